This is an optimization exercise on Yosys and OpenROAD, whose aim is small area, a short achievable clock period and few clock cycles per item, not a production implementation.
In this exercise RTL edits were held to simulation tests only and were not proved equivalent to the original.
Runs are listed by start time; runs that overlapped did not see each other's results, and the first one shown may already differ from the original design.
The series may have gaps, and a smaller design here may also do less where the tests do not look.

**design/flow/config.mk**
```make
export PLATFORM = sky130hd
export DESIGN_NAME = far_rs_dec
export DESIGN_NICKNAME = far_rs_dec
export VERILOG_FILES = /design/flow/design.v
export SDC_FILE = /design/flow/constraint.sdc
export NUM_CORES = 4
export LEC_CHECK = 0
export CAP_MARGIN = 20
export CORE_MARGIN = 2
export CORE_UTILIZATION = 40
export SLEW_MARGIN = 20
```
**design/flow/constraint.sdc**
```tcl
create_clock -name core_clock -period 56.0 [get_ports {clk}]
set_input_delay 11.2000 -clock core_clock [delete_from_list [all_inputs] [get_ports {clk}]]
set_output_delay 11.2000 -clock core_clock [all_outputs]
set_load 0.01 [all_outputs]
```
**design/flow/design.v**
```verilog
module far_rs_dec (
    input  wire         clk,
    input  wire         rst,
    input  wire         in_valid,
    output wire         in_ready,
    input  wire [159:0] in_cw,
    output reg          out_valid,
    output reg  [127:0] out_data,
    output reg  [1:0]   out_status,
    output reg  [19:0]  out_err_mask
);
    localparam [1:0] ST_CLEAN = 2'd0, ST_ONE = 2'd1, ST_TWO = 2'd2, ST_FAIL = 2'd3;
    function automatic [7:0] gf_mul(input [7:0] a, input [7:0] b);
        integer i;
        reg [7:0] p, x;
        begin
            p = 8'd0;
            x = a;
            for (i = 0; i < 8; i = i + 1) begin
                if (b[i]) p = p ^ x;
                x = {x[6:0], 1'b0} ^ (x[7] ? 8'h1D : 8'h00);
            end
            gf_mul = p;
        end
    endfunction
    function automatic [7:0] gf_alpha(input integer e);
        begin
            case (e % 255)
                  0: gf_alpha = 8'h01;   1: gf_alpha = 8'h02;   2: gf_alpha = 8'h04;   3: gf_alpha = 8'h08;   4: gf_alpha = 8'h10;   5: gf_alpha = 8'h20;   6: gf_alpha = 8'h40;   7: gf_alpha = 8'h80;
                  8: gf_alpha = 8'h1D;   9: gf_alpha = 8'h3A;  10: gf_alpha = 8'h74;  11: gf_alpha = 8'hE8;  12: gf_alpha = 8'hCD;  13: gf_alpha = 8'h87;  14: gf_alpha = 8'h13;  15: gf_alpha = 8'h26;
                 16: gf_alpha = 8'h4C;  17: gf_alpha = 8'h98;  18: gf_alpha = 8'h2D;  19: gf_alpha = 8'h5A;  20: gf_alpha = 8'hB4;  21: gf_alpha = 8'h75;  22: gf_alpha = 8'hEA;  23: gf_alpha = 8'hC9;
                 24: gf_alpha = 8'h8F;  25: gf_alpha = 8'h03;  26: gf_alpha = 8'h06;  27: gf_alpha = 8'h0C;  28: gf_alpha = 8'h18;  29: gf_alpha = 8'h30;  30: gf_alpha = 8'h60;  31: gf_alpha = 8'hC0;
                 32: gf_alpha = 8'h9D;  33: gf_alpha = 8'h27;  34: gf_alpha = 8'h4E;  35: gf_alpha = 8'h9C;  36: gf_alpha = 8'h25;  37: gf_alpha = 8'h4A;  38: gf_alpha = 8'h94;  39: gf_alpha = 8'h35;
                 40: gf_alpha = 8'h6A;  41: gf_alpha = 8'hD4;  42: gf_alpha = 8'hB5;  43: gf_alpha = 8'h77;  44: gf_alpha = 8'hEE;  45: gf_alpha = 8'hC1;  46: gf_alpha = 8'h9F;  47: gf_alpha = 8'h23;
                 48: gf_alpha = 8'h46;  49: gf_alpha = 8'h8C;  50: gf_alpha = 8'h05;  51: gf_alpha = 8'h0A;  52: gf_alpha = 8'h14;  53: gf_alpha = 8'h28;  54: gf_alpha = 8'h50;  55: gf_alpha = 8'hA0;
                 56: gf_alpha = 8'h5D;  57: gf_alpha = 8'hBA;  58: gf_alpha = 8'h69;  59: gf_alpha = 8'hD2;  60: gf_alpha = 8'hB9;  61: gf_alpha = 8'h6F;  62: gf_alpha = 8'hDE;  63: gf_alpha = 8'hA1;
                 64: gf_alpha = 8'h5F;  65: gf_alpha = 8'hBE;  66: gf_alpha = 8'h61;  67: gf_alpha = 8'hC2;  68: gf_alpha = 8'h99;  69: gf_alpha = 8'h2F;  70: gf_alpha = 8'h5E;  71: gf_alpha = 8'hBC;
                 72: gf_alpha = 8'h65;  73: gf_alpha = 8'hCA;  74: gf_alpha = 8'h89;  75: gf_alpha = 8'h0F;  76: gf_alpha = 8'h1E;  77: gf_alpha = 8'h3C;  78: gf_alpha = 8'h78;  79: gf_alpha = 8'hF0;
                 80: gf_alpha = 8'hFD;  81: gf_alpha = 8'hE7;  82: gf_alpha = 8'hD3;  83: gf_alpha = 8'hBB;  84: gf_alpha = 8'h6B;  85: gf_alpha = 8'hD6;  86: gf_alpha = 8'hB1;  87: gf_alpha = 8'h7F;
                 88: gf_alpha = 8'hFE;  89: gf_alpha = 8'hE1;  90: gf_alpha = 8'hDF;  91: gf_alpha = 8'hA3;  92: gf_alpha = 8'h5B;  93: gf_alpha = 8'hB6;  94: gf_alpha = 8'h71;  95: gf_alpha = 8'hE2;
                 96: gf_alpha = 8'hD9;  97: gf_alpha = 8'hAF;  98: gf_alpha = 8'h43;  99: gf_alpha = 8'h86; 100: gf_alpha = 8'h11; 101: gf_alpha = 8'h22; 102: gf_alpha = 8'h44; 103: gf_alpha = 8'h88;
                104: gf_alpha = 8'h0D; 105: gf_alpha = 8'h1A; 106: gf_alpha = 8'h34; 107: gf_alpha = 8'h68; 108: gf_alpha = 8'hD0; 109: gf_alpha = 8'hBD; 110: gf_alpha = 8'h67; 111: gf_alpha = 8'hCE;
                112: gf_alpha = 8'h81; 113: gf_alpha = 8'h1F; 114: gf_alpha = 8'h3E; 115: gf_alpha = 8'h7C; 116: gf_alpha = 8'hF8; 117: gf_alpha = 8'hED; 118: gf_alpha = 8'hC7; 119: gf_alpha = 8'h93;
                120: gf_alpha = 8'h3B; 121: gf_alpha = 8'h76; 122: gf_alpha = 8'hEC; 123: gf_alpha = 8'hC5; 124: gf_alpha = 8'h97; 125: gf_alpha = 8'h33; 126: gf_alpha = 8'h66; 127: gf_alpha = 8'hCC;
                128: gf_alpha = 8'h85; 129: gf_alpha = 8'h17; 130: gf_alpha = 8'h2E; 131: gf_alpha = 8'h5C; 132: gf_alpha = 8'hB8; 133: gf_alpha = 8'h6D; 134: gf_alpha = 8'hDA; 135: gf_alpha = 8'hA9;
                136: gf_alpha = 8'h4F; 137: gf_alpha = 8'h9E; 138: gf_alpha = 8'h21; 139: gf_alpha = 8'h42; 140: gf_alpha = 8'h84; 141: gf_alpha = 8'h15; 142: gf_alpha = 8'h2A; 143: gf_alpha = 8'h54;
                144: gf_alpha = 8'hA8; 145: gf_alpha = 8'h4D; 146: gf_alpha = 8'h9A; 147: gf_alpha = 8'h29; 148: gf_alpha = 8'h52; 149: gf_alpha = 8'hA4; 150: gf_alpha = 8'h55; 151: gf_alpha = 8'hAA;
                152: gf_alpha = 8'h49; 153: gf_alpha = 8'h92; 154: gf_alpha = 8'h39; 155: gf_alpha = 8'h72; 156: gf_alpha = 8'hE4; 157: gf_alpha = 8'hD5; 158: gf_alpha = 8'hB7; 159: gf_alpha = 8'h73;
                160: gf_alpha = 8'hE6; 161: gf_alpha = 8'hD1; 162: gf_alpha = 8'hBF; 163: gf_alpha = 8'h63; 164: gf_alpha = 8'hC6; 165: gf_alpha = 8'h91; 166: gf_alpha = 8'h3F; 167: gf_alpha = 8'h7E;
                168: gf_alpha = 8'hFC; 169: gf_alpha = 8'hE5; 170: gf_alpha = 8'hD7; 171: gf_alpha = 8'hB3; 172: gf_alpha = 8'h7B; 173: gf_alpha = 8'hF6; 174: gf_alpha = 8'hF1; 175: gf_alpha = 8'hFF;
                176: gf_alpha = 8'hE3; 177: gf_alpha = 8'hDB; 178: gf_alpha = 8'hAB; 179: gf_alpha = 8'h4B; 180: gf_alpha = 8'h96; 181: gf_alpha = 8'h31; 182: gf_alpha = 8'h62; 183: gf_alpha = 8'hC4;
                184: gf_alpha = 8'h95; 185: gf_alpha = 8'h37; 186: gf_alpha = 8'h6E; 187: gf_alpha = 8'hDC; 188: gf_alpha = 8'hA5; 189: gf_alpha = 8'h57; 190: gf_alpha = 8'hAE; 191: gf_alpha = 8'h41;
                192: gf_alpha = 8'h82; 193: gf_alpha = 8'h19; 194: gf_alpha = 8'h32; 195: gf_alpha = 8'h64; 196: gf_alpha = 8'hC8; 197: gf_alpha = 8'h8D; 198: gf_alpha = 8'h07; 199: gf_alpha = 8'h0E;
                200: gf_alpha = 8'h1C; 201: gf_alpha = 8'h38; 202: gf_alpha = 8'h70; 203: gf_alpha = 8'hE0; 204: gf_alpha = 8'hDD; 205: gf_alpha = 8'hA7; 206: gf_alpha = 8'h53; 207: gf_alpha = 8'hA6;
                208: gf_alpha = 8'h51; 209: gf_alpha = 8'hA2; 210: gf_alpha = 8'h59; 211: gf_alpha = 8'hB2; 212: gf_alpha = 8'h79; 213: gf_alpha = 8'hF2; 214: gf_alpha = 8'hF9; 215: gf_alpha = 8'hEF;
                216: gf_alpha = 8'hC3; 217: gf_alpha = 8'h9B; 218: gf_alpha = 8'h2B; 219: gf_alpha = 8'h56; 220: gf_alpha = 8'hAC; 221: gf_alpha = 8'h45; 222: gf_alpha = 8'h8A; 223: gf_alpha = 8'h09;
                224: gf_alpha = 8'h12; 225: gf_alpha = 8'h24; 226: gf_alpha = 8'h48; 227: gf_alpha = 8'h90; 228: gf_alpha = 8'h3D; 229: gf_alpha = 8'h7A; 230: gf_alpha = 8'hF4; 231: gf_alpha = 8'hF5;
                232: gf_alpha = 8'hF7; 233: gf_alpha = 8'hF3; 234: gf_alpha = 8'hFB; 235: gf_alpha = 8'hEB; 236: gf_alpha = 8'hCB; 237: gf_alpha = 8'h8B; 238: gf_alpha = 8'h0B; 239: gf_alpha = 8'h16;
                240: gf_alpha = 8'h2C; 241: gf_alpha = 8'h58; 242: gf_alpha = 8'hB0; 243: gf_alpha = 8'h7D; 244: gf_alpha = 8'hFA; 245: gf_alpha = 8'hE9; 246: gf_alpha = 8'hCF; 247: gf_alpha = 8'h83;
                248: gf_alpha = 8'h1B; 249: gf_alpha = 8'h36; 250: gf_alpha = 8'h6C; 251: gf_alpha = 8'hD8; 252: gf_alpha = 8'hAD; 253: gf_alpha = 8'h47; 254: gf_alpha = 8'h8E;
                default: gf_alpha = 8'h00;
            endcase
        end
    endfunction
    function automatic [7:0] gf_inv(input [7:0] x);
        integer i;
        reg [7:0] r;
        begin
            r = x;
            for (i = 0; i < 6; i = i + 1) r = gf_mul(gf_mul(r, r), x);  
            gf_inv = gf_mul(r, r);                                      
        end
    endfunction
    reg         v_q;
    reg [159:0] cw_q;
    assign in_ready = 1'b1;
    always @(posedge clk) begin
        if (rst) v_q <= 1'b0;
        else     v_q <= in_valid;
        if (in_valid) cw_q <= in_cw;
    end
    reg [7:0]   sym [0:19];
    reg [7:0]   s0, s1, s2, s3;
    reg [7:0]   det, piv, piv_inv, l1, l2, l1_inv, ea, eb;
    reg [7:0]   chien, yval;
    reg [19:0]  root;             
    reg [4:0]   nroots;
    reg [1:0]   status;
    reg [159:0] fixed;
    integer     k, p;
    always @(*) begin
        for (k = 0; k < 20; k = k + 1) sym[k] = cw_q[8*k +: 8];
        s0 = 8'd0; s1 = 8'd0; s2 = 8'd0; s3 = 8'd0;
        for (k = 0; k < 20; k = k + 1) begin
            s0 = s0 ^ sym[k];
            s1 = gf_mul(s1, gf_alpha(1)) ^ sym[k];
            s2 = gf_mul(s2, gf_alpha(2)) ^ sym[k];
            s3 = gf_mul(s3, gf_alpha(3)) ^ sym[k];
        end
        det = gf_mul(s1, s1) ^ gf_mul(s0, s2);
        piv = (det != 8'd0) ? det : s0;
        piv_inv = gf_inv(piv);
        if (det != 8'd0) begin
            l1 = gf_mul(gf_mul(s1, s2) ^ gf_mul(s0, s3), piv_inv);
            l2 = gf_mul(gf_mul(s1, s3) ^ gf_mul(s2, s2), piv_inv);
        end else begin
            l1 = gf_mul(s1, piv_inv);
            l2 = 8'd0;
        end
        l1_inv = gf_inv(l1);
        ea = gf_mul(s0, l1_inv);
        eb = gf_mul(s1, l1_inv) ^ s0;
        nroots = 5'd0;
        fixed = cw_q;
        for (k = 0; k < 20; k = k + 1) begin
            p = 19 - k;
            chien = 8'd1 ^ gf_mul(l1, gf_alpha(255 - p)) ^ gf_mul(l2, gf_alpha(510 - 2 * p));
            root[k] = (chien == 8'd0);
            nroots = nroots + {4'd0, root[k]};
            yval = gf_mul(ea, gf_alpha(p)) ^ eb;
            if (root[k]) fixed[8*k +: 8] = sym[k] ^ yval;
        end
        if ({s0, s1, s2, s3} == 32'd0)
            status = ST_CLEAN;
        else if (det != 8'd0)
            status = (nroots == 5'd2) ? ST_TWO : ST_FAIL;
        else if (s0 != 8'd0 && nroots == 5'd1 && s3 == gf_mul(l1, s2))
            status = ST_ONE;
        else
            status = ST_FAIL;
    end
    always @(posedge clk) begin
        if (rst) out_valid <= 1'b0;
        else     out_valid <= v_q;
        out_status <= status;
        if (status == ST_ONE || status == ST_TWO) begin
            out_data     <= fixed[127:0];
            out_err_mask <= root;
        end else begin
            out_data     <= cw_q[127:0];
            out_err_mask <= 20'd0;
        end
    end
endmodule
```
**design/flow/run.sh**
```bash
#!/bin/bash
# synth_recipe.tcl (not shown) runs the flow's synth.tcl, then flattens the netlist and writes it again
# the make line also repeats each setting of config.mk as NAME=value (left out here)
make -C /OpenROAD-flow-scripts/flow DESIGN_CONFIG=/design/flow/config.mk WORK_HOME=/design/flow/orfs CLKGATE_MAP_FILE= SYNTH_SCRIPT=/design/flow/synth_recipe.tcl finish
```
==> results of run 1 <==
[final cells by class]
class / count / area, um^2 / share of cell area, %
multi-input combinational: 7075 / 62640 / 75.71
sequential: 312 / 7848 / 9.485
timing repair buffer: 888 / 7559 / 9.135
tap: 2480 / 3103 / 3.750
clock buffer: 40 / 839.6 / 1.015
inverter: 139 / 574.3 / 0.6941
clock inverter: 16 / 170.2 / 0.2057
antenna: 2 / 5.005 / 0.006049
[cell usage after synthesis (46+ instances only)]
| master | n | area, um^2 |
|---|---|---|
| sky130_fd_sc_hd__nand2_1 | 585 | 2196 |
| sky130_fd_sc_hd__xnor2_1 | 2105 | 18440 |
| sky130_fd_sc_hd__xnor3_1 | 271 | 6103 |
| sky130_fd_sc_hd__nor2b_1 | 46 | 287.8 |
| sky130_fd_sc_hd__o21ai_0 | 147 | 735.7 |
| sky130_fd_sc_hd__a21oi_1 | 264 | 1321 |
| sky130_fd_sc_hd__xnor2_2 | 141 | 2293 |
| sky130_fd_sc_hd__buf_2 | 50 | 250.2 |
| sky130_fd_sc_hd__inv_1 | 105 | 394.1 |
| sky130_fd_sc_hd__clkbuf_1 | 199 | 747.0 |
| sky130_fd_sc_hd__buf_6 | 104 | 1171 |
| sky130_fd_sc_hd__o22ai_1 | 79 | 494.2 |
| sky130_fd_sc_hd__ha_1 | 46 | 575.6 |
| sky130_fd_sc_hd__clkbuf_8 | 169 | 2326 |
| sky130_fd_sc_hd__nor2_1 | 1048 | 3934 |
| sky130_fd_sc_hd__nand3_1 | 128 | 640.6 |
| sky130_fd_sc_hd__xor2_1 | 594 | 5202 |
| sky130_fd_sc_hd__nand2b_1 | 49 | 306.5 |
| sky130_fd_sc_hd__mux2i_1 | 125 | 1251 |
| sky130_fd_sc_hd__edfxtp_1 | 160 | 4805 |
| sky130_fd_sc_hd__dfxtp_1 | 152 | 3043 |
| sky130_fd_sc_hd__xnor3_2 | 152 | 3613 |
| sky130_fd_sc_hd__nor3_1 | 134 | 670.6 |
| sky130_fd_sc_hd__xor3_1 | 47 | 1117 |
| sky130_fd_sc_hd__xor2_2 | 59 | 959.7 |
[metal layers]
layer / track usage, % / vias up
met5: 0 / -
met4: 7.659 / 6
met3: 4.670 / 475
met2: 44.93 / 2813
met1: 38.76 / 30141
li1: - / 27657
[kinds of logic after synthesis]
group | count (synthesis) | synth area share, %
xor gates and xnor gates | 3476 | 54.08
and+or+nand+nor | 2362 | 14.40
AOI/OAI and AO/OA | 996 | 9.614
buffers and inverters | 732 | 7.634
DFF | 312 | 10.47
muxes | 178 | 2.655
adders and majority gates | 60 | 1.141
other | 1 | 0.005001
[final timing paths]
| kind | startpoint | to | slack (ps) | depth (start not counted) |
|---|---|---|---|---|
| setup reg to reg | cw_q[23] | out_data[127] | 1760 | 180 |
| hold reg to reg | v_q | out_valid | 440 | 1 |
| setup / recovery | cw_q[23] | out_data[127] | 1760 | 180 |
| hold / removal | v_q | out_valid | 440 | 1 |
[timing repair]
action / CTS / global route
gates cloned: 1 / 1
setup buffers: 9 / 98
resized for setup: 13 / 105
hold buffers: 0 / 0
endpoints found under the setup margin: 102 / 128
endpoints found under the hold margin: 0 / 0
pin swaps: 2 / 37
[flip-flops by register name, summed over array words and instances (netlist names)]
register / cells
out_status: 2
out_err_mask: 20
cw_q: 160
v_q: 1
out_data: 128
out_valid: 1
[through the flow]
stage / hold slack [ps] / setup TNS [ps] / instance area, um^2 / setup WS [ps] / instances
5_1_grt: 461.3 / -2021 / 82730 / -124.3 / 10950
3_3_place_gp: 420.5 / 0 / 80040 / 192.3 / 10784
6_report: 443.9 / 0 / 82740 / 1757 / 10952
3_5_place_dp: 430.3 / -33230 / 80070 / -839.3 / 10785
2_1_floorplan: 413.8 / 0 / 75060 / 132.7 / 8117
4_1_cts: 446.2 / 0 / 81250 / 16.70 / 10851
==> out/qor.txt, run 1 <==
GLOBAL ROUTING
------------------------------------------------------------------------------------
Initial antenna violation count                                                    5
Maximum number of pins on one net before global-route repair                      95
Remaining Overflow, GRT                                                            0
Total routing resource utilization after global routing                       28.03%
Global-route wire length before repair                                     405400 um
Number of global-route vias before repair                                      58422

DETAILED ROUTING
------------------------------------------------------------------------------------
Wire length per cell after detailed routing                                 25.50 um
Remaining antenna violation count after routing                                    0
WL met3                                                                     24910 um
Vias per std cell                                                              5.578
Total length of routed met2 wires                                          126500 um
Number of DRC violations after detailed routing                                    0
Post-detailed-routing wire length                                          279200 um
Violation count after the first detailed-route iteration                        6758
Routed via count                                                               61092
Highest metal layer with signal wires                                           met5
Sum of routed wire segments on met1                                        118400 um
Detailed-router iteration count before antenna repair                              6

CTS
------------------------------------------------------------------------------------
Deepest level of the CTS H-tree                                                    1
Clock Pin Slew Worst Setup and Hold Paths                                      70 ps
Sink count of the clock tree                                                     312
Number of buffers created by CTS                                                  30
Buffer cell driving the clock tree root                                 sky130_fd_sc_hd__clkbuf_16
Worst-skew pair later-pin latency                                             610 ps
CTS tree                                                                        done
CTS max path bufs                                                                  3

CELLS AND AREA
------------------------------------------------------------------------------------
Layout Area Growth over Synthesis                                             10.34%
Final core area utilization                                                   44.52%
Most frequent cells in the layout                                       sky130_fd_sc_hd__xnor2_1, sky130_fd_sc_hd__nor2_1, sky130_fd_sc_hd__nand2_1
Final net count                                                                 8669
Filler cells                                                                   18053
Most common cell after layout, fill and taps aside                      sky130_fd_sc_hd__xnor2_1
Share of post-route cells with drive strength above 1                         17.95%

WORST SETUP PATH
------------------------------------------------------------------------------------
Highest cell delay on the worst timing path                                   880 ps
Required time of the critical path                                          56450 ps
Max stage delay cell, worst path                                        sky130_fd_sc_hd__xnor2_4
Startpoint kind of the worst setup timing path                              register
CP delay by family, top                                                 XOR/XNOR gates
Critical path data arrival time                                             54700 ps
Cell repeated most along the worst path                                 sky130_fd_sc_hd__xnor3_2
Highest net fanout along the worst path                                           23
CP Capture Type                                                             register
Worst path bufs/invs                                                              26
Kind of critical path                                                   register to register

PLACEMENT
------------------------------------------------------------------------------------
Number of buffer cells added on primary ports                                    313
Routability-driven placement congestion ratio                                  1.008
Dpl hpwl                                                                   214600 um

LOGIC SYNTHESIS
------------------------------------------------------------------------------------
Post-synthesis cell area                                                  74990 um^2
Part of the Yosys area used for sequential elements                           10.47%
Number of flip-flops and latches in the synthesized netlist                      312
Primary flip-flop cell chosen by synthesis mapping                      sky130_fd_sc_hd__edfxtp_1
Ys Warns                                                                           2
Post-Synthesis Cells                                                            8117
Number of distinct library cells after synthesis                                 181
Number of synthesized flops with an enable pin                                   160
Proportion of synthesized flip-flops having asynchronous set or reset             0%
Mean Syn Cell Area                                                        9.238 um^2

DIE
------------------------------------------------------------------------------------
Vertical die dimension                                                      437.0 um
Placeable core region                                                    185800 um^2
Initial core utilization                                                      40.35%
# rows                                                                           158
Die extent in x                                                             437.0 um
Io pins                                                                          315
Full die area                                                            190900 um^2

STATUS
------------------------------------------------------------------------------------
Outcome                                                     timing/DRC/antenna clean

STA
------------------------------------------------------------------------------------
Final number of max-transition violations                                          0
Final count of negative-setup-slack endpoints                                      0
Final period utilization                                                      96.86%
Least-Margin Pin Slew                                                        1226 ps
Number of hold-slack violations in the final timing report                         0
Skew final                                                                  38.32 ps
Slew HR                                                                       17.69%
Maximum frequency from static timing analysis                              18.44 MHz
Period minus WS final                                                       54240 ps

HOLD PATH
------------------------------------------------------------------------------------
Path class of the lowest-slack min-delay path                           register to register

FLOW RUN
------------------------------------------------------------------------------------
MaxCap Viol Count                                                                  0

Testbench counts, summed over its fixed seeds: cycles 16,016, items 16,000.
Power of run 1 is not shown: default switching activity piles up to over one toggle a cycle in this logic, so the estimate is an artifact.
==> run 2, diff against run 1 <==
==> design/flow/design.v (replaced) <==
module far_rs_dec (
    input  wire         clk,
    input  wire         rst,
    input  wire         in_valid,
    output wire         in_ready,
    input  wire [159:0] in_cw,
    output reg          out_valid,
    output reg  [127:0] out_data,
    output reg  [1:0]   out_status,
    output reg  [19:0]  out_err_mask
);
    function automatic [3:0] m16(input [3:0] a, input [3:0] b);
        reg [6:0] p;
        begin
            p = ({3'b0, a} & {7{b[0]}})
              ^ ({2'b0, a, 1'b0} & {7{b[1]}})
              ^ ({1'b0, a, 2'b0} & {7{b[2]}})
              ^ ({a, 3'b0} & {7{b[3]}});
            m16 = p[3:0] ^ {p[6:4], 1'b0} ^ {1'b0, p[6:4]};
        end
    endfunction
    function automatic [3:0] inv16(input [3:0] x);
        begin
            case (x)
                4'd0: inv16 = 4'd0;
                4'd1: inv16 = 4'd1;
                4'd2: inv16 = 4'd9;
                4'd3: inv16 = 4'd14;
                4'd4: inv16 = 4'd13;
                4'd5: inv16 = 4'd11;
                4'd6: inv16 = 4'd7;
                4'd7: inv16 = 4'd6;
                4'd8: inv16 = 4'd15;
                4'd9: inv16 = 4'd2;
                4'd10: inv16 = 4'd12;
                4'd11: inv16 = 4'd5;
                4'd12: inv16 = 4'd10;
                4'd13: inv16 = 4'd4;
                4'd14: inv16 = 4'd3;
                4'd15: inv16 = 4'd8;
                default: inv16 = 4'd0;
            endcase
        end
    endfunction
    function automatic [7:0] cmul(input [7:0] a, input [7:0] b);
        reg [3:0] hh, ll, mm;
        begin
            hh = m16(a[7:4], b[7:4]);
            ll = m16(a[3:0], b[3:0]);
            mm = m16(a[7:4] ^ a[3:0], b[7:4] ^ b[3:0]);
            cmul = {mm ^ ll, ll ^ m16(hh, 4'd9)};
        end
    endfunction
    function automatic [7:0] cinv(input [7:0] a);
        reg [3:0] d, di;
        begin
            d  = m16(m16(a[7:4], a[7:4]), 4'd9) ^ m16(a[7:4], a[3:0]) ^ m16(a[3:0], a[3:0]);
            di = inv16(d);
            cinv = {m16(a[7:4], di), m16(a[7:4] ^ a[3:0], di)};
        end
    endfunction
    function automatic [7:0] csq(input [7:0] x);
        begin
            csq[0] = x[0] ^ x[2] ^ x[4];
            csq[1] = x[2] ^ x[5] ^ x[7];
            csq[2] = x[1] ^ x[3] ^ x[7];
            csq[3] = x[3] ^ x[4] ^ x[6];
            csq[4] = x[4] ^ x[6];
            csq[5] = x[6];
            csq[6] = x[5] ^ x[7];
            csq[7] = x[7];
        end
    endfunction
    function automatic [7:0] qsolve(input [7:0] x);
        begin
            qsolve[0] = 'b0;
            qsolve[1] = x[0] ^ x[1] ^ x[3] ^ x[6];
            qsolve[2] = x[0] ^ x[3] ^ x[4] ^ x[7];
            qsolve[3] = x[1] ^ x[2] ^ x[4] ^ x[5];
            qsolve[4] = x[3] ^ x[4] ^ x[7];
            qsolve[5] = x[4] ^ x[5];
            qsolve[6] = x[4] ^ x[7];
            qsolve[7] = x[5] ^ x[6];
        end
    endfunction
    function automatic [7:0] to_poly(input [7:0] x);
        begin
            to_poly[0] = x[0];
            to_poly[1] = x[2] ^ x[3] ^ x[4];
            to_poly[2] = x[2] ^ x[7];
            to_poly[3] = x[1] ^ x[2] ^ x[3] ^ x[5] ^ x[6];
            to_poly[4] = x[1] ^ x[4] ^ x[5] ^ x[7];
            to_poly[5] = x[7];
            to_poly[6] = x[2] ^ x[5];
            to_poly[7] = x[1] ^ x[7];
        end
    endfunction
    reg         v1;
    reg [159:0] cw1;
    assign in_ready = 1'b1;
    always @(posedge clk) begin
        v1  <= in_valid & ~rst;
        cw1 <= in_cw;
    end
    wire [518:0] sx;
    assign sx[159:0] = cw1;
    assign sx[160] = sx[69] ^ sx[157];
    assign sx[161] = sx[5] ^ sx[93];
    assign sx[162] = sx[21] ^ sx[45];
    assign sx[163] = sx[101] ^ sx[160];
    assign sx[164] = sx[20] ^ sx[44];
    assign sx[165] = sx[125] ^ sx[161];
    assign sx[166] = sx[58] ^ sx[74];
    assign sx[167] = sx[6] ^ sx[15];
    assign sx[168] = sx[17] ^ sx[164];
    assign sx[169] = sx[41] ^ sx[52];
    assign sx[170] = sx[13] ^ sx[29];
    assign sx[171] = sx[31] ^ sx[47];
    assign sx[172] = sx[37] ^ sx[85];
    assign sx[173] = sx[61] ^ sx[141];
    assign sx[174] = sx[34] ^ sx[66];
    assign sx[175] = sx[4] ^ sx[14];
    assign sx[176] = sx[12] ^ sx[121];
    assign sx[177] = sx[7] ^ sx[39];
    assign sx[178] = sx[23] ^ sx[71];
    assign sx[179] = sx[77] ^ sx[162];
    assign sx[180] = sx[138] ^ sx[149];
    assign sx[181] = sx[22] ^ sx[102];
    assign sx[182] = sx[30] ^ sx[78];
    assign sx[183] = sx[86] ^ sx[134];
    assign sx[184] = sx[140] ^ sx[150];
    assign sx[185] = sx[75] ^ sx[83];
    assign sx[186] = sx[0] ^ sx[48];
    assign sx[187] = sx[53] ^ sx[109];
    assign sx[188] = sx[55] ^ sx[127];
    assign sx[189] = sx[63] ^ sx[151];
    assign sx[190] = sx[163] ^ sx[172];
    assign sx[191] = sx[2] ^ sx[18];
    assign sx[192] = sx[130] ^ sx[154];
    assign sx[193] = sx[146] ^ sx[166];
    assign sx[194] = sx[25] ^ sx[169];
    assign sx[195] = sx[33] ^ sx[132];
    assign sx[196] = sx[49] ^ sx[94];
    assign sx[197] = sx[57] ^ sx[84];
    assign sx[198] = sx[97] ^ sx[124];
    assign sx[199] = sx[108] ^ sx[135];
    assign sx[200] = sx[110] ^ sx[142];
    assign sx[201] = sx[98] ^ sx[118];
    assign sx[202] = sx[1] ^ sx[11];
    assign sx[203] = sx[3] ^ sx[91];
    assign sx[204] = sx[107] ^ sx[139];
    assign sx[205] = sx[137] ^ sx[147];
    assign sx[206] = sx[80] ^ sx[90];
    assign sx[207] = sx[56] ^ sx[112];
    assign sx[208] = sx[111] ^ sx[119];
    assign sx[209] = sx[117] ^ sx[165];
    assign sx[210] = sx[133] ^ sx[170];
    assign sx[211] = sx[143] ^ sx[171];
    assign sx[212] = sx[9] ^ sx[36];
    assign sx[213] = sx[28] ^ sx[100];
    assign sx[214] = sx[38] ^ sx[62];
    assign sx[215] = sx[68] ^ sx[79];
    assign sx[216] = sx[81] ^ sx[148];
    assign sx[217] = sx[105] ^ sx[168];
    assign sx[218] = sx[42] ^ sx[167];
    assign sx[219] = sx[104] ^ sx[115];
    assign sx[220] = sx[120] ^ sx[131];
    assign sx[221] = sx[32] ^ sx[64];
    assign sx[222] = sx[95] ^ sx[189];
    assign sx[223] = sx[173] ^ sx[190];
    assign sx[224] = sx[10] ^ sx[26];
    assign sx[225] = sx[50] ^ sx[180];
    assign sx[226] = sx[114] ^ sx[174];
    assign sx[227] = sx[54] ^ sx[126];
    assign sx[228] = sx[60] ^ sx[129];
    assign sx[229] = sx[65] ^ sx[76];
    assign sx[230] = sx[70] ^ sx[159];
    assign sx[231] = sx[73] ^ sx[176];
    assign sx[232] = sx[89] ^ sx[116];
    assign sx[233] = sx[153] ^ sx[156];
    assign sx[234] = sx[175] ^ sx[181];
    assign sx[235] = sx[59] ^ sx[123];
    assign sx[236] = sx[24] ^ sx[144];
    assign sx[237] = sx[87] ^ sx[177];
    assign sx[238] = sx[179] ^ sx[210];
    assign sx[239] = sx[187] ^ sx[209];
    assign sx[240] = sx[122] ^ sx[191];
    assign sx[241] = sx[92] ^ sx[103];
    assign sx[242] = sx[113] ^ sx[198];
    assign sx[243] = sx[158] ^ sx[184];
    assign sx[244] = sx[178] ^ sx[183];
    assign sx[245] = sx[188] ^ sx[194];
    assign sx[246] = sx[212] ^ sx[242];
    assign sx[247] = sx[27] ^ sx[205];
    assign sx[248] = sx[35] ^ sx[202];
    assign sx[249] = sx[99] ^ sx[204];
    assign sx[250] = sx[8] ^ sx[206];
    assign sx[251] = sx[185] ^ sx[207];
    assign sx[252] = sx[88] ^ sx[201];
    assign sx[253] = sx[136] ^ sx[186];
    assign sx[254] = sx[223] ^ sx[238];
    assign sx[255] = sx[239] ^ sx[254];
    assign sx[256] = sx[82] ^ sx[192];
    assign sx[257] = sx[193] ^ sx[225];
    assign sx[258] = sx[46] ^ sx[199];
    assign sx[259] = sx[145] ^ sx[232];
    assign sx[260] = sx[182] ^ sx[215];
    assign sx[261] = sx[195] ^ sx[217];
    assign sx[262] = sx[200] ^ sx[214];
    assign sx[263] = sx[67] ^ sx[196];
    assign sx[264] = sx[3] ^ sx[51];
    assign sx[265] = sx[40] ^ sx[96];
    assign sx[266] = sx[208] ^ sx[211];
    assign sx[267] = sx[197] ^ sx[216];
    assign sx[268] = sx[213] ^ sx[231];
    assign sx[269] = sx[222] ^ sx[243];
    assign sx[270] = sx[228] ^ sx[233];
    assign sx[271] = sx[234] ^ sx[241];
    assign sx[272] = sx[246] ^ sx[259];
    assign sx[273] = sx[106] ^ sx[227];
    assign sx[274] = sx[226] ^ sx[244];
    assign sx[275] = sx[43] ^ sx[249];
    assign sx[276] = sx[72] ^ sx[157];
    assign sx[277] = sx[219] ^ sx[264];
    assign sx[278] = sx[143] ^ sx[221];
    assign sx[279] = sx[128] ^ sx[236];
    assign sx[280] = sx[103] ^ sx[135];
    assign sx[281] = sx[224] ^ sx[240];
    assign sx[282] = sx[256] ^ sx[257];
    assign sx[283] = sx[229] ^ sx[261];
    assign sx[284] = sx[262] ^ sx[271];
    assign sx[285] = sx[12] ^ sx[218];
    assign sx[286] = sx[124] ^ sx[260];
    assign sx[287] = sx[19] ^ sx[203];
    assign sx[288] = sx[235] ^ sx[247];
    assign sx[289] = sx[248] ^ sx[268];
    assign sx[290] = sx[85] ^ sx[263];
    assign sx[291] = sx[48] ^ sx[252];
    assign sx[292] = sx[122] ^ sx[220];
    assign sx[293] = sx[158] ^ sx[253];
    assign sx[294] = sx[31] ^ sx[130];
    assign sx[295] = sx[44] ^ sx[55];
    assign sx[296] = sx[245] ^ sx[250];
    assign sx[297] = sx[45] ^ sx[82];
    assign sx[298] = sx[104] ^ sx[265];
    assign sx[299] = sx[15] ^ sx[222];
    assign sx[300] = sx[149] ^ sx[255];
    assign sx[301] = sx[237] ^ sx[266];
    assign sx[302] = sx[42] ^ sx[90];
    assign sx[303] = sx[255] ^ sx[281];
    assign sx[304] = sx[282] ^ sx[303];
    assign sx[305] = sx[1] ^ sx[227];
    assign sx[306] = sx[196] ^ sx[258];
    assign sx[307] = sx[230] ^ sx[245];
    assign sx[308] = sx[267] ^ sx[270];
    assign sx[309] = sx[36] ^ sx[84];
    assign sx[310] = sx[116] ^ sx[273];
    assign sx[311] = sx[148] ^ sx[156];
    assign sx[312] = sx[230] ^ sx[274];
    assign sx[313] = sx[51] ^ sx[115];
    assign sx[314] = sx[131] ^ sx[289];
    assign sx[315] = sx[194] ^ sx[275];
    assign sx[316] = sx[11] ^ sx[26];
    assign sx[317] = sx[53] ^ sx[101];
    assign sx[318] = sx[56] ^ sx[152];
    assign sx[319] = sx[66] ^ sx[197];
    assign sx[320] = sx[208] ^ sx[319];
    assign sx[321] = sx[16] ^ sx[217];
    assign sx[322] = sx[32] ^ sx[96];
    assign sx[323] = sx[50] ^ sx[77];
    assign sx[324] = sx[65] ^ sx[74];
    assign sx[325] = sx[92] ^ sx[251];
    assign sx[326] = sx[95] ^ sx[214];
    assign sx[327] = sx[98] ^ sx[121];
    assign sx[328] = sx[126] ^ sx[276];
    assign sx[329] = sx[324] ^ sx[325];
    assign sx[330] = sx[21] ^ sx[64];
    assign sx[331] = sx[23] ^ sx[134];
    assign sx[332] = sx[100] ^ sx[109];
    assign sx[333] = sx[133] ^ sx[151];
    assign sx[334] = sx[136] ^ sx[203];
    assign sx[335] = sx[163] ^ sx[182];
    assign sx[336] = sx[200] ^ sx[291];
    assign sx[337] = sx[0] ^ sx[54];
    assign sx[338] = sx[18] ^ sx[179];
    assign sx[339] = sx[86] ^ sx[292];
    assign sx[340] = sx[105] ^ sx[114];
    assign sx[341] = sx[30] ^ sx[129];
    assign sx[342] = sx[119] ^ sx[141];
    assign sx[343] = sx[75] ^ sx[111];
    assign sx[344] = sx[142] ^ sx[192];
    assign sx[345] = sx[54] ^ sx[186];
    assign sx[346] = sx[120] ^ sx[294];
    assign sx[347] = sx[29] ^ sx[168];
    assign sx[348] = sx[47] ^ sx[278];
    assign sx[349] = sx[59] ^ sx[216];
    assign sx[350] = sx[187] ^ sx[287];
    assign sx[351] = sx[7] ^ sx[295];
    assign sx[352] = sx[13] ^ sx[22];
    assign sx[353] = sx[62] ^ sx[169];
    assign sx[354] = sx[176] ^ sx[224];
    assign sx[355] = sx[277] ^ sx[353];
    assign sx[356] = sx[78] ^ sx[128];
    assign sx[357] = sx[97] ^ sx[108];
    assign sx[358] = sx[34] ^ sx[202];
    assign sx[359] = sx[191] ^ sx[193];
    assign sx[360] = sx[218] ^ sx[296];
    assign sx[361] = sx[61] ^ sx[72];
    assign sx[362] = sx[93] ^ sx[297];
    assign sx[363] = sx[8] ^ sx[88];
    assign sx[364] = sx[207] ^ sx[298];
    assign sx[365] = sx[221] ^ sx[253];
    assign sx[366] = sx[159] ^ sx[280];
    assign sx[367] = sx[188] ^ sx[301];
    assign sx[368] = sx[299] ^ sx[366];
    assign sx[369] = sx[226] ^ sx[302];
    assign sx[370] = sx[304] ^ sx[369];
    assign sx[371] = sx[118] ^ sx[244];
    assign sx[372] = sx[137] ^ sx[305];
    assign sx[373] = sx[167] ^ sx[260];
    assign sx[374] = sx[269] ^ sx[283];
    assign sx[375] = sx[272] ^ sx[307];
    assign sx[376] = sx[373] ^ sx[374];
    assign sx[377] = sx[52] ^ sx[285];
    assign sx[378] = sx[60] ^ sx[213];
    assign sx[379] = sx[76] ^ sx[286];
    assign sx[380] = sx[94] ^ sx[132];
    assign sx[381] = sx[201] ^ sx[258];
    assign sx[382] = sx[284] ^ sx[380];
    assign sx[383] = sx[309] ^ sx[312];
    assign sx[384] = sx[310] ^ sx[311];
    assign sx[385] = sx[6] ^ sx[14];
    assign sx[386] = sx[94] ^ sx[183];
    assign sx[387] = sx[150] ^ sx[181];
    assign sx[388] = sx[385] ^ sx[387];
    assign sx[389] = sx[4] ^ sx[155];
    assign sx[390] = sx[49] ^ sx[313];
    assign sx[391] = sx[67] ^ sx[68];
    assign sx[392] = sx[140] ^ sx[272];
    assign sx[393] = sx[185] ^ sx[288];
    assign sx[394] = sx[283] ^ sx[314];
    assign sx[395] = sx[308] ^ sx[391];
    assign sx[396] = sx[2] ^ sx[35];
    assign sx[397] = sx[40] ^ sx[178];
    assign sx[398] = sx[48] ^ sx[316];
    assign sx[399] = sx[106] ^ sx[198];
    assign sx[400] = sx[161] ^ sx[229];
    assign sx[401] = sx[166] ^ sx[290];
    assign sx[402] = sx[167] ^ sx[318];
    assign sx[403] = sx[171] ^ sx[317];
    assign sx[404] = sx[320] ^ sx[399];
    assign sx[405] = sx[396] ^ sx[398];
    assign sx[406] = sx[110] ^ sx[132];
    assign sx[407] = sx[130] ^ sx[232];
    assign sx[408] = sx[170] ^ sx[215];
    assign sx[409] = sx[173] ^ sx[321];
    assign sx[410] = sx[199] ^ sx[209];
    assign sx[411] = sx[234] ^ sx[267];
    assign sx[412] = sx[235] ^ sx[315];
    assign sx[413] = sx[250] ^ sx[323];
    assign sx[414] = sx[266] ^ sx[327];
    assign sx[415] = sx[322] ^ sx[408];
    assign sx[416] = sx[326] ^ sx[328];
    assign sx[417] = sx[407] ^ sx[413];
    assign sx[418] = sx[410] ^ sx[411];
    assign sx[419] = sx[416] ^ sx[417];
    assign sx[420] = sx[24] ^ sx[42];
    assign sx[421] = sx[33] ^ sx[148];
    assign sx[422] = sx[60] ^ sx[237];
    assign sx[423] = sx[102] ^ sx[335];
    assign sx[424] = sx[127] ^ sx[231];
    assign sx[425] = sx[165] ^ sx[336];
    assign sx[426] = sx[204] ^ sx[334];
    assign sx[427] = sx[256] ^ sx[330];
    assign sx[428] = sx[329] ^ sx[421];
    assign sx[429] = sx[332] ^ sx[424];
    assign sx[430] = sx[427] ^ sx[429];
    assign sx[431] = sx[27] ^ sx[88];
    assign sx[432] = sx[41] ^ sx[68];
    assign sx[433] = sx[106] ^ sx[235];
    assign sx[434] = sx[133] ^ sx[195];
    assign sx[435] = sx[142] ^ sx[236];
    assign sx[436] = sx[147] ^ sx[159];
    assign sx[437] = sx[237] ^ sx[270];
    assign sx[438] = sx[246] ^ sx[338];
    assign sx[439] = sx[269] ^ sx[337];
    assign sx[440] = sx[285] ^ sx[433];
    assign sx[441] = sx[339] ^ sx[434];
    assign sx[442] = sx[340] ^ sx[436];
    assign sx[443] = sx[83] ^ sx[113];
    assign sx[444] = sx[101] ^ sx[243];
    assign sx[445] = sx[123] ^ sx[443];
    assign sx[446] = sx[145] ^ sx[342];
    assign sx[447] = sx[157] ^ sx[341];
    assign sx[448] = sx[177] ^ sx[241];
    assign sx[449] = sx[7] ^ sx[149];
    assign sx[450] = sx[11] ^ sx[206];
    assign sx[451] = sx[20] ^ sx[189];
    assign sx[452] = sx[38] ^ sx[112];
    assign sx[453] = sx[211] ^ sx[293];
    assign sx[454] = sx[219] ^ sx[331];
    assign sx[455] = sx[240] ^ sx[276];
    assign sx[456] = sx[343] ^ sx[454];
    assign sx[457] = sx[344] ^ sx[450];
    assign sx[458] = sx[13] ^ sx[218];
    assign sx[459] = sx[18] ^ sx[146];
    assign sx[460] = sx[63] ^ sx[162];
    assign sx[461] = sx[110] ^ sx[212];
    assign sx[462] = sx[138] ^ sx[247];
    assign sx[463] = sx[139] ^ sx[279];
    assign sx[464] = sx[345] ^ sx[462];
    assign sx[465] = sx[346] ^ sx[458];
    assign sx[466] = sx[2] ^ sx[37];
    assign sx[467] = sx[39] ^ sx[347];
    assign sx[468] = sx[71] ^ sx[82];
    assign sx[469] = sx[112] ^ sx[117];
    assign sx[470] = sx[125] ^ sx[348];
    assign sx[471] = sx[466] ^ sx[470];
    assign sx[472] = sx[468] ^ sx[469];
    assign sx[473] = sx[15] ^ sx[57];
    assign sx[474] = sx[24] ^ sx[25];
    assign sx[475] = sx[67] ^ sx[175];
    assign sx[476] = sx[73] ^ sx[165];
    assign sx[477] = sx[87] ^ sx[248];
    assign sx[478] = sx[96] ^ sx[184];
    assign sx[479] = sx[219] ^ sx[478];
    assign sx[480] = sx[280] ^ sx[476];
    assign sx[481] = sx[351] ^ sx[473];
    assign sx[482] = sx[10] ^ sx[251];
    assign sx[483] = sx[89] ^ sx[172];
    assign sx[484] = sx[162] ^ sx[173];
    assign sx[485] = sx[274] ^ sx[352];
    assign sx[486] = sx[56] ^ sx[220];
    assign sx[487] = sx[113] ^ sx[160];
    assign sx[488] = sx[184] ^ sx[355];
    assign sx[489] = sx[288] ^ sx[487];
    assign sx[490] = sx[306] ^ sx[354];
    assign sx[491] = sx[117] ^ sx[356];
    assign sx[492] = sx[357] ^ sx[491];
    assign sx[493] = sx[9] ^ sx[19];
    assign sx[494] = sx[10] ^ sx[286];
    assign sx[495] = sx[228] ^ sx[358];
    assign sx[496] = sx[29] ^ sx[53];
    assign sx[497] = sx[58] ^ sx[71];
    assign sx[498] = sx[121] ^ sx[174];
    assign sx[499] = sx[177] ^ sx[497];
    assign sx[500] = sx[5] ^ sx[155];
    assign sx[501] = sx[28] ^ sx[77];
    assign sx[502] = sx[197] ^ sx[252];
    assign sx[503] = sx[199] ^ sx[233];
    assign sx[504] = sx[203] ^ sx[205];
    assign sx[505] = sx[290] ^ sx[359];
    assign sx[506] = sx[501] ^ sx[502];
    assign sx[507] = sx[74] ^ sx[107];
    assign sx[508] = sx[278] ^ sx[507];
    assign sx[509] = sx[70] ^ sx[265];
    assign sx[510] = sx[195] ^ sx[220];
    assign sx[511] = sx[128] ^ sx[211];
    assign sx[512] = sx[22] ^ sx[64];
    assign sx[513] = sx[33] ^ sx[293];
    assign sx[514] = sx[63] ^ sx[361];
    assign sx[515] = sx[362] ^ sx[512];
    assign sx[516] = sx[261] ^ sx[350];
    assign sx[517] = sx[360] ^ sx[516];
    assign sx[518] = sx[175] ^ sx[263];
    wire [31:0] syn;
    assign syn[0] = sx[16] ^ sx[72] ^ sx[80] ^ sx[120] ^ sx[152] ^ sx[279] ^ sx[363] ^ sx[364] ^ sx[365];
    assign syn[1] = sx[79] ^ sx[178] ^ sx[300] ^ sx[367] ^ sx[368];
    assign syn[2] = sx[98] ^ sx[106] ^ sx[370];
    assign syn[3] = sx[268] ^ sx[284] ^ sx[301] ^ sx[306] ^ sx[308] ^ sx[371] ^ sx[372] ^ sx[375] ^ sx[376];
    assign syn[4] = sx[90] ^ sx[164] ^ sx[269] ^ sx[304] ^ sx[367] ^ sx[377] ^ sx[378] ^ sx[379] ^ sx[381] ^ sx[382] ^ sx[383] ^ sx[384];
    assign syn[5] = sx[46] ^ sx[70] ^ sx[158] ^ sx[182] ^ sx[201] ^ sx[262] ^ sx[273] ^ sx[370] ^ sx[386] ^ sx[388];
    assign syn[6] = sx[92] ^ sx[108] ^ sx[287] ^ sx[300] ^ sx[315] ^ sx[389] ^ sx[390] ^ sx[392] ^ sx[393] ^ sx[394] ^ sx[395];
    assign syn[7] = sx[300];
    assign syn[8] = sx[115] ^ sx[151] ^ sx[168] ^ sx[185] ^ sx[210] ^ sx[284] ^ sx[363] ^ sx[397] ^ sx[400] ^ sx[401] ^ sx[402] ^ sx[403] ^ sx[404] ^ sx[405];
    assign syn[9] = sx[150] ^ sx[312] ^ sx[317] ^ sx[329] ^ sx[405] ^ sx[406] ^ sx[409] ^ sx[412] ^ sx[414] ^ sx[415] ^ sx[418] ^ sx[419];
    assign syn[10] = sx[14] ^ sx[80] ^ sx[143] ^ sx[259] ^ sx[313] ^ sx[331] ^ sx[333] ^ sx[404] ^ sx[420] ^ sx[422] ^ sx[423] ^ sx[425] ^ sx[426] ^ sx[428] ^ sx[430];
    assign syn[11] = sx[69] ^ sx[141] ^ sx[182] ^ sx[225] ^ sx[277] ^ sx[322] ^ sx[431] ^ sx[432] ^ sx[435] ^ sx[437] ^ sx[438] ^ sx[439] ^ sx[440] ^ sx[441] ^ sx[442];
    assign syn[12] = sx[118] ^ sx[139] ^ sx[180] ^ sx[229] ^ sx[292] ^ sx[311] ^ sx[334] ^ sx[364] ^ sx[401] ^ sx[406] ^ sx[430] ^ sx[442] ^ sx[444] ^ sx[445] ^ sx[446] ^ sx[447] ^ sx[448];
    assign syn[13] = sx[45] ^ sx[66] ^ sx[131] ^ sx[210] ^ sx[249] ^ sx[273] ^ sx[327] ^ sx[392] ^ sx[418] ^ sx[431] ^ sx[449] ^ sx[451] ^ sx[452] ^ sx[453] ^ sx[455] ^ sx[456] ^ sx[457];
    assign syn[14] = sx[93] ^ sx[176] ^ sx[181] ^ sx[264] ^ sx[320] ^ sx[335] ^ sx[389] ^ sx[428] ^ sx[437] ^ sx[459] ^ sx[460] ^ sx[461] ^ sx[463] ^ sx[464] ^ sx[465];
    assign syn[15] = sx[21] ^ sx[30] ^ sx[183] ^ sx[188] ^ sx[224] ^ sx[249] ^ sx[289] ^ sx[349] ^ sx[350] ^ sx[381] ^ sx[419] ^ sx[432] ^ sx[467] ^ sx[471] ^ sx[472];
    assign syn[16] = sx[38] ^ sx[85] ^ sx[95] ^ sx[105] ^ sx[110] ^ sx[124] ^ sx[183] ^ sx[185] ^ sx[213] ^ sx[226] ^ sx[229] ^ sx[250] ^ sx[310] ^ sx[318] ^ sx[338] ^ sx[346] ^ sx[474] ^ sx[475] ^ sx[477] ^ sx[479] ^ sx[480] ^ sx[481];
    assign syn[17] = sx[32] ^ sx[119] ^ sx[171] ^ sx[198] ^ sx[239] ^ sx[240] ^ sx[247] ^ sx[262] ^ sx[275] ^ sx[277] ^ sx[296] ^ sx[337] ^ sx[368] ^ sx[394] ^ sx[420] ^ sx[447] ^ sx[449] ^ sx[482] ^ sx[483] ^ sx[484] ^ sx[485];
    assign syn[18] = sx[42] ^ sx[166] ^ sx[192] ^ sx[236] ^ sx[252] ^ sx[309] ^ sx[333] ^ sx[345] ^ sx[379] ^ sx[409] ^ sx[471] ^ sx[485] ^ sx[486] ^ sx[488] ^ sx[489] ^ sx[490];
    assign syn[19] = sx[5] ^ sx[51] ^ sx[61] ^ sx[62] ^ sx[94] ^ sx[111] ^ sx[179] ^ sx[221] ^ sx[257] ^ sx[291] ^ sx[307] ^ sx[395] ^ sx[397] ^ sx[426] ^ sx[444] ^ sx[465] ^ sx[477] ^ sx[492];
    assign syn[20] = sx[37] ^ sx[84] ^ sx[114] ^ sx[133] ^ sx[134] ^ sx[154] ^ sx[196] ^ sx[230] ^ sx[257] ^ sx[298] ^ sx[330] ^ sx[384] ^ sx[453] ^ sx[463] ^ sx[467] ^ sx[489] ^ sx[493] ^ sx[494] ^ sx[495];
    assign syn[21] = sx[41] ^ sx[43] ^ sx[47] ^ sx[91] ^ sx[111] ^ sx[223] ^ sx[279] ^ sx[339] ^ sx[344] ^ sx[349] ^ sx[376] ^ sx[390] ^ sx[464] ^ sx[480] ^ sx[482] ^ sx[493] ^ sx[496] ^ sx[498] ^ sx[499];
    assign syn[22] = sx[8] ^ sx[20] ^ sx[59] ^ sx[65] ^ sx[81] ^ sx[87] ^ sx[125] ^ sx[145] ^ sx[163] ^ sx[326] ^ sx[340] ^ sx[352] ^ sx[365] ^ sx[377] ^ sx[456] ^ sx[494] ^ sx[500] ^ sx[503] ^ sx[504] ^ sx[505] ^ sx[506];
    assign syn[23] = sx[31] ^ sx[51] ^ sx[84] ^ sx[97] ^ sx[161] ^ sx[205] ^ sx[314] ^ sx[333] ^ sx[360] ^ sx[382] ^ sx[445] ^ sx[455] ^ sx[472] ^ sx[484] ^ sx[508];
    assign syn[24] = sx[23] ^ sx[34] ^ sx[43] ^ sx[59] ^ sx[78] ^ sx[99] ^ sx[180] ^ sx[305] ^ sx[332] ^ sx[336] ^ sx[343] ^ sx[351] ^ sx[354] ^ sx[355] ^ sx[402] ^ sx[441] ^ sx[460] ^ sx[475] ^ sx[483] ^ sx[508] ^ sx[509];
    assign syn[25] = sx[4] ^ sx[109] ^ sx[148] ^ sx[160] ^ sx[170] ^ sx[228] ^ sx[231] ^ sx[251] ^ sx[295] ^ sx[297] ^ sx[299] ^ sx[323] ^ sx[348] ^ sx[356] ^ sx[361] ^ sx[372] ^ sx[383] ^ sx[412] ^ sx[425] ^ sx[479] ^ sx[505] ^ sx[510];
    assign syn[26] = sx[0] ^ sx[28] ^ sx[55] ^ sx[72] ^ sx[83] ^ sx[88] ^ sx[99] ^ sx[119] ^ sx[139] ^ sx[174] ^ sx[178] ^ sx[200] ^ sx[203] ^ sx[206] ^ sx[223] ^ sx[248] ^ sx[282] ^ sx[347] ^ sx[388] ^ sx[400] ^ sx[422] ^ sx[438] ^ sx[474] ^ sx[490] ^ sx[510] ^ sx[511];
    assign syn[27] = sx[6] ^ sx[12] ^ sx[23] ^ sx[208] ^ sx[213] ^ sx[216] ^ sx[225] ^ sx[302] ^ sx[321] ^ sx[358] ^ sx[375] ^ sx[386] ^ sx[393] ^ sx[403] ^ sx[448] ^ sx[452] ^ sx[503] ^ sx[513] ^ sx[514] ^ sx[515];
    assign syn[28] = sx[156] ^ sx[174] ^ sx[190] ^ sx[193] ^ sx[215] ^ sx[220] ^ sx[230] ^ sx[238] ^ sx[271] ^ sx[281] ^ sx[349] ^ sx[357] ^ sx[446] ^ sx[457] ^ sx[481] ^ sx[504] ^ sx[513];
    assign syn[29] = sx[39] ^ sx[73] ^ sx[116] ^ sx[136] ^ sx[147] ^ sx[154] ^ sx[180] ^ sx[190] ^ sx[234] ^ sx[275] ^ sx[316] ^ sx[341] ^ sx[359] ^ sx[362] ^ sx[415] ^ sx[439] ^ sx[461] ^ sx[498] ^ sx[506] ^ sx[511] ^ sx[517];
    assign syn[30] = sx[35] ^ sx[50] ^ sx[83] ^ sx[146] ^ sx[233] ^ sx[258] ^ sx[272] ^ sx[378] ^ sx[414] ^ sx[423] ^ sx[435] ^ sx[486] ^ sx[499] ^ sx[500] ^ sx[514] ^ sx[517] ^ sx[518];
    assign syn[31] = sx[9] ^ sx[186] ^ sx[204] ^ sx[251] ^ sx[294] ^ sx[328] ^ sx[342] ^ sx[371] ^ sx[440] ^ sx[451] ^ sx[459] ^ sx[488] ^ sx[492] ^ sx[495] ^ sx[496] ^ sx[509] ^ sx[515] ^ sx[518];
    wire [7:0] s0 = syn[7:0], s1 = syn[15:8], s2 = syn[23:16], s3 = syn[31:24];
    wire [7:0] a_ = csq(s1) ^ cmul(s0, s2);
    wire [7:0] b_ = cmul(s1, s2) ^ cmul(s0, s3);
    wire [7:0] c_ = cmul(s1, s3) ^ csq(s2);
    wire       anz = |a_;
    reg         v2;
    reg [127:0] d2;
    reg [7:0]   s0_2, s1_2, p2, r2, a2, c2;
    reg         clean2, anz2, bnz2;
    always @(posedge clk) begin
        v2     <= v1 & ~rst;
        d2     <= cw1[127:0];
        s0_2   <= s0;
        s1_2   <= s1;
        p2     <= anz ? a_ : s0;
        r2     <= anz ? b_ : s1;
        a2     <= a_;
        c2     <= c_;
        clean2 <= ~|syn;
        anz2   <= anz;
        bnz2   <= |b_;
    end
    wire [7:0] ip  = cinv(p2);
    wire [7:0] ir  = cinv(r2);
    wire [7:0] l1  = cmul(r2, ip);           
    wire [7:0] il1 = cmul(p2, ir);           
    wire [7:0] k   = cmul(cmul(a2, c2), csq(ir));
    wire       trok = ~(k[7]);
    wire [7:0] y   = qsolve(k);
    wire [7:0] x1  = cmul(l1, y);
    wire [7:0] x2  = x1 ^ l1;
    wire [7:0] e2  = cmul(s1_2, il1) ^ cmul(s0_2, y);
    wire [7:0] e1  = e2 ^ s0_2;
    wire [7:0] e2p = to_poly(e2);
    wire [7:0] e1p = to_poly(e1);
    wire [19:0] m1, m2;
    assign m1[0] = (x1 == 8'h68);
    assign m2[0] = (x2 == 8'h68);
    assign m1[1] = (x1 == 8'h83);
    assign m2[1] = (x2 == 8'h83);
    assign m1[2] = (x1 == 8'h02);
    assign m2[2] = (x2 == 8'h02);
    assign m1[3] = (x1 == 8'h4C);
    assign m2[3] = (x2 == 8'h4C);
    assign m1[4] = (x1 == 8'h8A);
    assign m2[4] = (x2 == 8'h8A);
    assign m1[5] = (x1 == 8'h11);
    assign m2[5] = (x2 == 8'h11);
    assign m1[6] = (x1 == 8'h67);
    assign m2[6] = (x2 == 8'h67);
    assign m1[7] = (x1 == 8'h57);
    assign m2[7] = (x2 == 8'h57);
    assign m1[8] = (x1 == 8'h94);
    assign m2[8] = (x2 == 8'h94);
    assign m1[9] = (x1 == 8'hA2);
    assign m2[9] = (x2 == 8'hA2);
    assign m1[10] = (x1 == 8'hA6);
    assign m2[10] = (x2 == 8'hA6);
    assign m1[11] = (x1 == 8'h2D);
    assign m2[11] = (x2 == 8'h2D);
    assign m1[12] = (x1 == 8'h1A);
    assign m2[12] = (x2 == 8'h1A);
    assign m1[13] = (x1 == 8'h38);
    assign m2[13] = (x2 == 8'h38);
    assign m1[14] = (x1 == 8'hF6);
    assign m2[14] = (x2 == 8'hF6);
    assign m1[15] = (x1 == 8'h58);
    assign m2[15] = (x2 == 8'h58);
    assign m1[16] = (x1 == 8'h40);
    assign m2[16] = (x2 == 8'h40);
    assign m1[17] = (x1 == 8'h34);
    assign m2[17] = (x2 == 8'h34);
    assign m1[18] = (x1 == 8'h48);
    assign m2[18] = (x2 == 8'h48);
    assign m1[19] = (x1 == 8'h01);
    assign m2[19] = (x2 == 8'h01);
    wire ok2 = anz2 & bnz2 & trok & (|m1) & (|m2);
    wire ok1 = ~anz2 & ~bnz2 & (|s0_2) & (|m2);
    wire ok  = ok1 | ok2;
    wire [19:0] g1 = m1 & {20{ok}};
    wire [19:0] g2 = m2 & {20{ok}};
    reg [127:0] fixed;
    integer j;
    always @(*) begin
        for (j = 0; j < 16; j = j + 1)
            fixed[8*j +: 8] = d2[8*j +: 8] ^ ({8{g1[j]}} & e1p) ^ ({8{g2[j]}} & e2p);
    end
    always @(posedge clk) begin
        out_valid    <= v2 & ~rst;
        out_status   <= clean2 ? 2'd0 : ok2 ? 2'd2 : ok1 ? 2'd1 : 2'd3;
        out_data     <= fixed;
        out_err_mask <= g1 | g2;
    end
endmodule
==> out/qor.txt, run 2 <==
STATUS
------------------------------------------------------------------------------------
Outcome                                                     timing/DRC/antenna clean   unchanged

CTS
------------------------------------------------------------------------------------
Clock Pin Slew Worst Setup and Hold Paths                                      70 ps   about the same
Post-CTS Hold Buffers                                                              0   unchanged
Buffer cell driving the clock tree root                                 sky130_fd_sc_hd__clkbuf_16   unchanged
CTS tree                                                                        done   unchanged
Sink count of the clock tree                                                     492   was 312
Count of instances resized after the clock tree is built                           0   was 13
Worst-skew pair later-pin latency                                             650 ps   was 610 ps
Deepest level of the CTS H-tree                                                    2   was 1
Buffers inserted by post-CTS timing repair                                         0   was 9
CTS max path bufs                                                                  3   unchanged
Number of buffers created by CTS                                                  53   was 30

GLOBAL ROUTING
------------------------------------------------------------------------------------
Maximum number of pins on one net before global-route repair                      66   was 95
Global-route wire length before repair                                     195200 um   was 405400 um
Initial antenna violation count                                                   11   was 5
Number of global-route vias before repair                                      27886   was 58422
Total routing resource utilization after global routing                       29.32%   was 28.03%
Remaining Overflow, GRT                                                            0   unchanged

LOGIC SYNTHESIS
------------------------------------------------------------------------------------
Mean Syn Cell Area                                                        9.023 um^2   was 9.238 um^2
Ys Warns                                                                           1   was 2
Most frequent cell after synthesis                                      sky130_fd_sc_hd__xnor2_1   unchanged
Part of the Yosys area used for sequential elements                           27.52%   was 10.47%
Top-area cell type share of the netlist area                                  30.05%   was 24.59%
Cell type with the largest total area after synthesis                   sky130_fd_sc_hd__xnor2_1   unchanged
Number of distinct library cells after synthesis                                  93   was 181
Number of flip-flops and latches in the synthesized netlist                      492   was 312
Post-synthesis cell area                                                  35790 um^2   was 74990 um^2
Post-Synthesis Cells                                                            3967   was 8117
Cell types with the largest area share after synthesis                  sky130_fd_sc_hd__xnor2_1, sky130_fd_sc_hd__dfxtp_1, sky130_fd_sc_hd__xor2_1   was sky130_fd_sc_hd__xnor2_1, sky130_fd_sc_hd__xnor3_1, sky130_fd_sc_hd__xor2_1
Proportion of synthesized flip-flops having asynchronous set or reset             0%   unchanged
Leading cell types by count after synthesis                             sky130_fd_sc_hd__xnor2_1, sky130_fd_sc_hd__dfxtp_1, sky130_fd_sc_hd__xor2_1, sky130_fd_sc_hd__nand2_1, sky130_fd_sc_hd__nor2_1   was sky130_fd_sc_hd__xnor2_1, sky130_fd_sc_hd__nor2_1, sky130_fd_sc_hd__xor2_1, sky130_fd_sc_hd__nand2_1, sky130_fd_sc_hd__xnor3_1
Primary flip-flop cell chosen by synthesis mapping                      sky130_fd_sc_hd__dfxtp_1   was sky130_fd_sc_hd__edfxtp_1
Number of synthesized flops with an enable pin                                     0   was 160

CELLS AND AREA
------------------------------------------------------------------------------------
Most common cell after layout, fill and taps aside                      sky130_fd_sc_hd__xnor2_1   unchanged
Filler cells                                                                    8396   was 18053
Share of post-route cells with drive strength above 1                         7.121%   was 17.95%
Biggest regs                                                            cw1: 160 flops, d2: 128 flops, out_data: 128 flops   was cw_q: 160 flops, out_data: 128 flops, out_err_mask: 20 flops
Layout Area Growth over Synthesis                                             18.24%   was 10.34%
Multi-input gate area in the final layout                                 25150 um^2   was 62640 um^2
Max reg flops                                                                    160   unchanged
FF+latch area                                                              9849 um^2   was 7848 um^2
Most frequent cells in the layout                                       sky130_fd_sc_hd__xnor2_1, sky130_fd_sc_hd__dfxtp_1, sky130_fd_sc_hd__nand2_1   was sky130_fd_sc_hd__xnor2_1, sky130_fd_sc_hd__nor2_1, sky130_fd_sc_hd__nand2_1
Final net count                                                                 4442   was 8669
Largest register by flop count                                                   cw1   was cw_q

STA
------------------------------------------------------------------------------------
Least-Margin Pin Slew                                                        1077 ps   was 1226 ps
Period minus WS final                                                       13020 ps   was 54240 ps
Final count of negative-setup-slack endpoints                                      0   unchanged
Maximum frequency from static timing analysis                              76.80 MHz   was 18.44 MHz
Final number of max-transition violations                                          0   unchanged
Skew final                                                                  39.42 ps   was 38.32 ps
Final setup TNS                                                                 0 ps   unchanged
Number of hold-slack violations in the final timing report                         0   unchanged
Slew HR                                                                       28.14%   was 17.69%
RSZ-0062 raised after global routing                                              no
Final period utilization                                                      23.25%   was 96.86%

DIE
------------------------------------------------------------------------------------
# rows                                                                           109   was 158
Full die area                                                             91890 um^2   was 190900 um^2
Placeable core region                                                     88510 um^2   was 185800 um^2
Io pins                                                                          315   unchanged
Vertical die dimension                                                      303.1 um   was 437.0 um
Initial core utilization                                                      40.44%   was 40.35%
Die extent in x                                                             303.1 um   was 437.0 um

DETAILED ROUTING
------------------------------------------------------------------------------------
Remaining antenna violation count after routing                                    0   unchanged
Post-detailed-routing wire length                                          138900 um   was 279200 um
Vias per std cell                                                              5.343   was 5.578
Routed via count                                                               29231   was 61092
Number of DRC violations after detailed routing                                    0   unchanged
Wire length per cell after detailed routing                                 25.39 um   was 25.50 um
Violation count after the first detailed-route iteration                        3239   was 6758
Detailed-router iteration count before antenna repair                              8   was 6

WORST SETUP PATH
------------------------------------------------------------------------------------
CP delay by family, top                                                 buffers and inverters   was XOR/XNOR gates
CP Capture Type                                                           output pin   was register
Startpoint kind of the worst setup timing path                              register   unchanged
Max stage delay cell, worst path                                        sky130_fd_sc_hd__clkdlybuf4s50_1   was sky130_fd_sc_hd__xnor2_4
Worst path bufs/invs                                                               1   was 26
Kind of critical path                                                   register to output pin   was register to register
Required time of the critical path                                          44800 ps   was 56450 ps
Highest cell delay on the worst timing path                                   620 ps   was 880 ps
Critical path cell sequence                                             clkdlybuf4s50_1
Critical path data arrival time                                              1820 ps   was 54700 ps
Highest net fanout along the worst path                                            1   was 23

HOLD PATH
------------------------------------------------------------------------------------
Path class of the lowest-slack min-delay path                           register to register   unchanged

PLACEMENT
------------------------------------------------------------------------------------
Routability-driven placement congestion ratio                                  1.026   was 1.008
Dpl hpwl                                                                   109900 um   was 214600 um
Number of buffer cells added on primary ports                                    313   unchanged

FLOW RUN
------------------------------------------------------------------------------------
MaxCap Viol Count                                                                  0   unchanged

-- run 2: cell types whose count changed after synthesis, moves of 145 or more --
cell / change
sky130_fd_sc_hd__nor2_1: -719
sky130_fd_sc_hd__nand2_1: -193
sky130_fd_sc_hd__clkbuf_8: -169
sky130_fd_sc_hd__xor2_1: -198
sky130_fd_sc_hd__xnor3_2: -145
sky130_fd_sc_hd__edfxtp_1: -160
sky130_fd_sc_hd__dfxtp_1: +340
sky130_fd_sc_hd__xnor3_1: -214
sky130_fd_sc_hd__xnor2_1: -877
sky130_fd_sc_hd__a21oi_1: -185
-- run 2: per-stage QoR --
stage | cells | utilization [%] | instance area, um^2 | setup slack (ps) | hold WS, ps
after global routing | 5468 | 47.81 | 42320 | 42890 | 370.9
after detailed placement | 5363 | 45.57 | 40340 | 43660 | 359.6
after CTS | 5462 | 47.77 | 42290 | 42960 | 368.3
after global placement | 5363 | 45.57 | 40340 | 43630 | 357.7
final | 5471 | 47.82 | 42320 | 42980 | 371.6
after floorplan | 3967 | - | 35790 | 44470 | 329.0
-- run 2: path summary, 6_finish.rpt --
path | cells after the start | to | slack (ps) | start
worst max-delay path | 1 | out_data[83] | 42980 | out_data[83]
worst min-delay path | 0 | d2[17] | 370 | cw1[17]
worst max register to register | 32 | out_data[11] | 43760 | r2[6]
worst min register to register | 0 | d2[17] | 370 | cw1[17]
-- run 2: layer usage --
metal / track usage, % / vias up / wire length [um] / share of wire [%]
li1: - / 13434 / - / -
met1: 38.60 / 13907 / 56330 / 41
met2: 46.36 / 1559 / 62880 / 45
met3: 5.790 / 325 / 13040 / 9.4
met4: 13.29 / 6 / 6587 / 4.7
met5: 0 / - / 47 / 0.034
-- run 2: layout make-up --
cell class                      instances  area share [%]
Antenna cell                            9         0.05321
Clock buffer                           74           3.556
Clock inverter                         25           1.044
Inverter                               55          0.4878
Multi-Input combinational cell       3264           59.43
Sequential cell                       492           23.27
Tap cell                             1165           3.444
Timing Repair Buffer                  387           8.715
-- run 2: kinds of logic (layout without fill, tap and decap cells) --
group,after synthesis,after routing,synth area share [%]
AOI/OAI and AO/OA,342,342,6.376
xor gates and xnor gates,1729,1729,45.99
adders and majority gates,26,26,0.9088
buffers and inverters,211,541,2.436
DFF,492,492,27.52
muxes,85,85,2.492
other,1,10,0.01048
and+or+nand+nor,1081,1081,14.27
Testbench counts for the RTL of run 2, summed over its fixed seeds: cycles 16,024, items 16,000.
Power of run 2 is left out for the same reason.
## Run 3: large edit since run 2, in outline
design/flow/design.v: 592 -> 4919 lines; modules unchanged: 0
  rs_xor2: new, 3 lines
  rs_xnor2: new, 3 lines
  rs_nand2: new, 3 lines
  rs_nor2: new, 3 lines
  rs_nor2b: new, 3 lines
  rs_inv: new, 3 lines
  rs_inv16: new, 23 lines
  far_rs_dec: edited, 592 -> 4878 lines, shown in part
==> module rs_xor2 as of run 3 <==
module rs_xor2 (input wire a, input wire b, output wire y);
    assign y = a ^ b;
endmodule
==> module rs_xnor2 as of run 3 <==
module rs_xnor2 (input wire a, input wire b, output wire y);
    assign y = ~(a ^ b);
endmodule
==> module rs_nand2 as of run 3 <==
module rs_nand2 (input wire a, input wire b, output wire y);
    assign y = ~(a & b);
endmodule
==> module rs_nor2 as of run 3 <==
module rs_nor2 (input wire a, input wire b, output wire y);
    assign y = ~(a | b);
endmodule
==> module rs_nor2b as of run 3 <==
module rs_nor2b (input wire a, input wire b, output wire y);
    assign y = ~a & b;
endmodule
==> module rs_inv as of run 3 <==
module rs_inv (input wire a, output wire y);
    assign y = ~a;
endmodule
==> module rs_inv16 as of run 3 <==
module rs_inv16 (input wire [3:0] a, output reg [3:0] y);
    always @(*) begin
        case (a)
            4'd0: y = 4'd0;
            4'd1: y = 4'd1;
            4'd2: y = 4'd9;
            4'd3: y = 4'd14;
            4'd4: y = 4'd13;
            4'd5: y = 4'd11;
            4'd6: y = 4'd7;
            4'd7: y = 4'd6;
            4'd8: y = 4'd15;
            4'd9: y = 4'd2;
            4'd10: y = 4'd12;
            4'd11: y = 4'd5;
            4'd12: y = 4'd10;
            4'd13: y = 4'd4;
            4'd14: y = 4'd3;
            4'd15: y = 4'd8;
            default: y = 4'd0;
        endcase
    end
endmodule
==> module far_rs_dec as of run 3, first 58 of 4878 lines <==
module far_rs_dec (
    input  wire         clk,
    input  wire         rst,
    input  wire         in_valid,
    output wire         in_ready,
    input  wire [159:0] in_cw,
    output reg          out_valid,
    output reg  [127:0] out_data,
    output reg  [1:0]   out_status,
    output reg  [19:0]  out_err_mask
);
    reg         v1;
    reg [159:0] cw1;
    assign in_ready = 1'b1;
    always @(posedge clk) begin
        v1  <= in_valid & ~rst;
        cw1 <= in_cw;
    end
    reg         v2;
    reg [127:0] d2;
    reg [7:0]   s0_2, s1_2, p2, r2, ip2, ir2, ac2;
    reg         clean2, anz2, bnz2;
    wire       anz = |a_;
    wire [7:0] p_  = anz ? a_ : s0;
    wire [7:0] r_  = anz ? b_ : s1;
    wire w1;
    rs_xor2 u_w1 (.a(cw1[157]), .b(cw1[69]), .y(w1));
    wire w2;
    rs_xor2 u_w2 (.a(cw1[5]), .b(cw1[93]), .y(w2));
    wire w3;
    rs_xor2 u_w3 (.a(cw1[21]), .b(cw1[45]), .y(w3));
    wire w4;
    rs_xor2 u_w4 (.a(cw1[20]), .b(cw1[44]), .y(w4));
    wire w5;
    rs_xor2 u_w5 (.a(cw1[101]), .b(w1), .y(w5));
    wire w6;
    rs_xor2 u_w6 (.a(cw1[15]), .b(cw1[6]), .y(w6));
    wire w7;
    rs_xor2 u_w7 (.a(cw1[41]), .b(cw1[52]), .y(w7));
    wire w8;
    rs_xor2 u_w8 (.a(cw1[58]), .b(cw1[74]), .y(w8));
    wire w9;
    rs_xor2 u_w9 (.a(cw1[17]), .b(w4), .y(w9));
    wire w10;
    rs_xor2 u_w10 (.a(cw1[125]), .b(w2), .y(w10));
    wire w11;
    rs_xor2 u_w11 (.a(cw1[13]), .b(cw1[2]), .y(w11));
    wire w12;
    rs_xor2 u_w12 (.a(cw1[12]), .b(cw1[3]), .y(w12));
    wire w13;
    rs_xor2 u_w13 (.a(cw1[14]), .b(cw1[4]), .y(w13));
    wire w14;
    rs_xor2 u_w14 (.a(cw1[11]), .b(cw1[31]), .y(w14));
    wire w15;
    rs_xor2 u_w15 (.a(cw1[29]), .b(cw1[37]), .y(w15));
    wire w16;
    rs_xor2 u_w16 (.a(cw1[34]), .b(cw1[66]), .y(w16));
    wire w17;
removed: design/flow/run.sh
==> design/flow/flow/run.sh (new file) <==
#!/bin/bash
# The standard layout (standard.sh, standard synthesis included), with two
# changes passed to ORFS as make variables:
#  - every input and output port gets a sky130_fd_sc_hd__buf_1 buffer;
#  - CTS clusters up to 20 sinks per buffer and adds no dummy loads.
set -euo pipefail
bash standard.sh \
    "BUFFER_PORTS_ARGS=-buffer_cell sky130_fd_sc_hd__buf_1" \
    "CTS_ARGS=-sink_clustering_enable -sink_clustering_size 20 -sink_clustering_max_diameter 100 -repair_clock_nets -dont_use_dummy_load" \
    finish > standard.log 2>&1
==> design/flow/standard.sh (new file) <==
#!/bin/bash
# synth_recipe.tcl (not shown) runs the flow's synth.tcl, then flattens the netlist and writes it again
# the make line also repeats each setting of config.mk as NAME=value (left out here)
make -C /OpenROAD-flow-scripts/flow DESIGN_CONFIG=/design/flow/config.mk WORK_HOME=/design/flow/orfs CLKGATE_MAP_FILE= SYNTH_SCRIPT=/design/flow/synth_recipe.tcl "${@:-finish}"
--- a/design/flow/config.mk
+++ b/design/flow/config.mk
@@ -7,5 +7,7 @@
 export LEC_CHECK = 0
 export CAP_MARGIN = 20
 export CORE_MARGIN = 2
-export CORE_UTILIZATION = 40
+export CORE_UTILIZATION = 45
 export SLEW_MARGIN = 20
+export SYNTH_HIERARCHICAL = 1
+export SYNTH_MINIMUM_KEEP_SIZE = 0
==> out/qor.txt, run 3 <==
LOGIC SYNTHESIS
------------------------------------------------------------------------------------
Main combinational cell family by area after synthesis                  XOR/XNOR gates   unchanged
Leading cell types by count after synthesis                             sky130_fd_sc_hd__xor2_1, sky130_fd_sc_hd__nand2_1, sky130_fd_sc_hd__dfxtp_1, sky130_fd_sc_hd__xnor2_1, sky130_fd_sc_hd__nand4_1   was sky130_fd_sc_hd__xnor2_1, sky130_fd_sc_hd__dfxtp_1, sky130_fd_sc_hd__xor2_1, sky130_fd_sc_hd__nand2_1, sky130_fd_sc_hd__nor2_1
Primary flip-flop cell chosen by synthesis mapping                      sky130_fd_sc_hd__dfxtp_1   unchanged
Ys Warns                                                                           8   was 1
Part of the Yosys area used for sequential elements                           29.64%   was 27.52%
Xor/xnor cell area share of the yosys netlist                                 51.35%   was 45.99%
Cell types with the largest area share after synthesis                  sky130_fd_sc_hd__xor2_1, sky130_fd_sc_hd__dfxtp_1, sky130_fd_sc_hd__xnor2_1   was sky130_fd_sc_hd__xnor2_1, sky130_fd_sc_hd__dfxtp_1, sky130_fd_sc_hd__xor2_1
Top-area cell type share of the netlist area                                  41.88%   was 30.05%
Cell type with the largest total area after synthesis                   sky130_fd_sc_hd__xor2_1   was sky130_fd_sc_hd__xnor2_1
Area share of and/or/nand/nor cells after synthesis                           14.98%   was 14.27%
Most frequent cell after synthesis                                      sky130_fd_sc_hd__xor2_1   was sky130_fd_sc_hd__xnor2_1
Number of flip-flops and latches in the synthesized netlist                      500   was 492
Compound-cell area share of the yosys netlist                                 1.771%   was 6.376%
Mean Syn Cell Area                                                        8.961 um^2   was 9.023 um^2
Post-Synthesis Cells                                                            3769   was 3967
Proportion of synthesized flip-flops having asynchronous set or reset             0%   unchanged
Post-synthesis cell area                                                  33770 um^2   was 35790 um^2
Number of distinct library cells after synthesis                                  72   was 93
Share of synthesized area spent on multiplexers                              0.1334%   was 2.492%
Area share of fa/ha/maj cells after synthesis                                0.5187%   was 0.9088%
Number of synthesized flops with an enable pin                                     0   unchanged

HOLD PATH
------------------------------------------------------------------------------------
Path class of the lowest-slack min-delay path                           register to register   unchanged

DETAILED ROUTING
------------------------------------------------------------------------------------
Violation count after the first detailed-route iteration                        2929   was 3239
Number of DRC violations after detailed routing                                    0   unchanged
Routed via count                                                               26830   was 29231
Wire length per cell after detailed routing                                 24.72 um   was 25.39 um
Detailed-router iteration count before antenna repair                              6   was 8
Remaining antenna violation count after routing                                    0   unchanged
Vias per std cell                                                              5.270   was 5.343
Post-detailed-routing wire length                                          125900 um   was 138900 um

PLACEMENT
------------------------------------------------------------------------------------
Placed Area                                                               36340 um^2   was 40340 um^2
Setup slack after placement                                                 44320 ps   was 43660 ps
Dpl hpwl                                                                   100200 um   was 109900 um
Routability-driven placement congestion ratio                                  1.089   was 1.026
Number of buffer cells added on primary ports                                    313   unchanged

DIE
------------------------------------------------------------------------------------
Placeable core region                                                     74320 um^2   was 88510 um^2
Die extent in x                                                             278.0 um   was 303.1 um
Initial core utilization                                                      45.44%   was 40.44%
Vertical die dimension                                                      278.0 um   was 303.1 um
Full die area                                                             77260 um^2   was 91890 um^2
# rows                                                                           100   was 109
Io pins                                                                          315   unchanged

STA
------------------------------------------------------------------------------------
Least-Margin Pin Slew                                                        1282 ps   was 1077 ps
Maximum frequency from static timing analysis                              81.30 MHz   was 76.80 MHz
Skew final                                                                  110.7 ps   was 39.42 ps
Slew HR                                                                       14.48%   was 28.14%
RSZ-0062 raised after global routing                                              no   unchanged
Final setup TNS                                                                 0 ps   unchanged
Final period utilization                                                      21.96%   was 23.25%
Final count of negative-setup-slack endpoints                                      0   unchanged
Final worst-path setup slack                                                43700 ps   was 42980 ps
Number of hold-slack violations in the final timing report                         0   unchanged
Final number of max-transition violations                                          0   unchanged
Period minus WS final                                                       12300 ps   was 13020 ps

CELLS AND AREA
------------------------------------------------------------------------------------
Most common cell after layout, fill and taps aside                      sky130_fd_sc_hd__xor2_1   was sky130_fd_sc_hd__xnor2_1
Filler cells                                                                    7223   was 8396
Max reg flops                                                                    160   unchanged
Design Area, Final                                                        37270 um^2   was 42320 um^2
Most frequent cells in the layout                                       sky130_fd_sc_hd__xor2_1, sky130_fd_sc_hd__nand2_1, sky130_fd_sc_hd__dfxtp_1   was sky130_fd_sc_hd__xnor2_1, sky130_fd_sc_hd__dfxtp_1, sky130_fd_sc_hd__nand2_1
Final net count                                                                 4294   was 4442
Biggest regs                                                            cw1: 160 flops, d2: 128 flops, out_data: 128 flops   unchanged
Layout Area Growth over Synthesis                                             10.35%   was 18.24%
Share of post-route cells with drive strength above 1                         4.326%   was 7.121%
Largest register by flop count                                                   cw1   unchanged
Final core area utilization                                                   50.15%   was 47.82%

CTS
------------------------------------------------------------------------------------
Buffers inserted by post-CTS timing repair                                         0   unchanged
CTS max path bufs                                                                  3   unchanged
Deepest level of the CTS H-tree                                                    2   unchanged
Clock Pin Slew Worst Setup and Hold Paths                                      90 ps   was 70 ps
Post-CTS Hold Buffers                                                              0   unchanged
CTS tree                                                                        done   unchanged
Buffer cell driving the clock tree root                                 sky130_fd_sc_hd__clkbuf_16   unchanged
Sink count of the clock tree                                                     500   was 492
Worst-skew pair later-pin latency                                             620 ps   was 650 ps
Count of instances resized after the clock tree is built                           0   unchanged
Number of buffers created by CTS                                                  36   was 53

WORST SETUP PATH
------------------------------------------------------------------------------------
Startpoint kind of the worst setup timing path                              register   unchanged
Max stage delay cell, worst path                                        sky130_fd_sc_hd__dfxtp_1   was sky130_fd_sc_hd__clkdlybuf4s50_1
Highest net fanout along the worst path                                            1   unchanged
Critical path cell sequence                                                    buf_1   was clkdlybuf4s50_1
Worst path bufs/invs                                                               1   unchanged
CP Capture Type                                                           output pin   unchanged
CP delay by family, top                                                   flip-flops   was buffers and inverters
Critical path data arrival time                                              1100 ps   was 1820 ps
Required time of the critical path                                          44800 ps   about the same
Highest cell delay on the worst timing path                                   330 ps   was 620 ps
Kind of critical path                                                   register to output pin   unchanged

GLOBAL ROUTING
------------------------------------------------------------------------------------
Global-route wire length before repair                                     177200 um   was 195200 um
Number of global-route vias before repair                                      25357   was 27886
Remaining Overflow, GRT                                                            0   unchanged
Initial antenna violation count                                                   24   was 11
Total routing resource utilization after global routing                       31.50%   was 29.32%
Maximum number of pins on one net before global-route repair                      65   was 66

STATUS
------------------------------------------------------------------------------------
Outcome                                                     timing/DRC/antenna clean   unchanged

FLOW RUN
------------------------------------------------------------------------------------
MaxCap Viol Count                                                                  0   unchanged

run 3: final timing paths:
check	cells past startpoint	start	slack (ps)	end
worst max register to register	37	cw1[69]	44710	ir2[6]
worst min-delay path	0	cw1[17]	380	d2[17]
worst max-delay path	1	out_data[19]	43700	out_data[19]
worst min register to register	0	cw1[17]	380	d2[17]
run 3: cell type report:
class	instances	area (um^2)	share of cell area, %
inverter	11	41.29	0.1108
clock buffer	36	900.9	2.417
antenna	7	17.52	0.04700
multi-input combinational	3181	23360	62.68
sequential	500	10010	26.86
timing repair buffer	387	1728	4.636
tap	969	1212	3.253
run 3: worst reg2reg max path: cells and delay by family, from the launching register on:
kind,cells,cell delay (ps)
AOI/OAI and AO/OA,1,530
buffers and inverters,4,1120
adders and majority gates,1,230
and+or+nand+nor,9,1820
DFF,1,570
xor gates and xnor gates,22,6810
run 3: kinds of logic (layout without fill, tap and decap cells):
group,after synthesis,count (layout)
XOR/XNOR,1980,1980
AND/OR/NAND/NOR,1094,1094
flip-flops,500,500
buffers and inverters,96,434
AO/OA/AOI/OAI,81,81
adder cells (fa/ha/maj),14,14
other,2,17
multiplexers,2,2
run 3: metrics by stage:
stage	instances	hold WS, ps
floorplan	3777	348.7
global placement	5046	373.0
detailed placement	5046	375.5
CTS	5082	387.6
global route	5087	393.0
finish	5091	382.7
run 3: modules after synthesis, one instance, submodules excluded:
module	area, um^2	flops+latches	times used
rs_xor2	8.758	0	1550
rs_xnor2	8.758	0	180
far_rs_dec	16010	500	1
rs_nand2	3.754	0	576
rs_inv16	225.2	0	2
run 3: metal layers:
metal	part of all wire, %	vias to the layer above	wire [um]	GRT usage [%]
li1	-	12490	-	-
met1	41	12600	51620	41.42
met2	44	1409	55480	48.80
met3	8.8	325	11110	5.599
met4	6.0	6	7600	17.49
met5	0.036	-	45	0
Testbench counts for the RTL of run 3, summed over its fixed seeds: cycles 16,024, items 16,000.
Power of run 3 is left out for the same reason.
==> run 4, diff against run 3 <==
--- a/design/flow/design.v
+++ b/design/flow/design.v
@@ -13,6 +13,9 @@
 module rs_nor2b (input wire a, input wire b, output wire y);
     assign y = ~a & b;
 endmodule
+module rs_a22o (input wire a, input wire b, input wire c, input wire d, output wire y);
+    assign y = (a & b) | (c & d);
+endmodule
 module rs_inv (input wire a, output wire y);
     assign y = ~a;
 endmodule
@@ -4904,12 +4907,17 @@
     wire ok  = ok1 | ok2;
     wire [19:0] g1 = m1 & {20{ok}};
     wire [19:0] g2 = m2 & {20{ok}};
-    reg [127:0] fixed;
-    integer j;
-    always @(*) begin
-        for (j = 0; j < 16; j = j + 1)
-            fixed[8*j +: 8] = d2[8*j +: 8] ^ ({8{g1[j]}} & e1p) ^ ({8{g2[j]}} & e2p);
-    end
+    wire [127:0] fixed;
+    genvar gj, gb;
+    generate
+        for (gj = 0; gj < 16; gj = gj + 1) begin : g_sym
+            for (gb = 0; gb < 8; gb = gb + 1) begin : g_bit
+                wire c_s;
+                rs_a22o u_sel (.a(g1[gj]), .b(e1p[gb]), .c(g2[gj]), .d(e2p[gb]), .y(c_s));
+                rs_xor2 u_fix (.a(d2[8*gj+gb]), .b(c_s), .y(fixed[8*gj+gb]));
+            end
+        end
+    endgenerate
     always @(posedge clk) begin
         out_valid    <= v2 & ~rst;
         out_status   <= clean2 ? 2'd0 : ok2 ? 2'd2 : ok1 ? 2'd1 : 2'd3;
==> out/qor.txt, run 4 <==
CTS
------------------------------------------------------------------------------------
Sink count of the clock tree                                                     500   unchanged
Buffers inserted by post-CTS timing repair                                         0   unchanged
Clock Pin Slew Worst Setup and Hold Paths                                      80 ps   was 90 ps
CTS tree                                                                        done   unchanged
Buffer cell driving the clock tree root                                 sky130_fd_sc_hd__clkbuf_16   unchanged
Worst-skew pair later-pin latency                                             590 ps   was 620 ps
Post-CTS Hold Buffers                                                              0   unchanged
Number of buffers created by CTS                                                  34   was 36
Count of instances resized after the clock tree is built                           0   unchanged
Deepest level of the CTS H-tree                                                    2   unchanged
CTS max path bufs                                                                  3   unchanged

STA
------------------------------------------------------------------------------------
Least-Margin Pin Slew                                                        1183 ps   was 1282 ps
Period minus WS final                                                       12270 ps   was 12300 ps
Final period utilization                                                      21.92%   was 21.96%
RSZ-0062 raised after global routing                                              no   unchanged
Number of hold-slack violations in the final timing report                         0   unchanged
Final number of max-transition violations                                          0   unchanged
Slew HR                                                                       21.05%   was 14.48%
Skew final                                                                  76.93 ps   was 110.7 ps
Final count of negative-setup-slack endpoints                                      0   unchanged
Maximum frequency from static timing analysis                              81.48 MHz   was 81.30 MHz
Final setup TNS                                                                 0 ps   unchanged

WORST SETUP PATH
------------------------------------------------------------------------------------
Critical path cell sequence                                                    buf_1   unchanged
Required time of the critical path                                          44800 ps   about the same
Critical path data arrival time                                              1070 ps   was 1100 ps
Worst R2R End                                                                 ir2[5]   was ir2[6]
Max stage delay cell, worst path                                        sky130_fd_sc_hd__dfxtp_1   unchanged
Startpoint kind of the worst setup timing path                              register   unchanged
Highest cell delay on the worst timing path                                   330 ps   about the same
Kind of critical path                                                   register to output pin   unchanged
Highest net fanout along the worst path                                            1   unchanged
Total number of cells along the worst setup path                                   1   unchanged
Worst setup path startpoint                                             out_err_mask[2]   was out_data[19]
Setup crit end                                                          out_err_mask[2]   was out_data[19]
CP Capture Type                                                           output pin   unchanged
Flop2flop setup slack                                                       44340 ps   was 44710 ps
CP delay by family, top                                                   flip-flops   unchanged
Worst path bufs/invs                                                               1   unchanged
Start of the worst register-to-register path                                 cw1[47]   was cw1[69]
Number of cells traversed by the worst register-to-register path                  35   was 37

CELLS AND AREA
------------------------------------------------------------------------------------
Layout Area Growth over Synthesis                                             11.39%   was 10.35%
Largest register by flop count                                                   cw1   unchanged
Max reg flops                                                                    160   unchanged
Most common cell after layout, fill and taps aside                      sky130_fd_sc_hd__xor2_1   unchanged
Filler cells                                                                    6738   was 7223
Biggest regs                                                            cw1: 160 flops, d2: 128 flops, out_data: 128 flops   unchanged
Share of post-route cells with drive strength above 1                         2.834%   was 4.326%
Final net count                                                                 3955   was 4294
Most frequent cells in the layout                                       sky130_fd_sc_hd__xor2_1, sky130_fd_sc_hd__nand2_1, sky130_fd_sc_hd__dfxtp_1   unchanged

HOLD PATH
------------------------------------------------------------------------------------
Path class of the lowest-slack min-delay path                           register to register   unchanged

LOGIC SYNTHESIS
------------------------------------------------------------------------------------
Leading cell types by count after synthesis                             sky130_fd_sc_hd__xor2_1, sky130_fd_sc_hd__nand2_1, sky130_fd_sc_hd__dfxtp_1, sky130_fd_sc_hd__xnor2_1, sky130_fd_sc_hd__a22o_1   was sky130_fd_sc_hd__xor2_1, sky130_fd_sc_hd__nand2_1, sky130_fd_sc_hd__dfxtp_1, sky130_fd_sc_hd__xnor2_1, sky130_fd_sc_hd__nand4_1
Cell types with the largest area share after synthesis                  sky130_fd_sc_hd__xor2_1, sky130_fd_sc_hd__dfxtp_1, sky130_fd_sc_hd__nand2_1   was sky130_fd_sc_hd__xor2_1, sky130_fd_sc_hd__dfxtp_1, sky130_fd_sc_hd__xnor2_1
Post-synthesis cell area                                                  31590 um^2   was 33770 um^2
Part of the Yosys area used for sequential elements                           31.68%   was 29.64%
Mean Syn Cell Area                                                        9.312 um^2   was 8.961 um^2
Number of synthesized flops with an enable pin                                     0   unchanged
Top-area cell type share of the netlist area                                  46.52%   was 41.88%
Proportion of synthesized flip-flops having asynchronous set or reset             0%   unchanged
Primary flip-flop cell chosen by synthesis mapping                      sky130_fd_sc_hd__dfxtp_1   unchanged
Number of flip-flops and latches in the synthesized netlist                      500   unchanged
Number of distinct library cells after synthesis                                  57   was 72
Cell type with the largest total area after synthesis                   sky130_fd_sc_hd__xor2_1   unchanged
Ys Warns                                                                           8   unchanged
Post-Synthesis Cells                                                            3393   was 3769
Most frequent cell after synthesis                                      sky130_fd_sc_hd__xor2_1   unchanged

GLOBAL ROUTING
------------------------------------------------------------------------------------
Maximum number of pins on one net before global-route repair                      53   was 65
Initial antenna violation count                                                   16   was 24
Number of global-route vias before repair                                      22693   was 25357
Remaining Overflow, GRT                                                            0   unchanged
Global-route wire length before repair                                     158700 um   was 177200 um
Total routing resource utilization after global routing                       30.63%   was 31.50%

STATUS
------------------------------------------------------------------------------------
Outcome                                                     timing/DRC/antenna clean   unchanged

FLOW RUN
------------------------------------------------------------------------------------
MaxCap Viol Count                                                                  0   unchanged

DETAILED ROUTING
------------------------------------------------------------------------------------
Remaining antenna violation count after routing                                    0   unchanged
Violation count after the first detailed-route iteration                        2463   was 2929
Post-detailed-routing wire length                                          113900 um   was 125900 um
Detailed-router iteration count before antenna repair                              5   was 6
Vias per std cell                                                              5.164   was 5.270
Number of DRC violations after detailed routing                                    0   unchanged
Wire length per cell after detailed routing                                 24.10 um   was 24.72 um
Routed via count                                                               24406   was 26830

PLACEMENT
------------------------------------------------------------------------------------
Dpl hpwl                                                                    92210 um   was 100200 um
Routability-driven placement congestion ratio                                  1.069   was 1.089
Number of buffer cells added on primary ports                                    313   unchanged

DIE
------------------------------------------------------------------------------------
Placeable core region                                                     69790 um^2   was 74320 um^2
Io pins                                                                          315   unchanged
Die extent in x                                                             269.0 um   was 278.0 um
Full die area                                                             72340 um^2   was 77260 um^2
Vertical die dimension                                                      269.0 um   was 278.0 um
Initial core utilization                                                      45.27%   was 45.44%
# rows                                                                            97   was 100

-- run 4: Yosys stat by module, one instance, submodules excluded --
module | flops+latches | cells inside | area (um^2) | times used
rs_nand2 | 0 | 1 | 3.754 | 576
rs_inv16 | 0 | 28 | 225.2 | 2
far_rs_dec | 500 | 775 | 11590 | 1
rs_xor2 | 0 | 1 | 8.758 | 1678
rs_xnor2 | 0 | 1 | 8.758 | 180
rs_a22o | 0 | 1 | 8.758 | 128
-- run 4: metal layers --
layer | routed length, um | GRT usage (%)
met1 | 47860 | 41.34
met2 | 52160 | 49.31
met3 | 8655 | 3.543
met4 | 5216 | 13.30
met5 | 13 | 0
-- run 4: cell families after synthesis --
group / synth area share, %
XOR/XNOR: 51.56
AND/OR/NAND/NOR: 10.57
flip-flops: 31.68
AO/OA/AOI/OAI: 4.891
buffers and inverters: 0.5703
adder cells (fa/ha/maj): 0.5544
other: 0.02377
multiplexers: 0.1426
-- run 4: final cells by class --
cell class              count  area, um^2  area share [%]
multi-input cells        2863       21500           61.10
clock buffers              34       850.8           2.418
inverters                  10       37.54          0.1067
diodes                     10       25.02         0.07111
flip-flops and latches    500       10010           28.44
well taps                 940        1176           3.342
repair buffers            369        1590           4.519
-- run 4: worst min-delay path by stage --
stage,end,from,depth (start not counted)
floorplan,d2[17],cw1[17],0
global placement,d2[115],cw1[115],0
detailed placement,d2[115],cw1[115],0
CTS,out_data[96],d2[96],1
global route,out_data[60],d2[60],1
finish,out_data[69],d2[69],1
-- run 4: metrics by stage --
stage | util, % | hold WS (ps) | std cells | area (um^2) | worst slack, ps
2_1_floorplan | - | 348.7 | 3401 | 31620 | 44470
3_3_place_gp | 49.12 | 393.3 | 4680 | 34280 | 44350
3_5_place_dp | 49.12 | 393.7 | 4680 | 34280 | 44330
4_1_cts | 50.34 | 400.6 | 4714 | 35130 | 43710
5_1_grt | 50.42 | 406.4 | 4724 | 35190 | 43570
6_report | 50.43 | 398.5 | 4726 | 35190 | 43730
Testbench counts for the RTL of run 4, summed over its fixed seeds: cycles 16,024, items 16,000.
Power of run 4 is left out for the same reason.
==> run 5: too many edits to list; what changed since run 4 <==
design/flow/design.v: 4927 -> 5015 lines; modules unchanged: 7
  rs_ornot: new, 3 lines
  far_rs_dec: edited, 4883 -> 4991 lines, shown in part
  removed: rs_inv16
==> module rs_ornot as of run 5 <==
module rs_ornot (input wire a, input wire b, output wire y);
    assign y = a | ~b;
endmodule
==> module far_rs_dec, changes in run 5, first 42 of 3001 lines <==
@@ -2903,1904 +2903,2012 @@
     rs_xor2 u_w1403 (.a(w1397), .b(w1400), .y(w1403));
     wire w1404;
     rs_xor2 u_w1404 (.a(p_[3]), .b(w1398), .y(w1404));
-    wire [3:0] w1405;
-    rs_inv16 u_w1405 (.a({w1404, w1403, w1402, w1401}), .y(w1405));
+    wire w1405;
+    rs_inv u_w1405 (.a(w1403), .y(w1405));
     wire w1406;
-    rs_xor2 u_w1406 (.a(p_[0]), .b(p_[4]), .y(w1406));
+    rs_nor2 u_w1406 (.a(w1405), .b(w1402), .y(w1406));
     wire w1407;
-    rs_xor2 u_w1407 (.a(p_[1]), .b(p_[5]), .y(w1407));
+    rs_nand2 u_w1407 (.a(w1401), .b(w1404), .y(w1407));
     wire w1408;
-    rs_xor2 u_w1408 (.a(p_[2]), .b(p_[6]), .y(w1408));
+    rs_ornot u_w1408 (.a(w1402), .b(w1401), .y(w1408));
     wire w1409;
-    rs_xor2 u_w1409 (.a(p_[3]), .b(p_[7]), .y(w1409));
+    rs_nand2 u_w1409 (.a(w1403), .b(w1404), .y(w1409));
     wire w1410;
-    rs_nand2 u_w1410 (.a(w1405[0]), .b(w1406), .y(w1410));
+    rs_nor2 u_w1410 (.a(w1403), .b(w1404), .y(w1410));
     wire w1411;
-    rs_nand2 u_w1411 (.a(w1405[1]), .b(w1406), .y(w1411));
+    rs_inv u_w1411 (.a(w1410), .y(w1411));
     wire w1412;
-    rs_nand2 u_w1412 (.a(w1405[0]), .b(w1407), .y(w1412));
+    rs_nor2 u_w1412 (.a(w1411), .b(w1401), .y(w1412));
     wire w1413;
-    rs_xor2 u_w1413 (.a(w1411), .b(w1412), .y(w1413));
+    rs_inv u_w1413 (.a(w1409), .y(w1413));
     wire w1414;
-    rs_nand2 u_w1414 (.a(w1405[2]), .b(w1406), .y(w1414));
+    rs_nor2 u_w1414 (.a(w1413), .b(w1412), .y(w1414));
     wire w1415;
-    rs_nand2 u_w1415 (.a(w1405[1]), .b(w1407), .y(w1415));
+    rs_xnor2 u_w1415 (.a(w1408), .b(w1414), .y(w1415));
     wire w1416;
-    rs_nand2 u_w1416 (.a(w1405[0]), .b(w1408), .y(w1416));
+    rs_nor2 u_w1416 (.a(w1402), .b(w1404), .y(w1416));
     wire w1417;
==> out/qor.txt, run 5 <==
CTS
------------------------------------------------------------------------------------
Worst-skew pair later-pin latency                                             580 ps   was 590 ps
Post-CTS Hold Buffers                                                              0   unchanged
CTS max path bufs                                                                  3   unchanged
CTS tree                                                                        done   unchanged
Clock Pin Slew Worst Setup and Hold Paths                                      80 ps   about the same
Number of buffers created by CTS                                                  34   unchanged
Sink count of the clock tree                                                     500   unchanged
Count of instances resized after the clock tree is built                           0   unchanged
Deepest level of the CTS H-tree                                                    2   unchanged
Buffers inserted by post-CTS timing repair                                         0   unchanged
Buffer cell driving the clock tree root                                 sky130_fd_sc_hd__clkbuf_16   unchanged

WORST SETUP PATH
------------------------------------------------------------------------------------
Total number of cells along the worst setup path                                   1   unchanged
Critical path data arrival time                                              1070 ps   about the same
Start of the worst register-to-register path                                 cw1[20]   was cw1[47]
Highest net fanout along the worst path                                            1   unchanged
CP delay by family, top                                                   flip-flops   unchanged
Kind of critical path                                                   register to output pin   unchanged
Highest cell delay on the worst timing path                                   330 ps   about the same
Flop2flop setup slack                                                       44930 ps   was 44340 ps
Startpoint kind of the worst setup timing path                              register   unchanged
Worst path bufs/invs                                                               1   unchanged
Required time of the critical path                                          44800 ps   about the same
Max stage delay cell, worst path                                        sky130_fd_sc_hd__dfxtp_1   unchanged
Worst setup path startpoint                                             out_data[17]   was out_err_mask[2]
Number of cells traversed by the worst register-to-register path                  35   unchanged
Worst R2R End                                                                 ir2[5]   unchanged
Critical path cell sequence                                                    buf_1   unchanged
Setup crit end                                                          out_data[17]   was out_err_mask[2]
CP Capture Type                                                           output pin   unchanged

LOGIC SYNTHESIS
------------------------------------------------------------------------------------
Ys Warns                                                                           7   was 8
Number of distinct library cells after synthesis                                  52   was 57
Number of synthesized flops with an enable pin                                     0   unchanged
Cell type with the largest total area after synthesis                   sky130_fd_sc_hd__xor2_1   unchanged
Top-area cell type share of the netlist area                                  46.86%   was 46.52%
Primary flip-flop cell chosen by synthesis mapping                      sky130_fd_sc_hd__dfxtp_1   unchanged
Part of the Yosys area used for sequential elements                           31.88%   was 31.68%
Number of flip-flops and latches in the synthesized netlist                      500   unchanged
Cell types with the largest area share after synthesis                  sky130_fd_sc_hd__xor2_1, sky130_fd_sc_hd__dfxtp_1, sky130_fd_sc_hd__nand2_1   unchanged
Proportion of synthesized flip-flops having asynchronous set or reset             0%   unchanged
Post-Synthesis Cells                                                            3393   unchanged
Mean Syn Cell Area                                                        9.254 um^2   was 9.312 um^2
Post-synthesis cell area                                                  31400 um^2   was 31590 um^2
Leading cell types by count after synthesis                             sky130_fd_sc_hd__xor2_1, sky130_fd_sc_hd__nand2_1, sky130_fd_sc_hd__dfxtp_1, sky130_fd_sc_hd__xnor2_1, sky130_fd_sc_hd__a22o_1   unchanged
Most frequent cell after synthesis                                      sky130_fd_sc_hd__xor2_1   unchanged

STA
------------------------------------------------------------------------------------
Final worst-path setup slack                                                43730 ps   about the same
Skew final                                                                  51.16 ps   was 76.93 ps
Slew HR                                                                       26.20%   was 21.05%
Final setup TNS                                                                 0 ps   unchanged
Final number of max-transition violations                                          0   unchanged
Final count of negative-setup-slack endpoints                                      0   unchanged
RSZ-0062 raised after global routing                                              no   unchanged
Period minus WS final                                                       12270 ps   about the same
Number of hold-slack violations in the final timing report                         0   unchanged
Maximum frequency from static timing analysis                              81.53 MHz   was 81.48 MHz
Least-Margin Pin Slew                                                        1103 ps   was 1183 ps
Final period utilization                                                      21.90%   was 21.92%

DIE
------------------------------------------------------------------------------------
Initial core utilization                                                      45.62%   was 45.27%
Io pins                                                                          315   unchanged
Full die area                                                             71900 um^2   was 72340 um^2
Die extent in x                                                             268.2 um   was 269.0 um
Placeable core region                                                     68830 um^2   was 69790 um^2
# rows                                                                            96   was 97
Vertical die dimension                                                      268.2 um   was 269.0 um

CELLS AND AREA
------------------------------------------------------------------------------------
Share of post-route cells with drive strength above 1                         2.933%   was 2.834%
Non-filler cells in the finished layout                                         4725   was 4726
Largest register by flop count                                                   cw1   unchanged
Design Area, Final                                                        35070 um^2   was 35190 um^2
Max reg flops                                                                    160   unchanged
Biggest regs                                                            cw1: 160 flops, d2: 128 flops, out_data: 128 flops   unchanged
Most frequent cells in the layout                                       sky130_fd_sc_hd__xor2_1, sky130_fd_sc_hd__nand2_1, sky130_fd_sc_hd__dfxtp_1   unchanged
Most common cell after layout, fill and taps aside                      sky130_fd_sc_hd__xor2_1   unchanged
Filler cells                                                                    6634   was 6738
Final net count                                                                 3950   was 3955
Layout Area Growth over Synthesis                                             11.69%   was 11.39%

GLOBAL ROUTING
------------------------------------------------------------------------------------
Remaining Overflow, GRT                                                            0   unchanged
Maximum number of pins on one net before global-route repair                      53   unchanged
Initial antenna violation count                                                   12   was 16
Number of global-route vias before repair                                      22718   was 22693
Total routing resource utilization after global routing                       30.67%   was 30.63%
Global-route wire length before repair                                     159000 um   was 158700 um

FLOW RUN
------------------------------------------------------------------------------------
MaxCap Viol Count                                                                  0   unchanged

PLACEMENT
------------------------------------------------------------------------------------
Number of instances in the placed design                                        4682   was 4680
Routability-driven placement congestion ratio                                  1.067   was 1.069
Placed Area                                                               34170 um^2   was 34280 um^2
Dpl hpwl                                                                    91250 um   was 92210 um
Number of buffer cells added on primary ports                                    313   unchanged
Setup slack after placement                                                 44320 ps   was 44330 ps

DETAILED ROUTING
------------------------------------------------------------------------------------
Number of DRC violations after detailed routing                                    0   unchanged
Violation count after the first detailed-route iteration                        2374   was 2463
Wire length per cell after detailed routing                                 23.95 um   was 24.10 um
Detailed-router iteration count before antenna repair                              6   was 5
Routed via count                                                               24373   was 24406
Post-detailed-routing wire length                                          113200 um   was 113900 um
Remaining antenna violation count after routing                                    0   unchanged
Vias per std cell                                                              5.158   was 5.164

HOLD PATH
------------------------------------------------------------------------------------
Path class of the lowest-slack min-delay path                           register to register   unchanged
Number of stages on the worst hold path                                            0   was 1

STATUS
------------------------------------------------------------------------------------
Outcome                                                     timing/DRC/antenna clean   unchanged

==> run 5: cell types whose count changed in the layout (fill, tap and decap cells not counted), moves of 4 or more <==
cell and change:
sky130_fd_sc_hd__xnor2_1 +4, sky130_fd_sc_hd__a21oi_1 -4, sky130_fd_sc_hd__nor2_1 +20, sky130_fd_sc_hd__nor2b_1 -8, sky130_fd_sc_hd__nand2_1 +10, sky130_fd_sc_hd__buf_4 +8, sky130_fd_sc_hd__ha_1 -14, sky130_fd_sc_hd__nand2b_1 +6
==> run 5: per-stage QoR <==
stage | hold WS (ps) | utilization [%]
final | 402.4 | 50.95
after global placement | 386.2 | 49.62
after floorplan | 348.7 | -
after detailed placement | 389.2 | 49.64
after global routing | 423.2 | 50.93
after CTS | 394.7 | 50.88
==> run 5: worst min path at each step <==
stage | to | from
after global routing | d2[123] | cw1[123]
final | d2[115] | cw1[115]
after detailed placement | d2[115] | cw1[115]
after floorplan | d2[17] | cw1[17]
after CTS | d2[112] | cw1[112]
after global placement | d2[115] | cw1[115]
==> run 5: layout make-up <==
type / count / area, um^2 / area share [%]
Timing Repair Buffer: 376 / 1645 / 4.692
Sequential cell: 500 / 10010 / 28.54
Antenna cell: 9 / 22.52 / 0.06422
Multi-Input combinational cell: 2863 / 21330 / 60.83
Tap cell: 931 / 1165 / 3.322
Inverter: 12 / 45.04 / 0.1284
Clock buffer: 34 / 850.8 / 2.426
==> run 5: Yosys stat by module, one instance, submodules excluded <==
| module | cells | area [um^2] | copies in the design |
|---|---|---|---|
| far_rs_dec | 775 | 11590 | 1 |
| rs_a22o | 1 | 8.758 | 128 |
| rs_inv | 1 | 3.754 | 10 |
| rs_nand2 | 1 | 3.754 | 586 |
| rs_nor2 | 1 | 3.754 | 24 |
| rs_ornot | 1 | 6.256 | 6 |
| rs_xnor2 | 1 | 8.758 | 184 |
| rs_xor2 | 1 | 8.758 | 1680 |
==> run 5: metal layers <==
layer	GRT usage, %	wire (um)	vias to the layer above
met5	0	49	-
met4	13.12	5149	4
met3	4.472	8976	233
met2	49.43	51720	1123
met1	40.85	47270	11577
li1	-	-	11436
==> run 5: cell families after synthesis <==
group	share of synthesized area [%]
other	0.02392
buffers and inverters	0.5260
XOR/XNOR	52.05
flip-flops	31.88
AND/OR/NAND/NOR	10.80
AO/OA/AOI/OAI	4.722
Testbench counts for the RTL of run 5, summed over its fixed seeds: cycles 16,024, items 16,000.
Power of run 5 is left out for the same reason.
==> run 6, diff against run 5 <==
==> design/flow/flow/run.sh (replaced) <==
#!/bin/bash
# The standard layout (standard.sh, standard synthesis included), with two
# changes passed to ORFS as make variables:
#  - every input and output port gets a sky130_fd_sc_hd__buf_1 buffer;
#  - CTS clusters up to 35 sinks per buffer and adds no dummy loads.
set -euo pipefail
bash standard.sh \
    "BUFFER_PORTS_ARGS=-buffer_cell sky130_fd_sc_hd__buf_1" \
    "CTS_ARGS=-sink_clustering_enable -sink_clustering_size 35 -sink_clustering_max_diameter 60 -repair_clock_nets -dont_use_dummy_load" \
    finish > standard.log 2>&1
==> out/qor.txt, run 6 <==
STATUS
------------------------------------------------------------------------------------
Outcome                                                     timing/DRC/antenna clean   unchanged

LOGIC SYNTHESIS
------------------------------------------------------------------------------------
Share of synthesized area spent on multiplexers                                   0%   unchanged
Number of flip-flops and latches in the synthesized netlist                      500   unchanged
Top-area cell type share of the netlist area                                  46.86%   unchanged
Compound-cell area share of the yosys netlist                                 4.722%   unchanged
Proportion of synthesized flip-flops having asynchronous set or reset             0%   unchanged
Xor/xnor cell area share of the yosys netlist                                 52.05%   unchanged
Ys Warns                                                                           7   unchanged
Part of the Yosys area used for sequential elements                           31.88%   unchanged
Mean Syn Cell Area                                                        9.254 um^2   unchanged
Post-synthesis cell area                                                  31400 um^2   unchanged
Cell types with the largest area share after synthesis                  sky130_fd_sc_hd__xor2_1, sky130_fd_sc_hd__dfxtp_1, sky130_fd_sc_hd__nand2_1   unchanged
Area share of and/or/nand/nor cells after synthesis                           10.80%   unchanged
Number of synthesized flops with an enable pin                                     0   unchanged
Main combinational cell family by area after synthesis                  XOR/XNOR gates   unchanged
Area share of fa/ha/maj cells after synthesis                                     0%   unchanged
Primary flip-flop cell chosen by synthesis mapping                      sky130_fd_sc_hd__dfxtp_1   unchanged
Leading cell types by count after synthesis                             sky130_fd_sc_hd__xor2_1, sky130_fd_sc_hd__nand2_1, sky130_fd_sc_hd__dfxtp_1, sky130_fd_sc_hd__xnor2_1, sky130_fd_sc_hd__a22o_1   unchanged
Post-Synthesis Cells                                                            3393   unchanged
Number of distinct library cells after synthesis                                  52   unchanged
Most frequent cell after synthesis                                      sky130_fd_sc_hd__xor2_1   unchanged
Cell type with the largest total area after synthesis                   sky130_fd_sc_hd__xor2_1   unchanged

WORST SETUP PATH
------------------------------------------------------------------------------------
Required time of the critical path                                          44800 ps   about the same
Critical path data arrival time                                              1120 ps   was 1070 ps
Worst path bufs/invs                                                               1   unchanged
Flop2flop setup slack                                                       44940 ps   was 44930 ps
Critical path cell sequence                                                    buf_1   unchanged
Highest cell delay on the worst timing path                                   340 ps   was 330 ps
CP delay by family, top                                                   flip-flops   unchanged
Highest net fanout along the worst path                                            1   unchanged
CP Capture Type                                                           output pin   unchanged
Kind of critical path                                                   register to output pin   unchanged
Startpoint kind of the worst setup timing path                              register   unchanged
Max stage delay cell, worst path                                        sky130_fd_sc_hd__dfxtp_1   unchanged

DIE
------------------------------------------------------------------------------------
# rows                                                                            96   unchanged
Placeable core region                                                     68830 um^2   unchanged
Die extent in x                                                             268.2 um   unchanged
Initial core utilization                                                      45.62%   unchanged
Io pins                                                                          315   unchanged
Vertical die dimension                                                      268.2 um   unchanged
Full die area                                                             71900 um^2   unchanged

CELLS AND AREA
------------------------------------------------------------------------------------
Share of post-route cells with drive strength above 1                         3.035%   was 2.933%
Design Area, Final                                                        35170 um^2   was 35070 um^2
Filler cells                                                                    6623   was 6634
Non-filler cells in the finished layout                                         4728   was 4725
Most frequent cells in the layout                                       sky130_fd_sc_hd__xor2_1, sky130_fd_sc_hd__nand2_1, sky130_fd_sc_hd__dfxtp_1   unchanged
Max reg flops                                                                    160   unchanged
Multi-input gate area in the final layout                                 21330 um^2   unchanged
Final net count                                                                 3954   was 3950
Layout Area Growth over Synthesis                                             12.00%   was 11.69%
Most common cell after layout, fill and taps aside                      sky130_fd_sc_hd__xor2_1   unchanged
Biggest regs                                                            cw1: 160 flops, d2: 128 flops, out_data: 128 flops   unchanged
FF+latch area                                                             10010 um^2   unchanged
Largest register by flop count                                                   cw1   unchanged

PLACEMENT
------------------------------------------------------------------------------------
Routability-driven placement congestion ratio                                  1.067   unchanged
Dpl hpwl                                                                    91250 um   unchanged
Number of instances in the placed design                                        4682   unchanged
Placed Area                                                               34170 um^2   unchanged
Number of buffer cells added on primary ports                                    313   unchanged

STA
------------------------------------------------------------------------------------
Period minus WS final                                                       12320 ps   was 12270 ps
Final count of negative-setup-slack endpoints                                      0   unchanged
Final number of max-transition violations                                          0   unchanged
Maximum frequency from static timing analysis                              81.18 MHz   was 81.53 MHz
Final setup TNS                                                                 0 ps   unchanged
Final period utilization                                                      22.00%   was 21.90%
RSZ-0062 raised after global routing                                              no   unchanged
Slew HR                                                                       25.75%   was 26.20%
Number of hold-slack violations in the final timing report                         0   unchanged
Final hold slack                                                            366.9 ps   was 402.4 ps
Least-Margin Pin Slew                                                        1110 ps   was 1103 ps
Skew final                                                                  91.04 ps   was 51.16 ps

CTS
------------------------------------------------------------------------------------
Post-CTS Hold Buffers                                                              0   unchanged
Count of instances resized after the clock tree is built                           0   unchanged
CTS tree                                                                        done   unchanged
Buffer cell driving the clock tree root                                 sky130_fd_sc_hd__clkbuf_16   unchanged
Sink count of the clock tree                                                     500   unchanged
Clock Pin Slew Worst Setup and Hold Paths                                     120 ps   was 80 ps
Number of buffers created by CTS                                                  38   was 34
Buffers inserted by post-CTS timing repair                                         0   unchanged
Deepest level of the CTS H-tree                                                    2   unchanged
CTS max path bufs                                                                  3   unchanged
Worst-skew pair later-pin latency                                             620 ps   was 580 ps

GLOBAL ROUTING
------------------------------------------------------------------------------------
Initial antenna violation count                                                    9   was 12
Number of global-route vias before repair                                      22790   was 22718
Maximum number of pins on one net before global-route repair                      53   unchanged
Global-route wire length before repair                                     159100 um   was 159000 um
Total routing resource utilization after global routing                       30.68%   was 30.67%
Remaining Overflow, GRT                                                            0   unchanged

DETAILED ROUTING
------------------------------------------------------------------------------------
Routed via count                                                               24440   was 24373
Wire length per cell after detailed routing                                 23.91 um   was 23.95 um
Detailed-router iteration count before antenna repair                              8   was 6
Number of DRC violations after detailed routing                                    0   unchanged
Vias per std cell                                                              5.169   was 5.158
Remaining antenna violation count after routing                                    0   unchanged
Post-detailed-routing wire length                                          113000 um   was 113200 um
Violation count after the first detailed-route iteration                        2404   was 2374

HOLD PATH
------------------------------------------------------------------------------------
Path class of the lowest-slack min-delay path                           register to register   unchanged

FLOW RUN
------------------------------------------------------------------------------------
MaxCap Viol Count                                                                  0   unchanged

==> run 6: cell counts after synthesis <==
Identical to the previous run, type by type.
==> run 6: kinds of logic after synthesis <==
family,after synthesis
buffers and inverters,38
xor gates and xnor gates,1866
and+or+nand+nor,812
other,2
DFF,500
AOI/OAI and AO/OA,175
==> run 6: per-module statistics from Yosys, one instance, submodules excluded <==
module | area, um^2 | cells inside | flip-flops and latches | copies in the design
rs_nand2 | 3.754 | 1 | 0 | 586
rs_nor2 | 3.754 | 1 | 0 | 24
rs_xnor2 | 8.758 | 1 | 0 | 184
rs_xor2 | 8.758 | 1 | 0 | 1680
rs_a22o | 8.758 | 1 | 0 | 128
rs_inv | 3.754 | 1 | 0 | 10
rs_ornot | 6.256 | 1 | 0 | 6
far_rs_dec | 11590 | 775 | 500 | 1
==> run 6: cell type report <==
type	instances	area share, %
clock buffers	38	2.704
well taps	931	3.312
inverters	12	0.1281
multi-input cells	2863	60.66
flip-flops and latches	500	28.46
diodes	8	0.05693
repair buffers	376	4.679
==> run 6: final timing paths <==
check,to,start,cells past startpoint
worst max-delay path,out_data[17],out_data[17],1
worst min-delay path,d2[107],cw1[107],0
worst max register to register,ir2[5],cw1[20],35
worst min register to register,d2[107],cw1[107],0
==> run 6: routing by layer <==
metal | vias up | track usage, % | wire (um)
met4 | 0 | 13.32 | 5237
met1 | 11584 | 40.58 | 46570
li1 | 11454 | - | -
met2 | 1163 | 49.39 | 51820
met3 | 239 | 4.939 | 9416
met5 | - | 0 | 0
==> run 6: metrics by stage <==
stage / utilization, % / setup WS, ps
finish: 51.09 / 43680
global route: 51.07 / 43610
CTS: 51.02 / 43650
detailed placement: 49.64 / 44320
global placement: 49.62 / 44340
floorplan: - / 44470
Power of run 6 is left out for the same reason.
==> run 7: too many edits to list; what changed since run 6 <==
design/flow/design.v: 5015 -> 4951 lines; modules unchanged: 8
  far_rs_dec: edited, 4991 -> 4927 lines, shown in part
==> module far_rs_dec, changes in run 7, first 44 of 7341 lines <==
@@ -30,919 +30,919 @@
     wire w3;
     rs_xor2 u_w3 (.a(cw1[21]), .b(cw1[45]), .y(w3));
     wire w4;
-    rs_xor2 u_w4 (.a(cw1[20]), .b(cw1[44]), .y(w4));
+    rs_xor2 u_w4 (.a(cw1[101]), .b(w1), .y(w4));
     wire w5;
-    rs_xor2 u_w5 (.a(cw1[101]), .b(w1), .y(w5));
+    rs_xor2 u_w5 (.a(cw1[20]), .b(cw1[44]), .y(w5));
     wire w6;
-    rs_xor2 u_w6 (.a(cw1[15]), .b(cw1[6]), .y(w6));
+    rs_xor2 u_w6 (.a(cw1[125]), .b(w2), .y(w6));
     wire w7;
-    rs_xor2 u_w7 (.a(cw1[41]), .b(cw1[52]), .y(w7));
+    rs_xor2 u_w7 (.a(cw1[58]), .b(cw1[74]), .y(w7));
     wire w8;
-    rs_xor2 u_w8 (.a(cw1[58]), .b(cw1[74]), .y(w8));
+    rs_xor2 u_w8 (.a(cw1[15]), .b(cw1[6]), .y(w8));
     wire w9;
-    rs_xor2 u_w9 (.a(cw1[17]), .b(w4), .y(w9));
+    rs_xor2 u_w9 (.a(cw1[17]), .b(w5), .y(w9));
     wire w10;
-    rs_xor2 u_w10 (.a(cw1[125]), .b(w2), .y(w10));
+    rs_xor2 u_w10 (.a(cw1[41]), .b(cw1[52]), .y(w10));
     wire w11;
-    rs_xor2 u_w11 (.a(cw1[13]), .b(cw1[2]), .y(w11));
+    rs_xor2 u_w11 (.a(cw1[13]), .b(cw1[29]), .y(w11));
     wire w12;
-    rs_xor2 u_w12 (.a(cw1[12]), .b(cw1[3]), .y(w12));
+    rs_xor2 u_w12 (.a(cw1[31]), .b(cw1[47]), .y(w12));
     wire w13;
-    rs_xor2 u_w13 (.a(cw1[14]), .b(cw1[4]), .y(w13));
+    rs_xor2 u_w13 (.a(cw1[37]), .b(cw1[85]), .y(w13));
     wire w14;
-    rs_xor2 u_w14 (.a(cw1[11]), .b(cw1[31]), .y(w14));
+    rs_xor2 u_w14 (.a(cw1[141]), .b(cw1[61]), .y(w14));
     wire w15;
-    rs_xor2 u_w15 (.a(cw1[29]), .b(cw1[37]), .y(w15));
+    rs_xor2 u_w15 (.a(cw1[34]), .b(cw1[66]), .y(w15));
     wire w16;
-    rs_xor2 u_w16 (.a(cw1[34]), .b(cw1[66]), .y(w16));
+    rs_xor2 u_w16 (.a(cw1[14]), .b(cw1[4]), .y(w16));
     wire w17;
-    rs_xor2 u_w17 (.a(cw1[47]), .b(cw1[71]), .y(w17));
==> design/flow/flow/run.sh (replaced) <==
#!/bin/bash
# The standard layout (standard.sh, standard synthesis included), with two
# changes passed to ORFS as make variables:
#  - every input and output port gets a sky130_fd_sc_hd__buf_1 buffer;
#  - CTS clusters up to 20 sinks per buffer and adds no dummy loads.
set -euo pipefail
bash standard.sh \
    "BUFFER_PORTS_ARGS=-buffer_cell sky130_fd_sc_hd__buf_1" \
    "CTS_ARGS=-sink_clustering_enable -sink_clustering_size 20 -sink_clustering_max_diameter 100 -repair_clock_nets -dont_use_dummy_load" \
    finish > standard.log 2>&1
==> out/qor.txt, run 7 <==
STA
------------------------------------------------------------------------------------
Final setup TNS                                                                 0 ps   unchanged
Final period utilization                                                      21.93%   was 22.00%
RSZ-0062 raised after global routing                                              no   unchanged
Final number of max-transition violations                                          0   unchanged
Number of hold-slack violations in the final timing report                         0   unchanged
Period minus WS final                                                       12280 ps   was 12320 ps
Least-Margin Pin Slew                                                        1246 ps   was 1110 ps
Slew HR                                                                       16.63%   was 25.75%
Skew final                                                                  61.00 ps   was 91.04 ps
Maximum frequency from static timing analysis                              81.41 MHz   was 81.18 MHz
Final count of negative-setup-slack endpoints                                      0   unchanged

WORST SETUP PATH
------------------------------------------------------------------------------------
Flop2flop setup slack                                                       44190 ps   was 44940 ps
Setup crit end                                                          out_data[57]   was out_data[17]
Worst R2R End                                                                 ir2[5]   unchanged
Startpoint kind of the worst setup timing path                              register   unchanged
Highest cell delay on the worst timing path                                   320 ps   was 340 ps
Critical path cell sequence                                                    buf_1   unchanged
Number of cells traversed by the worst register-to-register path                  37   was 35
Max stage delay cell, worst path                                        sky130_fd_sc_hd__dfxtp_1   unchanged
Kind of critical path                                                   register to output pin   unchanged
Required time of the critical path                                          44800 ps   about the same
Total number of cells along the worst setup path                                   1   unchanged
CP Capture Type                                                           output pin   unchanged
Critical path data arrival time                                              1080 ps   was 1120 ps
Start of the worst register-to-register path                                 cw1[69]   was cw1[20]
Worst path bufs/invs                                                               1   unchanged
Worst setup path startpoint                                             out_data[57]   was out_data[17]
CP delay by family, top                                                   flip-flops   unchanged
Highest net fanout along the worst path                                            1   unchanged

CTS
------------------------------------------------------------------------------------
Clock Pin Slew Worst Setup and Hold Paths                                      80 ps   was 120 ps
Post-CTS Hold Buffers                                                              0   unchanged
Worst-skew pair later-pin latency                                             590 ps   was 620 ps
Count of instances resized after the clock tree is built                           0   unchanged
Deepest level of the CTS H-tree                                                    2   unchanged
Number of buffers created by CTS                                                  37   was 38
Sink count of the clock tree                                                     500   unchanged
CTS tree                                                                        done   unchanged
Buffer cell driving the clock tree root                                 sky130_fd_sc_hd__clkbuf_16   unchanged
CTS max path bufs                                                                  3   unchanged
Buffers inserted by post-CTS timing repair                                         0   unchanged

CELLS AND AREA
------------------------------------------------------------------------------------
Share of post-route cells with drive strength above 1                         2.804%   was 3.035%
Most common cell after layout, fill and taps aside                      sky130_fd_sc_hd__xor2_1   unchanged
Layout Area Growth over Synthesis                                             11.80%   was 12.00%
Most frequent cells in the layout                                       sky130_fd_sc_hd__xor2_1, sky130_fd_sc_hd__nand2_1, sky130_fd_sc_hd__dfxtp_1   unchanged
Final net count                                                                 3909   was 3954
Largest register by flop count                                                   cw1   unchanged
Biggest regs                                                            cw1: 160 flops, d2: 128 flops, out_data: 128 flops   unchanged
Max reg flops                                                                    160   unchanged
Filler cells                                                                    6655   was 6623

LOGIC SYNTHESIS
------------------------------------------------------------------------------------
Leading cell types by count after synthesis                             sky130_fd_sc_hd__xor2_1, sky130_fd_sc_hd__nand2_1, sky130_fd_sc_hd__dfxtp_1, sky130_fd_sc_hd__xnor2_1, sky130_fd_sc_hd__a22o_1   unchanged
Number of flip-flops and latches in the synthesized netlist                      500   unchanged
Post-Synthesis Cells                                                            3361   was 3393
Ys Warns                                                                           7   unchanged
Proportion of synthesized flip-flops having asynchronous set or reset             0%   unchanged
Part of the Yosys area used for sequential elements                           32.17%   was 31.88%
Primary flip-flop cell chosen by synthesis mapping                      sky130_fd_sc_hd__dfxtp_1   unchanged
Most frequent cell after synthesis                                      sky130_fd_sc_hd__xor2_1   unchanged
Number of distinct library cells after synthesis                                  52   unchanged
Mean Syn Cell Area                                                        9.259 um^2   was 9.254 um^2
Cell types with the largest area share after synthesis                  sky130_fd_sc_hd__xor2_1, sky130_fd_sc_hd__dfxtp_1, sky130_fd_sc_hd__nand2_1   unchanged
Number of synthesized flops with an enable pin                                     0   unchanged
Top-area cell type share of the netlist area                                  46.38%   was 46.86%
Cell type with the largest total area after synthesis                   sky130_fd_sc_hd__xor2_1   unchanged
Post-synthesis cell area                                                  31120 um^2   was 31400 um^2

DIE
------------------------------------------------------------------------------------
Die extent in x                                                             267.0 um   was 268.2 um
Vertical die dimension                                                      267.0 um   was 268.2 um
Initial core utilization                                                      45.37%   was 45.62%
# rows                                                                            96   unchanged
Io pins                                                                          315   unchanged
Placeable core region                                                     68590 um^2   was 68830 um^2
Full die area                                                             71270 um^2   was 71900 um^2

HOLD PATH
------------------------------------------------------------------------------------
Path class of the lowest-slack min-delay path                           register to register   unchanged

FLOW RUN
------------------------------------------------------------------------------------
MaxCap Viol Count                                                                  0   unchanged

DETAILED ROUTING
------------------------------------------------------------------------------------
Remaining antenna violation count after routing                                    0   unchanged
Post-detailed-routing wire length                                          111900 um   was 113000 um
Vias per std cell                                                              5.158   was 5.169
Wire length per cell after detailed routing                                 23.86 um   was 23.91 um
Number of DRC violations after detailed routing                                    0   unchanged
Detailed-router iteration count before antenna repair                              6   was 8
Violation count after the first detailed-route iteration                        2407   was 2404
Routed via count                                                               24183   was 24440

GLOBAL ROUTING
------------------------------------------------------------------------------------
Global-route wire length before repair                                     157100 um   was 159100 um
Initial antenna violation count                                                   15   was 9
Remaining Overflow, GRT                                                            0   unchanged
Maximum number of pins on one net before global-route repair                      53   unchanged
Number of global-route vias before repair                                      22820   was 22790
Total routing resource utilization after global routing                       30.57%   was 30.68%

STATUS
------------------------------------------------------------------------------------
Outcome                                                     timing/DRC/antenna clean   unchanged

PLACEMENT
------------------------------------------------------------------------------------
Number of buffer cells added on primary ports                                    313   unchanged
Routability-driven placement congestion ratio                                  1.065   was 1.067
Dpl hpwl                                                                    90170 um   was 91250 um

## run 7: cell types whose count changed in the layout (fill, tap and decap cells not counted), sizes merged
cell and change:
buf -12, clkbuf -1, diode +5, xor2 -32
## run 7: per-module statistics from Yosys (local to each module, per instance)
| module | cells inside | times used | area [um^2] |
|---|---|---|---|
| rs_a22o | 1 | 128 | 8.758 |
| far_rs_dec | 775 | 1 | 11590 |
| rs_inv | 1 | 10 | 3.754 |
| rs_ornot | 1 | 6 | 6.256 |
| rs_nor2 | 1 | 24 | 3.754 |
| rs_nand2 | 1 | 586 | 3.754 |
| rs_xnor2 | 1 | 184 | 8.758 |
| rs_xor2 | 1 | 1648 | 8.758 |
## run 7: layout make-up
type / instances / area (um^2) / share of cell area (%)
Timing Repair Buffer: 364 / 1555 / 4.470
Tap cell: 931 / 1165 / 3.348
Multi-Input combinational cell: 2831 / 21060 / 60.53
Clock buffer: 37 / 925.9 / 2.661
Inverter: 12 / 45.04 / 0.1295
Sequential cell: 500 / 10010 / 28.77
Antenna cell: 13 / 32.53 / 0.09350
## run 7: kinds of logic after synthesis
logic type,synth area share [%]
other,0.02413
XOR/XNOR,51.62
AO/OA/AOI/OAI,4.765
AND/OR/NAND/NOR,10.90
buffers and inverters,0.5307
flip-flops,32.17
## run 7: per-stage QoR
step | util [%] | cell area [um^2] | setup slack, ps | hold slack (ps) | cells
final | 50.73 | 34790 | 43720 | 394.2 | 4688
after global routing | 50.70 | 34770 | 43550 | 398.4 | 4681
after floorplan | - | 31150 | 44470 | 348.7 | 3369
after global placement | 49.29 | 33800 | 44350 | 383.8 | 4637
after CTS | 50.64 | 34730 | 43690 | 392.9 | 4674
after detailed placement | 49.29 | 33800 | 44320 | 384.4 | 4637
## run 7: how the worst min path moves through the flow
stage	start	to	slack, ps	cells past startpoint
floorplan	cw1[17]	d2[17]	350	0
global placement	cw1[17]	d2[17]	380	0
detailed placement	cw1[91]	d2[91]	380	0
CTS	cw1[91]	d2[91]	390	0
global route	cw1[17]	d2[17]	400	0
finish	cw1[91]	d2[91]	390	0
## run 7: routing by layer
layer | GRT usage [%] | part of all wire [%] | vias to the layer above
met2 | 47.56 | 44 | 1192
met4 | 14.39 | 5.0 | 0
met3 | 6.135 | 8.9 | 246
li1 | - | - | 11333
met1 | 40.53 | 42 | 11412
met5 | 0 | 0 | -
Testbench counts for the RTL of run 7, summed over its fixed seeds: cycles 16,024, items 16,000.
Power of run 7 is left out for the same reason.

[static timing again, ports no longer ideal]
No port has a modelled driver above. Below, the same layouts with a new extraction and two added sets of constraints.
Step 1 assumes that a clkbuf_16 drives the clock port and a buf_2 every other input.
Step 2 also shifts input and output timing later by t, the mid clock arrival at the registers, as if the neighbouring blocks saw the same clock.
a / b / c = ideal / step 1 / step 2; a / b = the first two.
run	t (ns)	slack for setup (ns)	worst setup path at the end
run 1	0.653	1.757 / 1.757 / 1.757	register to register
run 2	0.703	42.979 / 42.907 / 43.610	register to output
run 3	0.623	43.700 / 43.638 / 44.261	register to output
run 4	0.611	43.727 / 43.666 / 44.277	register to output
run 5	0.615	43.734 / 43.673 / 44.288	register to output
run 6	0.627	43.681 / 43.624 / 44.252	register to output
run 7	0.613	43.717 / 43.658 / 44.194	register to register
After both steps setup and hold are still met in every run listed.
